Context: an optimization exercise on an open-source flow, tuned for small area. The choices shown serve that exercise and are no tape-out recipe. The RTL was checked by simulation tests, not by an equivalence proof against the original design. Order is by start time. A run may have started before the one above it ended, and the first run may already hold edits. The series may have gaps, and a smaller design here may also do less where the tests do not look. No activity file was given, so power comes from the tool's default toggle rates.

==> design/flow/design.v <==
module cop1_fpu (
    input  wire        clk,
    input  wire        rst,
    input  wire        in_valid,
    output wire        in_ready,
    input  wire [4:0]  in_func,
    input  wire [1:0]  in_rm,
    input  wire [31:0] in_a,
    input  wire [31:0] in_b,
    output wire        out_valid,
    output wire [31:0] out_result,
    output wire [4:0]  out_flags
);
    localparam S_IDLE  = 5'd0,  S_OUT   = 5'd1,  S_ALIGN = 5'd2,  S_ADD   = 5'd3,
               S_MNORM = 5'd4,  S_MUL   = 5'd5,  S_DNORM = 5'd6,  S_DIV   = 5'd7,
               S_SNORM = 5'd8,  S_SPAR  = 5'd9,  S_SQ1   = 5'd10, S_SQ2   = 5'd11,
               S_QLD   = 5'd12, S_INEG  = 5'd13, S_FSH   = 5'd14, S_FRND  = 5'd15,
               S_NORM  = 5'd16, S_RSH   = 5'd17, S_RND   = 5'd18, S_POST  = 5'd19,
               S_PACK  = 5'd20;
    reg  [4:0]  st;
    reg  [4:0]  op;
    reg  [1:0]  rm;
    reg  [31:0] X;
    reg  [2:0]  G;
    reg  [26:0] Y;
    reg  [25:0] Z;
    reg  signed [9:0] E;
    reg  [4:0]  cnt;
    reg         sgn, swp, effsub, tiny;
    reg  [4:0]  flg;
    wire [34:0] W = {X, G};
    assign in_ready   = (st == S_IDLE) | (st == S_OUT);
    assign out_valid  = (st == S_OUT);
    assign out_result = X;
    assign out_flags  = flg;
    wire accept = in_valid & in_ready;
    wire [4:0]  f   = in_func;
    wire        sa  = in_a[31];
    wire        sbi = in_b[31];
    wire [7:0]  ea  = in_a[30:23];
    wire [7:0]  eb  = in_b[30:23];
    wire [22:0] fa  = in_a[22:0];
    wire [22:0] fb  = in_b[22:0];
    wire        ha  = |ea;
    wire        hb  = |eb;
    wire        fa_nz = |fa;
    wire        fb_nz = |fb;
    wire        nan_a  = (&ea) & fa_nz;
    wire        nan_b  = (&eb) & fb_nz;
    wire        inf_a  = (&ea) & ~fa_nz;
    wire        inf_b  = (&eb) & ~fb_nz;
    wire        zero_a = ~ha & ~fa_nz;
    wire        zero_b = ~hb & ~fb_nz;
    wire        snan_a = nan_a & ~fa[22];
    wire        snan_b = nan_b & ~fb[22];
    wire        any_nan  = nan_a | nan_b;
    wire        any_snan = snan_a | snan_b;
    wire [7:0]  ea1 = {ea[7:1], ea[0] | ~ha};
    wire [7:0]  eb1 = {eb[7:1], eb[0] | ~hb};
    wire [23:0] ma  = {ha, fa};
    wire [23:0] mb  = {hb, fb};
    wire f_add  = (f[4:1] == 4'b0000);
    wire f_mul  = (f == 5'h02);
    wire f_div  = (f == 5'h03);
    wire f_sqrt = (f == 5'h04);
    wire f_i2f  = (f[4:1] == 4'b1000);
    wire f_f2i  = (f[4:1] == 4'b1001);
    wire mag_lt = in_a[30:0] < in_b[30:0];
    wire mag_eq = in_a[30:0] == in_b[30:0];
    wire both_zero = zero_a & zero_b;
    wire lt_total = (sa & ~sbi) |
                    (~sa & ~sbi & mag_lt) |
                    (sa & sbi & ~mag_lt & ~mag_eq);
    wire eq  = ((sa == sbi) & mag_eq) | both_zero;
    wire lt  = lt_total & ~both_zero;
    wire [31:0] vmin = nan_a ? (nan_b ? 32'h7fc00000 : in_b) : nan_b ? in_a : (lt_total ? in_a : in_b);
    wire [31:0] vmax = nan_a ? (nan_b ? 32'h7fc00000 : in_b) : nan_b ? in_a : (lt_total ? in_b : in_a);
    wire sub_a  = ~ha & fa_nz;
    wire norm_a = ha & ~(&ea);
    wire [9:0] cls = {nan_a & fa[22], snan_a,
                      ~sa & inf_a, ~sa & norm_a, ~sa & sub_a, ~sa & zero_a,
                       sa & zero_a, sa & sub_a, sa & norm_a, sa & inf_a};
    wire sb_eff  = sbi ^ f[0];
    wire eff_in  = sa ^ sb_eff;
    wire sr      = sa ^ sbi;
    wire swp_in  = f_add & mag_lt;
    reg        hit;
    reg [31:0] ires;
    reg [4:0]  ifl;
    always @* begin
        hit  = 1'b1;
        ires = 32'h7fc00000;
        ifl  = 5'b0;
        if (f_add) begin
            if (any_nan)
                ifl = {any_snan, 4'b0};
            else if (inf_a & inf_b & eff_in)
                ifl = 5'b10000;
            else if (inf_a)
                ires = {sa, 8'hff, 23'h0};
            else if (inf_b)
                ires = {sb_eff, 8'hff, 23'h0};
            else
                hit = 1'b0;
        end else if (f_mul) begin
            if (any_nan)
                ifl = {any_snan, 4'b0};
            else if ((inf_a & zero_b) | (zero_a & inf_b))
                ifl = 5'b10000;
            else if (inf_a | inf_b)
                ires = {sr, 8'hff, 23'h0};
            else if (zero_a | zero_b)
                ires = {sr, 31'b0};
            else
                hit = 1'b0;
        end else if (f_div) begin
            if (any_nan)
                ifl = {any_snan, 4'b0};
            else if ((inf_a & inf_b) | both_zero)
                ifl = 5'b10000;
            else if (inf_a)
                ires = {sr, 8'hff, 23'h0};
            else if (zero_b) begin
                ires = {sr, 8'hff, 23'h0};
                ifl  = 5'b01000;
            end else if (zero_a | inf_b)
                ires = {sr, 31'b0};
            else
                hit = 1'b0;
        end else if (f_sqrt) begin
            if (nan_a)
                ifl = {snan_a, 4'b0};
            else if (zero_a)
                ires = in_a;
            else if (sa)
                ifl = 5'b10000;
            else if (inf_a)
                ires = in_a;
            else
                hit = 1'b0;
        end else if (f_i2f) begin
            ires = 32'b0;
            hit  = (in_a == 32'b0);
        end else if (f_f2i) begin
            ires = 32'b0;
            if (nan_a)
                ifl = 5'b10000;
            else if (!f[0]) begin
                if (ea >= 8'd158) begin
                    if (sa && ea == 8'd158 && !fa_nz)
                        ires = 32'h80000000;
                    else begin
                        ires = sa ? 32'h80000000 : 32'h7fffffff;
                        ifl  = 5'b10000;
                    end
                end else
                    hit = 1'b0;
            end else begin
                if (ea >= 8'd159) begin
                    ires = sa ? 32'h0 : 32'hffffffff;
                    ifl  = 5'b10000;
                end else if (sa) begin
                    if (zero_a)
                        ifl = 5'b0;
                    else if (ea >= 8'd127)
                        ifl = 5'b10000;
                    else case (in_rm)
                        2'd0:    ifl = (ea == 8'd126 && fa_nz) ? 5'b10000 : 5'b00001;
                        2'd2:    ifl = 5'b10000;
                        default: ifl = 5'b00001;
                    endcase
                end else
                    hit = 1'b0;
            end
        end else begin
            ires = 32'b0;
            case (f)
                5'h05: begin ires = vmin; ifl = {any_snan, 4'b0}; end
                5'h06: begin ires = vmax; ifl = {any_snan, 4'b0}; end
                5'h08: ires = {1'b0, in_a[30:0]};
                5'h09: ires = {~sa, in_a[30:0]};
                5'h18: begin ires = {31'b0, ~any_nan & eq};        ifl = {any_snan, 4'b0}; end
                5'h19: begin ires = {31'b0, ~any_nan & lt};        ifl = {any_nan, 4'b0};  end
                5'h1a: begin ires = {31'b0, ~any_nan & (lt | eq)}; ifl = {any_nan, 4'b0};  end
                5'h1b: begin ires = {31'b0, any_nan};              ifl = {any_snan, 4'b0}; end
                5'h1c: ires = {22'b0, cls};
                default: ;
            endcase
        end
    end
    wire [7:0] eA = swp_in ? eb1 : ea1;
    wire [7:0] eB = swp_in ? ea1 : eb1;
    reg  [9:0] e_init;
    always @* begin
        if (f_add)       e_init = {2'b0, eA} - {2'b0, eB};
        else if (f_mul)  e_init = {2'b0, ea1} + {2'b0, eb1} - 10'd150;
        else if (f_div)  e_init = {2'b0, ea1} - {2'b0, eb1} + 10'd127;
        else if (f_sqrt) e_init = {2'b0, ea1} + 10'd127;
        else if (f_i2f)  e_init = 10'd150;
        else             e_init = {2'b0, ea1};
    end
    wire [9:0]  d_add  = e_init;
    wire [4:0]  cnt_init = f_add ? ((d_add > 10'd26) ? 5'd26 : d_add[4:0]) : 5'd26;
    wire [31:0] x_init = f_i2f ? in_a : (f_mul | f_sqrt) ? 32'b0 : {8'b0, ma};
    wire [26:0] y_init = {f_sqrt ? ma : mb, 3'b000};
    wire [25:0] z_init = f_mul ? {2'b0, ma} : 26'b0;
    wire        s_init = f_add ? (swp_in ? sb_eff : sa) :
                         (f_mul | f_div) ? sr :
                         f_i2f ? (~f[0] & sa) :
                         f_sqrt ? 1'b0 : sa;
    reg  [4:0] st_init;
    always @* begin
        if (hit)         st_init = S_OUT;
        else if (f_add)  st_init = S_ALIGN;
        else if (f_mul)  st_init = S_MNORM;
        else if (f_div)  st_init = S_DNORM;
        else if (f_sqrt) st_init = S_SNORM;
        else if (f_i2f)  st_init = S_INEG;
        else             st_init = S_FSH;
    end
    wire o_f2i_u = op[0];
    wire r_g   = G[2];
    wire r_st  = G[1] | G[0];
    wire r_nx  = r_g | r_st;
    reg  r_up;
    always @* begin
        case (rm)
            2'd0:    r_up = r_g & (r_st | X[0]);
            2'd1:    r_up = 1'b0;
            2'd2:    r_up = sgn & r_nx;
            default: r_up = ~sgn & r_nx;
        endcase
    end
    wire sq_y = Y[26];
    reg         inva, invb, cin;
    reg  [34:0] bsrc;
    always @* begin
        inva = 1'b0;
        invb = 1'b0;
        cin  = 1'b0;
        bsrc = {8'b0, Y};
        case (st)
            S_ADD: begin
                inva = effsub & swp;
                invb = effsub & ~swp;
                cin  = effsub;
            end
            S_DIV: begin
                invb = 1'b1;
                cin  = 1'b1;
            end
            S_SQ2: begin
                bsrc = {8'b0, Z, ~sq_y};
                invb = 1'b1;
                cin  = 1'b1;
            end
            S_INEG: begin
                inva = 1'b1;
                bsrc = 35'b0;
                cin  = 1'b1;
            end
            S_RND: begin
                bsrc = {31'b0, r_up, 3'b0};
            end
            S_FRND: begin
                inva = sgn & ~o_f2i_u;
                bsrc = {31'b0, r_up ^ inva, 3'b0};
            end
            default: ;
        endcase
    end
    wire [35:0] sum = {1'b0, W ^ {35{inva}}} + {1'b0, bsrc ^ {35{invb}}} + {35'b0, cin};
    wire        cout = sum[35];
    wire x_hi   = |X[31:24];
    wire w_zero = (W == 35'b0);
    wire z_zero = (Z == 26'b0);
    wire carry0 = (&X[23:0]) & r_up;
    wire to_inf = (rm == 2'd0) | ((rm == 2'd2) & sgn) | ((rm == 2'd3) & ~sgn);
    always @(posedge clk) begin
        if (rst) begin
            st <= S_IDLE;
        end else begin
            case (st)
                S_IDLE, S_OUT: begin
                    if (accept) begin
                        op     <= f;
                        rm     <= in_rm;
                        X      <= hit ? ires : x_init;
                        G      <= 3'b0;
                        Y      <= y_init;
                        Z      <= z_init;
                        E      <= f_add ? {2'b0, eA} : e_init;
                        cnt    <= cnt_init;
                        sgn    <= s_init;
                        swp    <= swp_in;
                        effsub <= eff_in;
                        flg    <= hit ? ifl : 5'b0;
                        st     <= st_init;
                    end else
                        st <= S_IDLE;
                end
                S_ALIGN: begin
                    if (cnt != 5'd0) begin
                        if (swp) {X, G} <= {1'b0, W[34:2], W[1] | W[0]};
                        else     Y      <= {1'b0, Y[26:2], Y[1] | Y[0]};
                        cnt <= cnt - 5'd1;
                    end else
                        st <= S_ADD;
                end
                S_ADD: begin
                    {X, G} <= sum[34:0];
                    st     <= S_NORM;
                end
                S_MNORM: begin
                    if (!Y[26]) begin
                        Y <= {Y[25:0], 1'b0};
                        E <= E - 10'sd1;
                    end else
                        st <= S_MUL;
                end
                S_MUL: begin
                    if (z_zero)
                        st <= S_NORM;
                    else begin
                        if (Z[0]) {X, G} <= {1'b0, sum[34:2], sum[1] | sum[0]};
                        else      {X, G} <= {1'b0, W[34:2], W[1] | W[0]};
                        Z <= {1'b0, Z[25:1]};
                        E <= E + 10'sd1;
                    end
                end
                S_DNORM: begin
                    if (!X[23] || !Y[26]) begin
                        if (!X[23]) {X, G} <= {W[33:0], 1'b0};
                        if (!Y[26]) Y <= {Y[25:0], 1'b0};
                        E <= E + {{9{~X[23] & Y[26]}}, X[23] ^ Y[26]};
                    end else begin
                        cnt <= 5'd25;
                        st  <= S_DIV;
                    end
                end
                S_DIV: begin
                    {X, G} <= cout ? {sum[33:0], 1'b0} : {W[33:0], 1'b0};
                    Z      <= {Z[24:0], cout};
                    cnt    <= cnt - 5'd1;
                    if (cnt == 5'd0) st <= S_QLD;
                end
                S_SNORM: begin
                    if (!Y[26]) begin
                        Y <= {Y[25:0], 1'b0};
                        E <= E - 10'sd1;
                    end else
                        st <= S_SPAR;
                end
                S_SPAR: begin
                    if (!E[0]) Y <= {1'b0, Y[26:1]};
                    E   <= E >>> 1;
                    cnt <= 5'd25;
                    st  <= S_SQ1;
                end
                S_SQ1: begin
                    {X, G} <= {W[33:0], sq_y};
                    Y      <= {Y[25:0], 1'b0};
                    st     <= S_SQ2;
                end
                S_SQ2: begin
                    {X, G} <= cout ? {sum[33:0], ~sq_y} : {W[33:0], sq_y};
                    Y      <= {Y[25:0], 1'b0};
                    Z      <= {Z[24:0], cout};
                    cnt    <= cnt - 5'd1;
                    st     <= (cnt == 5'd0) ? S_QLD : S_SQ1;
                end
                S_QLD: begin
                    X  <= {8'b0, Z[25:2]};
                    G  <= {Z[1], Z[0], ~w_zero};
                    st <= S_NORM;
                end
                S_INEG: begin
                    if (sgn) {X, G} <= sum[34:0];
                    st <= S_NORM;
                end
                S_FSH: begin
                    if (E > 10'sd150) begin
                        {X, G} <= {W[33:0], 1'b0};
                        E <= E - 10'sd1;
                    end else if (E < 10'sd150 && cnt != 5'd0) begin
                        {X, G} <= {1'b0, W[34:2], W[1] | W[0]};
                        E   <= E + 10'sd1;
                        cnt <= cnt - 5'd1;
                    end else
                        st <= S_FRND;
                end
                S_FRND: begin
                    X   <= sum[34:3];
                    flg <= {4'b0, r_nx};
                    st  <= S_OUT;
                end
                S_NORM: begin
                    if (w_zero) begin
                        if (effsub) sgn <= (rm == 2'd2);
                        st <= S_PACK;
                    end else if (x_hi) begin
                        {X, G} <= {1'b0, W[34:2], W[1] | W[0]};
                        E <= E + 10'sd1;
                    end else if (!X[23] && (E > 10'sd1 || X[22])) begin
                        {X, G} <= {W[33:0], 1'b0};
                        E <= E - 10'sd1;
                    end else if (E < 10'sd1) begin
                        tiny <= !((E == 10'sd0) && carry0);
                        cnt  <= 5'd26;
                        st   <= S_RSH;
                    end else begin
                        tiny <= 1'b0;
                        st   <= S_RND;
                    end
                end
                S_RSH: begin
                    if (E < 10'sd1 && cnt != 5'd0) begin
                        {X, G} <= {1'b0, W[34:2], W[1] | W[0]};
                        E   <= E + 10'sd1;
                        cnt <= cnt - 5'd1;
                    end else
                        st <= S_RND;
                end
                S_RND: begin
                    {X, G} <= sum[34:0];
                    flg    <= {3'b0, tiny & r_nx, r_nx};
                    st     <= S_POST;
                end
                S_POST: begin
                    if (X[24]) begin
                        X <= {1'b0, X[31:1]};
                        E <= E + 10'sd1;
                    end
                    st <= S_PACK;
                end
                S_PACK: begin
                    if (E >= 10'sd255) begin
                        X   <= to_inf ? {sgn, 8'hff, 23'h0} : {sgn, 8'hfe, 23'h7fffff};
                        flg <= 5'b00101;
                    end else
                        X <= {sgn, X[23] ? E[7:0] : 8'h00, X[22:0]};
                    st <= S_OUT;
                end
                default: st <= S_IDLE;
            endcase
        end
    end
endmodule
==> design/flow/run.sh <==
#!/bin/bash
# synth_recipe.tcl (not shown) runs the flow's synth.tcl, then flattens the netlist and writes it again
# the make line also repeats each setting of config.mk as NAME=value (left out here)
make -C /OpenROAD-flow-scripts/flow DESIGN_CONFIG=/design/flow/config.mk WORK_HOME=/design/flow/orfs CLKGATE_MAP_FILE= SYNTH_SCRIPT=/design/flow/synth_recipe.tcl finish
==> design/flow/config.mk <==
export PLATFORM = sky130hd
export DESIGN_NAME = cop1_fpu
export DESIGN_NICKNAME = cop1_fpu
export VERILOG_FILES = /design/flow/design.v
export SDC_FILE = /design/flow/constraint.sdc
export NUM_CORES = 4
export LEC_CHECK = 0
export CAP_MARGIN = 20
export CORE_MARGIN = 2
export CORE_UTILIZATION = 40
export SLEW_MARGIN = 20
==> design/flow/constraint.sdc <==
create_clock -name core_clock -period 22.0 [get_ports {clk}]
set_input_delay 4.4000 -clock core_clock [delete_from_list [all_inputs] [get_ports {clk}]]
set_output_delay 4.4000 -clock core_clock [all_outputs]
set_load 0.01 [all_outputs]
==> results of run 1 <==
routing by layer:
| metal | wire length, microns | share of wire (%) |
|---|---|---|
| met1 | 34100 | 42 |
| met5 | 13 | 0.016 |
| met4 | 2730 | 3.4 |
| met2 | 33800 | 42 |
| met3 | 10400 | 13 |
through the flow:
step                hold WS [ps]  instances  worst slack (ps)
floorplan                    562       2348             13330
global placement             610       2939             11810
detailed placement           622       2939             11700
CTS                          635       2971             12120
global route                 669       2973             11620
finish                       639       2973             12000
kinds of logic after synthesis:
kind of cell    Yosys count  share of synthesized area [%]
simple gates            764                           21.5
buf+inv                 290                           6.52
compound gates          857                           33.3
mux                      72                           4.07
flops                   120                           19.9
xor+xnor                132                           6.55
fa+ha+maj               113                           8.17
critical path, stage by stage:
cell and delay (ps):
clkdlybuf4s50_1 760, clkinv_1 350, ha_1 430, nand4bb_1 380, nor4_4 490, o21ai_1 270
nand2_1 420, inv_1 180, a21oi_1 180, ha_1 170, inv_1 60, ha_1 300
a21oi_1 90, nor2b_1 160, a41oi_1 230, o21ai_1 120, nor4_2 190, nand4b_1 130
or4_4 540, o2111ai_2 170, o32ai_1 140
cells in the final DEF, fill, tap and decap left out, types with 26 or more instances in the layout:
master,count
a21oi_1,224
nand2_1,218
nor2_1,172
o21ai_0,134
inv_1,120
edfxtp_1,115
xnor2_1,114
clkdlybuf4s50_1,112
ha_1,107
nand3_1,96
mux2i_1,67
a221o_1,67
buf_4,52
nor3_1,47
a22oi_1,38
a221oi_1,35
nor4_1,33
a211oi_1,31
a31oi_1,31
a222oi_1,30
a21o_1,29
nand4_1,26
and3_1,26
final cells by class:
| class | instances | area, sq um |
|---|---|---|
| inverters | 125 | 469 |
| clock inverters | 14 | 165 |
| fillers | 4530 | 24000 |
| diodes | 1 | 2.50 |
| multi-input cells | 1938 | 13300 |
| well taps | 592 | 741 |
| clock buffers | 18 | 429 |
| flip-flops and latches | 120 | 3550 |
| repair buffers | 165 | 1530 |
state kept, by name, indices dropped and copies added, names as in the netlist, 2 cells and up:
| signal | flops |
|---|---|
| E | 10 |
| rm | 2 |
| flg | 5 |
| st | 5 |
| X | 32 |
| G | 3 |
| Y | 27 |
| Z | 26 |
| cnt | 5 |
where the power goes:
| group | leakage [nW] | internal (mW) | switching [mW] |
|---|---|---|---|
| clock network | 0.290 | 0.170 | 0.123 |
| logic | 6.22 | 0.658 | 1.13 |
| registers | 1.13 | 0.406 | 0.173 |
path summary, 6_finish.rpt:
path | from | end | slack [ps]
setup / recovery | in_a[28] | cnt[2] | 12000
hold / removal | tiny | flg[1] | 640
setup reg to reg | st[2] | X[29] | 15720
hold reg to reg | tiny | flg[1] | 640
==> out/results.ini, run 1 <==
[logic_synthesis]
synth_edf_count = 115
yosys.area.top_type = edfxtp_1
synthTopCellsByCount = a21oi_1 (226), nand2_1 (218), nor2_1 (173)
syn_inst = 2348
netlist_area_sq_mm = 0.0179
yosysMostFrequentCell = a21oi_1
async_flop_share_pct = 0
synth_area_leaders = edfxtp_1 (19%), ha_1 (7.5%), a21oi_1 (6.3%)
ys_seq_area_share_pct = 19.9
synth-seq-cells = 120
yosysTopAreaCellShare_pct = 19.3
ys.flop_type = edfxtp_1
avgSynthCellArea_sq_um = 7.60
yosysUniqueCellTypes = 98
synth_fp_nets = 2535
yosysWarnings = 1

[sta]
tightest_slew_ps = 1110
finalSetupViolCount = 0
tns_ps = 0
drv_slew = 0
hold_violations = 0
rsz0062_at_grt = false
clock_skew_ps = 10.3
max_freq_mhz = 100
slew_headroom_pct = 26.2
fin_crit_sh_pct = 45.5
fin_crit_ps = 10000

[finish]
final_nets = 2554
area_growth_pct = 13.0
drive_gt1_share_pct = 6.18
final_util_pct = 45.7
final_area_sq_mm = 0.0202

[grt]
grt-ovfl-total = 0
grt_util_met2_pct = 49.0
grtUsageTotal_pct = 33.6
grtUsageMet1_pct = 48.1
top_usage_layer = met2
grt_pass1_wl_mm = 120
grt_max_degree = 72
antenna_found_initial = 2
use_met3_pct = 7.83
grt_pass1_vias = 19000

[floorplan]
core.rowCount = 77
ios = 113
die_y_microns = 215
core-area_sq_mm = 0.0441
initial_core_util_pct = 40.5
die_area_sq_mm = 0.0463
die_x_microns = 215

[route]
via_per_inst = 6.91
antenna_left = 0
wl_mm = 81.0
wl_per_cell_microns = 27.2
via_count = 20500
drc_errors = 0
drtIter0Drc = 3467
drt-pass1-iter-count = 8

[setup_path]
crit_arrival_ps = 10170
startpoint_type = input port
worstPathMaxFanout = 12
worstSetupPathType = input port to flip-flop
ff2ff_path_depth = 22
required_ps = 22170
endpoint_kind = flip-flop

[clock_network]
htree_num_levels = 4
cts_hold_buf = 0
cts_buffers = 17
cts_setup_buffers = 0
cts_tree = done
post_cts_resized = 0
cts.sinks = 120
path_clk_slew_ps = 60
worstSkewPairLatency_ps = 450
root_buffer = clkbuf_16
clockBufferDepth = 2

[run]
max_cap_violations = 0

[min_path]
holdPathStages = 2
hold_class = flip-flop to flip-flop

[run_status]
status = no timing/DRC/antenna violations

[pwr]
p_leak_nw = 7.64
peakVddDrop_v = 0.0000759
power_mw = 2.66
cellPowerDensity_mw_per_mm2 = 132

[placement]
io_buffers = 112
dp_hpwl_mm = 61.3
dpl_cell_area_sq_mm = 0.0195
place.gp.congestion = 0.978

==> run 2: changes to the inputs <==
==> design/flow/design.v (replaced) <==
module fpu_rca #(
    parameter N = 8
) (
    input  wire [N-1:0] a,
    input  wire [N-1:0] b,
    input  wire         ci,
    output wire [N-1:0] s,
    output wire         co
);
    wire [N:0] c;
    assign c[0] = ci;
    genvar i;
    generate
        for (i = 0; i < N; i = i + 1) begin : g
            assign s[i]   = a[i] ^ b[i] ^ c[i];
            assign c[i+1] = (a[i] & b[i]) | (c[i] & (a[i] ^ b[i]));
        end
    endgenerate
    assign co = c[N];
endmodule
module fpu_rlt #(
    parameter N = 8
) (
    input  wire [N-1:0] a,
    input  wire [N-1:0] b,
    output wire         lt
);
    wire [N:0] c;
    assign c[0] = 1'b0;
    genvar i;
    generate
        for (i = 0; i < N; i = i + 1) begin : g
            assign c[i+1] = (~a[i] & b[i]) | (c[i] & ~(a[i] ^ b[i]));
        end
    endgenerate
    assign lt = c[N];
endmodule
module cop1_fpu (
    input  wire        clk,
    input  wire        rst,
    input  wire        in_valid,
    output wire        in_ready,
    input  wire [4:0]  in_func,
    input  wire [1:0]  in_rm,
    input  wire [31:0] in_a,
    input  wire [31:0] in_b,
    output wire        out_valid,
    output wire [31:0] out_result,
    output wire [4:0]  out_flags
);
    localparam S_IDLE  = 5'd0,  S_OUT   = 5'd1,  S_ALIGN = 5'd2,  S_ADD   = 5'd3,
               S_MNORM = 5'd4,  S_MUL   = 5'd5,  S_DNORM = 5'd6,  S_DIV   = 5'd7,
               S_SNORM = 5'd8,  S_SPAR  = 5'd9,  S_SQ1   = 5'd10, S_SQ2   = 5'd11,
               S_QLD   = 5'd12, S_INEG  = 5'd13, S_FSH   = 5'd14, S_FRND  = 5'd15,
               S_NORM  = 5'd16, S_RSH   = 5'd17, S_RND   = 5'd18, S_POST  = 5'd19,
               S_PACK  = 5'd20;
    reg  [4:0]  st;
    reg         op_u;        
    reg  [1:0]  rm;
    reg  [31:0] X;
    reg  [2:0]  G;
    reg  [26:0] Y;
    reg  [25:0] Z;
    reg  [9:0]  E;
    reg  [4:0]  cnt;
    reg         sgn, swp, effsub, tiny;
    reg  [4:0]  flg;
    wire [34:0] W = {X, G};
    assign in_ready   = (st == S_IDLE) | (st == S_OUT);
    assign out_valid  = (st == S_OUT);
    assign out_result = X;
    assign out_flags  = flg;
    wire accept = in_valid & in_ready;
    wire [4:0]  f   = in_func;
    wire        sa  = in_a[31];
    wire        sbi = in_b[31];
    wire [7:0]  ea  = in_a[30:23];
    wire [7:0]  eb  = in_b[30:23];
    wire [22:0] fa  = in_a[22:0];
    wire [22:0] fb  = in_b[22:0];
    wire        ha  = |ea;
    wire        hb  = |eb;
    wire        fa_nz = |fa;
    wire        fb_nz = |fb;
    wire        nan_a  = (&ea) & fa_nz;
    wire        nan_b  = (&eb) & fb_nz;
    wire        inf_a  = (&ea) & ~fa_nz;
    wire        inf_b  = (&eb) & ~fb_nz;
    wire        zero_a = ~ha & ~fa_nz;
    wire        zero_b = ~hb & ~fb_nz;
    wire        snan_a = nan_a & ~fa[22];
    wire        snan_b = nan_b & ~fb[22];
    wire        any_nan  = nan_a | nan_b;
    wire        any_snan = snan_a | snan_b;
    wire [7:0]  ea1 = {ea[7:1], ea[0] | ~ha};
    wire [7:0]  eb1 = {eb[7:1], eb[0] | ~hb};
    wire [23:0] ma  = {ha, fa};
    wire [23:0] mb  = {hb, fb};
    wire f_add  = (f[4:1] == 4'b0000);
    wire f_mul  = (f == 5'h02);
    wire f_div  = (f == 5'h03);
    wire f_sqrt = (f == 5'h04);
    wire f_i2f  = (f[4:1] == 4'b1000);
    wire f_f2i  = (f[4:1] == 4'b1001);
    wire mag_lt;
    fpu_rlt #(.N(31)) u_lt (.a(in_a[30:0]), .b(in_b[30:0]), .lt(mag_lt));
    wire mag_eq = (in_a[30:0] == in_b[30:0]);
    wire both_zero = zero_a & zero_b;
    wire lt_total = (sa & ~sbi) |
                    (~sa & ~sbi & mag_lt) |
                    (sa & sbi & ~mag_lt & ~mag_eq);
    wire eq  = ((sa == sbi) & mag_eq) | both_zero;
    wire lt  = lt_total & ~both_zero;
    wire pick_b = nan_a | (~nan_b & (lt_total ^ f[0]));    
    wire sub_a  = ~ha & fa_nz;
    wire norm_a = ha & ~(&ea);
    wire [9:0] cls = {nan_a & fa[22], snan_a,
                      ~sa & inf_a, ~sa & norm_a, ~sa & sub_a, ~sa & zero_a,
                       sa & zero_a, sa & sub_a, sa & norm_a, sa & inf_a};
    wire sb_eff  = sbi ^ f[0];
    wire eff_in  = sa ^ sb_eff;
    wire sr      = sa ^ sbi;
    wire swp_in  = f_add & mag_lt;
    wire a_zero  = ~sa & zero_a;    
    localparam K_QNAN = 32'h7fc00000;
    reg        hit;
    reg [31:0] kres;      
    reg        sel_a;     
    reg        sgn_a;
    reg        sel_b;     
    reg        sel_m;     
    reg [4:0]  ifl;
    always @* begin
        hit   = 1'b1;
        kres  = K_QNAN;
        sel_a = 1'b0;
        sgn_a = sa;
        sel_b = 1'b0;
        sel_m = 1'b0;
        ifl   = 5'b0;
        if (f_add) begin
            if (any_nan)
                ifl = {any_snan, 4'b0};
            else if (inf_a & inf_b & eff_in)
                ifl = 5'b10000;
            else if (inf_a)
                kres = {sa, 8'hff, 23'h0};
            else if (inf_b)
                kres = {sb_eff, 8'hff, 23'h0};
            else begin
                hit = 1'b0; kres = 32'b0; sel_m = 1'b1;
            end
        end else if (f_mul) begin
            if (any_nan)
                ifl = {any_snan, 4'b0};
            else if ((inf_a & zero_b) | (zero_a & inf_b))
                ifl = 5'b10000;
            else if (inf_a | inf_b)
                kres = {sr, 8'hff, 23'h0};
            else if (zero_a | zero_b)
                kres = {sr, 31'b0};
            else begin
                hit = 1'b0; kres = 32'b0;
            end
        end else if (f_div) begin
            if (any_nan)
                ifl = {any_snan, 4'b0};
            else if ((inf_a & inf_b) | both_zero)
                ifl = 5'b10000;
            else if (inf_a)
                kres = {sr, 8'hff, 23'h0};
            else if (zero_b) begin
                kres = {sr, 8'hff, 23'h0};
                ifl  = 5'b01000;
            end else if (zero_a | inf_b)
                kres = {sr, 31'b0};
            else begin
                hit = 1'b0; kres = 32'b0; sel_m = 1'b1;
            end
        end else if (f_sqrt) begin
            if (nan_a)
                ifl = {snan_a, 4'b0};
            else if (zero_a | (~sa & inf_a)) begin
                kres = 32'b0; sel_a = 1'b1;
            end else if (sa)
                ifl = 5'b10000;
            else begin
                hit = 1'b0; kres = 32'b0;
            end
        end else if (f_i2f) begin
            kres  = 32'b0;
            hit   = a_zero & ~fa_nz & ~(|in_a[30:23]);
            sel_a = 1'b1;
        end else if (f_f2i) begin
            kres = 32'b0;
            if (nan_a)
                ifl = 5'b10000;
            else if (!f[0]) begin
                if (ea >= 8'd158) begin
                    if (sa && ea == 8'd158 && !fa_nz)
                        kres = 32'h80000000;
                    else begin
                        kres = sa ? 32'h80000000 : 32'h7fffffff;
                        ifl  = 5'b10000;
                    end
                end else begin
                    hit = 1'b0; sel_m = 1'b1;
                end
            end else begin
                if (ea >= 8'd159) begin
                    kres = sa ? 32'h0 : 32'hffffffff;
                    ifl  = 5'b10000;
                end else if (sa) begin
                    if (zero_a)
                        ifl = 5'b0;
                    else if (ea >= 8'd127)
                        ifl = 5'b10000;
                    else case (in_rm)
                        2'd0:    ifl = (ea == 8'd126 && fa_nz) ? 5'b10000 : 5'b00001;
                        2'd2:    ifl = 5'b10000;
                        default: ifl = 5'b00001;
                    endcase
                end else begin
                    hit = 1'b0; sel_m = 1'b1;
                end
            end
        end else begin
            kres = 32'b0;
            case (f)
                5'h05, 5'h06: begin
                    if (nan_a & nan_b) kres = K_QNAN;
                    else begin sel_a = ~pick_b; sel_b = pick_b; end
                    ifl = {any_snan, 4'b0};
                end
                5'h08: begin sel_a = 1'b1; sgn_a = 1'b0; end
                5'h09: begin sel_a = 1'b1; sgn_a = ~sa; end
                5'h18: begin kres = {31'b0, ~any_nan & eq};        ifl = {any_snan, 4'b0}; end
                5'h19: begin kres = {31'b0, ~any_nan & lt};        ifl = {any_nan, 4'b0};  end
                5'h1a: begin kres = {31'b0, ~any_nan & (lt | eq)}; ifl = {any_nan, 4'b0};  end
                5'h1b: begin kres = {31'b0, any_nan};              ifl = {any_snan, 4'b0}; end
                5'h1c: kres = {22'b0, cls};
                default: ;
            endcase
        end
    end
    wire [31:0] ldbus = kres
                      | ({32{sel_a}} & {sgn_a, in_a[30:0]})
                      | ({32{sel_b}} & in_b)
                      | ({32{sel_m}} & {8'b0, ma});
    wire [9:0] pa = {2'b0, ea1} ^ {10{swp_in}};
    wire [9:0] pb = (f_add | f_div) ? ({2'b0, eb1} ^ {10{~swp_in}}) :
                    f_mul ? {2'b0, eb1} : 10'b0;
    wire [9:0] s1, s2;
    wire       s1c, s2c;
    fpu_rca #(.N(10)) u_e1 (.a(pa), .b(pb), .ci(f_add | f_div), .s(s1), .co(s1c));
    wire [9:0] kb = (f_mul | f_f2i) ? 10'h36a :           
                    (f_div | f_sqrt) ? 10'd127 : 10'd0;
    fpu_rca #(.N(10)) u_e2 (.a(s1), .b(kb), .ci(1'b0), .s(s2), .co(s2c));
    wire [9:0]  e_init   = f_add ? {2'b0, swp_in ? eb1 : ea1} : f_i2f ? 10'd150 : s2;
    wire        d_big    = (|s1[9:5]) | (s1[4] & s1[3] & (s1[2] | (s1[1] & s1[0])));
    wire [4:0]  cnt_init = (f_add & ~d_big) ? s1[4:0] : 5'd26;
    wire [26:0] y_init   = {f_sqrt ? ma : mb, 3'b000};
    wire [25:0] z_init   = {2'b0, ma & {24{f_mul}}};
    wire        s_init   = f_add ? (swp_in ? sb_eff : sa) :
                           (f_mul | f_div) ? sr :
                           f_i2f ? (~f[0] & sa) :
                           f_sqrt ? 1'b0 : sa;
    reg  [4:0] st_init;
    always @* begin
        if (hit)         st_init = S_OUT;
        else if (f_add)  st_init = S_ALIGN;
        else if (f_mul)  st_init = S_MNORM;
        else if (f_div)  st_init = S_DNORM;
        else if (f_sqrt) st_init = S_SNORM;
        else if (f_i2f)  st_init = S_INEG;
        else             st_init = S_FSH;
    end
    wire r_g   = G[2];
    wire r_st  = G[1] | G[0];
    wire r_nx  = r_g | r_st;
    reg  r_up;
    always @* begin
        case (rm)
            2'd0:    r_up = r_g & (r_st | X[0]);
            2'd1:    r_up = 1'b0;
            2'd2:    r_up = sgn & r_nx;
            default: r_up = ~sgn & r_nx;
        endcase
    end
    wire sq_y   = Y[26];
    wire x_hi   = |X[31:24];
    wire w_zero = ~(|W);
    wire z_zero = ~(|Z);
    wire cnt_z  = ~(|cnt);
    wire e_neg  = E[9];
    wire e_zero = ~(|E);
    wire e_le0  = e_neg | e_zero;
    wire e_gt1  = ~e_neg & (|E[9:1]);
    wire e_ovf  = ~e_neg & (E[8] | (&E[7:0]));
    wire carry0 = (&X[23:0]) & r_up;
    wire to_inf = (rm == 2'd0) | ((rm == 2'd2) & sgn) | ((rm == 2'd3) & ~sgn);
    reg         inva, invb, cin;
    reg         b_y, b_z, b_r;
    reg         rbit;
    wire [34:0] bsrc = ({35{b_y}} & {8'b0, Y})
                     | ({35{b_z}} & {8'b0, Z, ~sq_y})
                     | {31'b0, b_r & rbit, 3'b0};
    wire [34:0] sum;
    wire        cout;
    fpu_rca #(.N(35)) u_add (.a(W ^ {35{inva}}), .b(bsrc ^ {35{invb}}), .ci(cin), .s(sum), .co(cout));
    reg        use_add;
    reg [1:0]  shm;         
    reg        sin;
    reg        xwe, pk, qld;
    reg        yshl, yshr, zshl, zshr;
    reg        einc, edec, ehalf;
    reg        c25, c26, cdec;
    reg [4:0]  nst;
    always @* begin
        inva = 1'b0; invb = 1'b0; cin = 1'b0;
        b_y = 1'b0; b_z = 1'b0; b_r = 1'b0; rbit = r_up;
        use_add = 1'b0; shm = 2'd0; sin = 1'b0;
        xwe = 1'b0; pk = 1'b0; qld = 1'b0;
        yshl = 1'b0; yshr = 1'b0; zshl = 1'b0; zshr = 1'b0;
        einc = 1'b0; edec = 1'b0; ehalf = 1'b0;
        c25 = 1'b0; c26 = 1'b0; cdec = 1'b0;
        nst = st;
        case (st)
            S_ALIGN: begin
                if (!cnt_z) begin
                    xwe  = swp; shm = 2'd2;
                    yshr = ~swp;
                    cdec = 1'b1;
                end else
                    nst = S_ADD;
            end
            S_ADD: begin
                b_y = 1'b1;
                inva = effsub & swp; invb = effsub & ~swp; cin = effsub;
                use_add = 1'b1; xwe = 1'b1;
                nst = S_NORM;
            end
            S_MNORM: begin
                if (!Y[26]) begin yshl = 1'b1; edec = 1'b1; end
                else nst = S_MUL;
            end
            S_MUL: begin
                b_y = 1'b1;
                if (z_zero) nst = S_NORM;
                else begin
                    use_add = Z[0]; shm = 2'd2; xwe = 1'b1;
                    zshr = 1'b1; einc = 1'b1;
                end
            end
            S_DNORM: begin
                if (!X[23] || !Y[26]) begin
                    xwe  = ~X[23]; shm = 2'd1;
                    yshl = ~Y[26];
                    einc = X[23] & ~Y[26];
                    edec = ~X[23] & Y[26];
                end else begin
                    c25 = 1'b1; nst = S_DIV;
                end
            end
            S_DIV: begin
                b_y = 1'b1; invb = 1'b1; cin = 1'b1;
                use_add = cout; shm = 2'd1; xwe = 1'b1;
                zshl = 1'b1; cdec = 1'b1;
                if (cnt_z) nst = S_QLD;
            end
            S_SNORM: begin
                if (!Y[26]) begin yshl = 1'b1; edec = 1'b1; end
                else nst = S_SPAR;
            end
            S_SPAR: begin
                yshr = ~E[0]; ehalf = 1'b1; c25 = 1'b1;
                nst = S_SQ1;
            end
            S_SQ1: begin
                shm = 2'd1; sin = sq_y; xwe = 1'b1; yshl = 1'b1;
                nst = S_SQ2;
            end
            S_SQ2: begin
                b_z = 1'b1; invb = 1'b1; cin = 1'b1;
                use_add = cout; shm = 2'd1; sin = cout ^ sq_y; xwe = 1'b1;
                yshl = 1'b1; zshl = 1'b1; cdec = 1'b1;
                nst = cnt_z ? S_QLD : S_SQ1;
            end
            S_QLD: begin
                qld = 1'b1; nst = S_NORM;
            end
            S_INEG: begin
                inva = 1'b1; cin = 1'b1; use_add = sgn; xwe = 1'b1;
                nst = S_NORM;
            end
            S_FSH: begin
                if (!e_le0) begin
                    shm = 2'd1; xwe = 1'b1; edec = 1'b1;
                end else if (e_neg && !cnt_z) begin
                    shm = 2'd2; xwe = 1'b1; einc = 1'b1; cdec = 1'b1;
                end else
                    nst = S_FRND;
            end
            S_FRND: begin
                inva = sgn & ~op_u;
                b_r = 1'b1; rbit = r_up ^ (sgn & ~op_u);
                use_add = 1'b1; xwe = 1'b1;
                nst = S_OUT;
            end
            S_NORM: begin
                if (w_zero)
                    nst = S_PACK;
                else if (x_hi) begin
                    shm = 2'd2; xwe = 1'b1; einc = 1'b1;
                end else if (!X[23] && (e_gt1 || X[22])) begin
                    shm = 2'd1; xwe = 1'b1; edec = 1'b1;
                end else if (e_le0) begin
                    c26 = 1'b1; nst = S_RSH;
                end else
                    nst = S_RND;
            end
            S_RSH: begin
                if (e_le0 && !cnt_z) begin
                    shm = 2'd2; xwe = 1'b1; einc = 1'b1; cdec = 1'b1;
                end else
                    nst = S_RND;
            end
            S_RND: begin
                b_r = 1'b1; use_add = 1'b1; xwe = 1'b1;
                nst = S_POST;
            end
            S_POST: begin
                if (X[24]) begin shm = 2'd2; xwe = 1'b1; einc = 1'b1; end
                nst = S_PACK;
            end
            S_PACK: begin
                pk = 1'b1; nst = S_OUT;
            end
            default: nst = S_IDLE;
        endcase
    end
    wire [34:0] V = use_add ? sum : W;
    wire [34:0] N = (shm == 2'd1) ? {V[33:0], sin} :
                    (shm == 2'd2) ? {1'b0, V[34:2], V[1] | V[0]} : V;
    wire [31:0] packbus = {sgn,
                           e_ovf ? {7'h7f, to_inf} : (E[7:0] & {8{X[23]}}),
                           e_ovf ? {23{~to_inf}} : X[22:0]};
    wire [9:0] e_step;
    wire       e_stc;
    fpu_rca #(.N(10)) u_einc (.a(E), .b({{9{edec}}, einc | edec}), .ci(1'b0), .s(e_step), .co(e_stc));
    wire [4:0] cnt_dec;
    wire       cnt_c;
    fpu_rca #(.N(5)) u_cdec (.a(cnt), .b(5'b11111), .ci(1'b0), .s(cnt_dec), .co(cnt_c));
    always @(posedge clk) begin
        if (rst) begin
            st <= S_IDLE;
        end else if (st == S_IDLE || st == S_OUT) begin
            st <= accept ? st_init : S_IDLE;
        end else begin
            st <= nst;
        end
        if (accept) begin
            op_u   <= f[0];
            rm     <= in_rm;
            X      <= ldbus;
            G      <= 3'b0;
            Y      <= y_init;
            Z      <= z_init;
            E      <= e_init;
            cnt    <= cnt_init;
            sgn    <= s_init;
            swp    <= swp_in;
            effsub <= eff_in;
            flg    <= hit ? ifl : 5'b0;
        end else begin
            if (pk)
                X <= packbus;
            else if (qld)
                {X, G} <= {8'b0, Z, ~w_zero};
            else if (xwe)
                {X, G} <= N;
            if (yshl)      Y <= {Y[25:0], 1'b0};
            else if (yshr) Y <= {1'b0, Y[26:2], Y[1] | Y[0]};
            if (zshl)      Z <= {Z[24:0], cout};
            else if (zshr) Z <= {1'b0, Z[25:1]};
            if (ehalf)            E <= {E[9], E[9:1]};
            else if (einc | edec) E <= e_step;
            if (c25)       cnt <= 5'd25;
            else if (c26)  cnt <= 5'd26;
            else if (cdec) cnt <= cnt_dec;
            if (st == S_NORM) begin
                tiny <= e_le0 & ~(e_zero & carry0);
                if (w_zero & effsub) sgn <= (rm == 2'd2);
            end
            if (st == S_FRND) flg <= {4'b0, r_nx};
            if (st == S_RND)  flg <= {3'b0, tiny & r_nx, r_nx};
            if (pk & e_ovf)   flg <= 5'b00101;
        end
    end
endmodule
==> out/results.ini, run 2 <==
[finish]
multi_input_area_sq_mm = 0.00942  ; -29%
final_nets = 1775  ; -31%
diodes = 0  ; -1
area_growth_pct = 15.8
layoutNonFillerInstCount = 2061  ; -31%
final_util_pct = 47.0  ; +1.3 points
drive_gt1_share_pct = 8.00  ; +1.8 points
final_common_cell = nand2_1
final_area_sq_mm = 0.0157  ; -22%
largest_reg_flops = 32  ; unchanged
ff_latch_area_sq_mm = 0.00347  ; -2.3%
n_fill_cell = 3257  ; -28%
final_cell_mix = nand2_1 (168), clkdlybuf4s50_1 (112), edfxtp_1 (107)

[clock_network]
path_clk_slew_ps = 60  ; about the same
worstSkewPairLatency_ps = 440  ; about the same
cts.sinks = 120  ; unchanged
post_cts_resized = 0  ; unchanged
cts_tree = done
cts_setup_buffers = 0  ; unchanged
htree_num_levels = 4  ; unchanged
cts_hold_buf = 0  ; unchanged
cts_buffers = 17  ; unchanged
clockBufferDepth = 2  ; unchanged
root_buffer = clkbuf_16

[logic_synthesis]
synthTopCellsByCount = nand2_1 (168), a21oi_1 (108), edfxtp_1 (107)
synth_comb_area_leader = compound AO/OA/AOI/OAI gates
netlist_area_sq_mm = 0.0136  ; -24%
syn_inst = 1547  ; -34%
yosysUniqueCellTypes = 91  ; -7.1%
yosys.area_share.adder_pct = 12.5  ; +4.3 points
ys_seq_area_share_pct = 25.6  ; +5.7 points
yosysMostFrequentCell = nand2_1
yosysWarnings = 1  ; unchanged
async_flop_share_pct = 0  ; unchanged
synth-simple-area-share_pct = 16.4  ; -5.1 points
synth_edf_count = 107  ; -7.0%
synth_fp_nets = 1722  ; -32%
yosysTopAreaCellShare_pct = 23.7  ; +4.3 points
synth_area_leaders = edfxtp_1 (24%), fa_1 (8.5%), mux2i_1 (5.8%)
synth_xor_area_share_pct = 5.93  ; -0.62 points
ys.flop_type = edfxtp_1
synth-seq-cells = 120  ; unchanged
muxShareOfSynthArea_pct = 9.22  ; +5.1 points
avgSynthCellArea_sq_um = 8.78  ; +15%
synth_compound_area_share_pct = 24.5  ; -8.8 points
yosys.area.top_type = edfxtp_1

[floorplan]
ios = 113  ; unchanged
die_x_microns = 188  ; -13%
core-area_sq_mm = 0.0334  ; -24%
initial_core_util_pct = 40.6  ; +0.15 points
die_area_sq_mm = 0.0354  ; -24%
die_y_microns = 188  ; -13%
core.rowCount = 67  ; -13%

[sta]
fin_crit_sh_pct = 84.6  ; +39 points
holdWs_ps = 533  ; -106 ps
rsz0062_at_grt = false
fin_crit_ps = 18610  ; +8610 ps
finalSetupViolCount = 0  ; unchanged
clock_skew_ps = 13.3  ; +3.06 ps
tns_ps = 0  ; unchanged
slew_headroom_pct = 26.5  ; +0.26 points
hold_violations = 0  ; unchanged
drv_slew = 0  ; unchanged
max_freq_mhz = 53.7  ; -46%
tightest_slew_ps = 1100  ; -6.52 ps

[setup_path]
startpoint_type = flip-flop
crit_arrival_ps = 18780  ; +8610 ps
endpoint_kind = flip-flop
required_ps = 22170  ; about the same
worstSetupPathType = flip-flop to flip-flop
crit_slowest_cell = dfxtp_1
worstPathMaxFanout = 35  ; +23
crit_path_max_incr_delay_ps = 840  ; +80 ps
critPathMostFrequentCell = fa_1

[placement]
dp_hpwl_mm = 40.1  ; -35%
io_buffers = 112  ; unchanged
place.gp.congestion = 0.949  ; -2.9%
dp_cells = 2029  ; -31%
dpl_cell_area_sq_mm = 0.0151  ; -23%

[grt]
grt_max_degree = 68  ; -5.6%
grt-ovfl-total = 0  ; unchanged
grt_pass1_vias = 12900  ; -32%
grt_pass1_wl_mm = 81.8  ; -32%
antenna_found_initial = 1  ; -1
grtUsageTotal_pct = 30.3  ; -3.3 points

[run_status]
status = no timing/DRC/antenna violations

[run]
max_cap_violations = 0  ; unchanged

[route]
wl_per_cell_microns = 26.2  ; -3.9%
via_per_inst = 6.57  ; -4.9%
drc_errors = 0  ; unchanged
drtIter0Drc = 2147  ; -38%
drt-pass1-iter-count = 6  ; -2
via_count = 13500  ; -34%
antenna_left = 0  ; unchanged
wl_mm = 53.9  ; -33%

[pwr]
cellPowerDensity_mw_per_mm2 = 123  ; -6.9%
peakVddDrop_v = 0.0000704  ; -7.3%
p_leak_nw = 6.05  ; -21%

[min_path]
hold_class = flip-flop to flip-flop

## run 2: critical path, delay by kind of cell (launching register included)
family	cells	cell delay, ps
AO/OA/AOI/OAI	5	830
XOR/XNOR	1	300
adder cells (fa/ha/maj)	35	12700
buffers and inverters	7	1800
flip-flops	1	840
multiplexers	2	520
AND/OR/NAND/NOR	4	1270
## run 2: power by group
part | total, mW | switching (mW) | internal, mW
sequential | 0.617 | 0.193 | 0.424
combinational | 1.03 | 0.583 | 0.447
clock | 0.284 | 0.114 | 0.171
total | 1.93 | 0.889 | 1.04
## run 2: through the flow
| stage | worst slack, ps | power, mW |
|---|---|---|
| finish | 3390 | 1.93 |
| detailed placement | 3610 | 1.61 |
| floorplan | 5110 | 1.21 |
| global placement | 4010 | 1.60 |
| CTS | 3630 | 1.90 |
| global route | 2690 | 2.03 |
## run 2: cells by family after synthesis
logic type	Yosys count
AO/OA/AOI/OAI	489
AND/OR/NAND/NOR	448
buffers and inverters	197
flip-flops	120
adder cells (fa/ha/maj)	101
multiplexers	100
XOR/XNOR	92
## run 2: layout make-up
class	instances	share of cell area (%)
timing repair buffer	143	8.61
inverter	88	2.11
tap	448	3.56
multi-input combinational	1230	59.9
clock buffer	19	2.82
clock inverter	13	0.923
sequential	120	22.1
## run 2: worst paths after layout
kind | startpoint | to | slack [ps] | cells past startpoint
worst max-delay path | st[3] | X[12] | 3390 | 54
worst min-delay path | Y[0] | Y[0] | 530 | 2
worst max register to register | st[3] | X[12] | 3390 | 54
worst min register to register | Y[0] | Y[0] | 530 | 2
## run 2: routing by layer
layer,share of wire (%),vias up,GRT usage [%]
li1,-,5945,-
met5,0,-,0
met3,11,113,7.99
met4,2.7,0,8.51
met2,42,867,44.0
met1,43,6616,44.1
==> run 3: changes to the inputs <==
--- a/design/flow/design.v
+++ b/design/flow/design.v
@@ -30,7 +30,7 @@
     genvar i;
     generate
         for (i = 0; i < N; i = i + 1) begin : g
-            assign c[i+1] = (~a[i] & b[i]) | (c[i] & ~(a[i] ^ b[i]));
+            assign c[i+1] = (~a[i] & b[i]) | (c[i] & (~a[i] | b[i]));
         end
     endgenerate
     assign lt = c[N];
@@ -53,17 +53,17 @@
                S_SNORM = 5'd8,  S_SPAR  = 5'd9,  S_SQ1   = 5'd10, S_SQ2   = 5'd11,
                S_QLD   = 5'd12, S_INEG  = 5'd13, S_FSH   = 5'd14, S_FRND  = 5'd15,
                S_NORM  = 5'd16, S_RSH   = 5'd17, S_RND   = 5'd18, S_POST  = 5'd19,
-               S_PACK  = 5'd20;
+               S_PACK  = 5'd20, S_DSET  = 5'd21, S_SQF   = 5'd22, S_FBIAS = 5'd23;
     reg  [4:0]  st;
     reg         op_u;        
     reg  [1:0]  rm;
     reg  [31:0] X;
     reg  [2:0]  G;
-    reg  [26:0] Y;
+    reg  [26:3] Y;
     reg  [25:0] Z;
     reg  [9:0]  E;
     reg  [4:0]  cnt;
-    reg         sgn, swp, effsub, tiny;
+    reg         sgn, effsub, tiny;
     reg  [4:0]  flg;
     wire [34:0] W = {X, G};
     assign in_ready   = (st == S_IDLE) | (st == S_OUT);
@@ -129,6 +129,7 @@
     reg        sgn_a;
     reg        sel_b;     
     reg        sel_m;     
+    reg        sel_n;     
     reg [4:0]  ifl;
     always @* begin
         hit   = 1'b1;
@@ -137,6 +138,7 @@
         sgn_a = sa;
         sel_b = 1'b0;
         sel_m = 1'b0;
+        sel_n = 1'b0;
         ifl   = 5'b0;
         if (f_add) begin
             if (any_nan)
@@ -148,7 +150,7 @@
             else if (inf_b)
                 kres = {sb_eff, 8'hff, 23'h0};
             else begin
-                hit = 1'b0; kres = 32'b0; sel_m = 1'b1;
+                hit = 1'b0; kres = 32'b0; sel_m = mag_lt; sel_n = ~mag_lt;
             end
         end else if (f_mul) begin
             if (any_nan)
@@ -246,21 +248,26 @@
     wire [31:0] ldbus = kres
                       | ({32{sel_a}} & {sgn_a, in_a[30:0]})
                       | ({32{sel_b}} & in_b)
-                      | ({32{sel_m}} & {8'b0, ma});
+                      | ({32{sel_m}} & {8'b0, ma})
+                      | ({32{sel_n}} & {8'b0, mb});
     wire [9:0] pa = {2'b0, ea1} ^ {10{swp_in}};
     wire [9:0] pb = (f_add | f_div) ? ({2'b0, eb1} ^ {10{~swp_in}}) :
                     f_mul ? {2'b0, eb1} : 10'b0;
-    wire [9:0] s1, s2;
-    wire       s1c, s2c;
+    wire [9:0] s1;
+    wire       s1c;
     fpu_rca #(.N(10)) u_e1 (.a(pa), .b(pb), .ci(f_add | f_div), .s(s1), .co(s1c));
-    wire [9:0] kb = (f_mul | f_f2i) ? 10'h36a :           
-                    (f_div | f_sqrt) ? 10'd127 : 10'd0;
-    fpu_rca #(.N(10)) u_e2 (.a(s1), .b(kb), .ci(1'b0), .s(s2), .co(s2c));
-    wire [9:0]  e_init   = f_add ? {2'b0, swp_in ? eb1 : ea1} : f_i2f ? 10'd150 : s2;
+    wire [9:0]  e_init   = f_add ? {2'b0, swp_in ? eb1 : ea1} : f_i2f ? 10'd150 : s1;
     wire        d_big    = (|s1[9:5]) | (s1[4] & s1[3] & (s1[2] | (s1[1] & s1[0])));
     wire [4:0]  cnt_init = (f_add & ~d_big) ? s1[4:0] : 5'd26;
-    wire [26:0] y_init   = {f_sqrt ? ma : mb, 3'b000};
-    wire [25:0] z_init   = {2'b0, ma & {24{f_mul}}};
+    wire [26:3] y_init   = (f_sqrt | (f_add & ~mag_lt)) ? ma : mb;
+    wire [23:0] ma_rev;
+    genvar gi;
+    generate
+        for (gi = 0; gi < 24; gi = gi + 1) begin : g_rev
+            assign ma_rev[gi] = ma[23 - gi];
+        end
+    endgenerate
+    wire [25:0] z_init   = {ma_rev & {24{f_mul}}, 2'b0};
     wire        s_init   = f_add ? (swp_in ? sb_eff : sa) :
                            (f_mul | f_div) ? sr :
                            f_i2f ? (~f[0] & sa) :
@@ -273,7 +280,7 @@
         else if (f_div)  st_init = S_DNORM;
         else if (f_sqrt) st_init = S_SNORM;
         else if (f_i2f)  st_init = S_INEG;
-        else             st_init = S_FSH;
+        else             st_init = S_FBIAS;
     end
     wire r_g   = G[2];
     wire r_st  = G[1] | G[0];
@@ -288,6 +295,7 @@
         endcase
     end
     wire sq_y   = Y[26];
+    wire w_neg  = X[31];
     wire x_hi   = |X[31:24];
     wire w_zero = ~(|W);
     wire z_zero = ~(|Z);
@@ -301,43 +309,42 @@
     wire to_inf = (rm == 2'd0) | ((rm == 2'd2) & sgn) | ((rm == 2'd3) & ~sgn);
     reg         inva, invb, cin;
     reg         b_y, b_z, b_r;
+    reg         zlsb;
     reg         rbit;
-    wire [34:0] bsrc = ({35{b_y}} & {8'b0, Y})
-                     | ({35{b_z}} & {8'b0, Z, ~sq_y})
+    wire [34:0] bsrc = ({35{b_y}} & {8'b0, Y, 3'b0})
+                     | ({35{b_z}} & {8'b0, Z, zlsb})
                      | {31'b0, b_r & rbit, 3'b0};
     wire [34:0] sum;
     wire        cout;
     fpu_rca #(.N(35)) u_add (.a(W ^ {35{inva}}), .b(bsrc ^ {35{invb}}), .ci(cin), .s(sum), .co(cout));
-    reg        use_add;
     reg [1:0]  shm;         
     reg        sin;
     reg        xwe, pk, qld;
-    reg        yshl, yshr, zshl, zshr;
-    reg        einc, edec, ehalf;
+    reg        yshl, zshl;
+    reg        einc, edec, ek150, ek127, ehalf;
     reg        c25, c26, cdec;
     reg [4:0]  nst;
     always @* begin
         inva = 1'b0; invb = 1'b0; cin = 1'b0;
-        b_y = 1'b0; b_z = 1'b0; b_r = 1'b0; rbit = r_up;
-        use_add = 1'b0; shm = 2'd0; sin = 1'b0;
+        b_y = 1'b0; b_z = 1'b0; b_r = 1'b0; rbit = r_up; zlsb = 1'b1;
+        shm = 2'd0; sin = 1'b0;
         xwe = 1'b0; pk = 1'b0; qld = 1'b0;
-        yshl = 1'b0; yshr = 1'b0; zshl = 1'b0; zshr = 1'b0;
-        einc = 1'b0; edec = 1'b0; ehalf = 1'b0;
+        yshl = 1'b0; zshl = 1'b0;
+        einc = 1'b0; edec = 1'b0; ek150 = 1'b0; ek127 = 1'b0; ehalf = 1'b0;
         c25 = 1'b0; c26 = 1'b0; cdec = 1'b0;
         nst = st;
         case (st)
             S_ALIGN: begin
                 if (!cnt_z) begin
-                    xwe  = swp; shm = 2'd2;
-                    yshr = ~swp;
+                    xwe  = 1'b1; shm = 2'd2;
                     cdec = 1'b1;
                 end else
                     nst = S_ADD;
             end
             S_ADD: begin
                 b_y = 1'b1;
-                inva = effsub & swp; invb = effsub & ~swp; cin = effsub;
-                use_add = 1'b1; xwe = 1'b1;
+                inva = effsub; cin = effsub;
+                xwe = 1'b1;
                 nst = S_NORM;
             end
             S_MNORM: begin
@@ -345,54 +352,63 @@
                 else nst = S_MUL;
             end
             S_MUL: begin
-                b_y = 1'b1;
-                if (z_zero) nst = S_NORM;
-                else begin
-                    use_add = Z[0]; shm = 2'd2; xwe = 1'b1;
-                    zshr = 1'b1; einc = 1'b1;
+                if (z_zero) begin
+                    ek150 = 1'b1; nst = S_NORM;
+                end else begin
+                    b_y = Z[25]; shm = 2'd2; xwe = 1'b1;
+                    zshl = 1'b1; einc = 1'b1;
                 end
             end
             S_DNORM: begin
                 if (!X[23] || !Y[26]) begin
-                    xwe  = ~X[23]; shm = 2'd1;
+                    xwe  = ~X[23]; shm = {1'b0, ~X[23]};
                     yshl = ~Y[26];
                     einc = X[23] & ~Y[26];
                     edec = ~X[23] & Y[26];
                 end else begin
-                    c25 = 1'b1; nst = S_DIV;
+                    ek127 = 1'b1; c25 = 1'b1;
+                    nst = S_DIV;
                 end
             end
             S_DIV: begin
-                b_y = 1'b1; invb = 1'b1; cin = 1'b1;
-                use_add = cout; shm = 2'd1; xwe = 1'b1;
+                b_y = 1'b1; invb = ~w_neg; cin = ~w_neg;
+                shm = 2'd1; xwe = 1'b1;
                 zshl = 1'b1; cdec = 1'b1;
                 if (cnt_z) nst = S_QLD;
             end
             S_SNORM: begin
                 if (!Y[26]) begin yshl = 1'b1; edec = 1'b1; end
-                else nst = S_SPAR;
+                else begin ek127 = 1'b1; nst = S_SPAR; end
             end
             S_SPAR: begin
-                yshr = ~E[0]; ehalf = 1'b1; c25 = 1'b1;
-                nst = S_SQ1;
+                ehalf = 1'b1; c25 = 1'b1;
+                nst = E[0] ? S_SQ1 : S_SQ2;
             end
             S_SQ1: begin
                 shm = 2'd1; sin = sq_y; xwe = 1'b1; yshl = 1'b1;
                 nst = S_SQ2;
             end
             S_SQ2: begin
-                b_z = 1'b1; invb = 1'b1; cin = 1'b1;
-                use_add = cout; shm = 2'd1; sin = cout ^ sq_y; xwe = 1'b1;
+                b_z = 1'b1; zlsb = w_neg | ~sq_y;
+                invb = ~w_neg; cin = ~w_neg | sq_y;
+                shm = 2'd1; sin = ~sq_y; xwe = 1'b1;
                 yshl = 1'b1; zshl = 1'b1; cdec = 1'b1;
-                nst = cnt_z ? S_QLD : S_SQ1;
+                nst = cnt_z ? S_SQF : S_SQ1;
+            end
+            S_SQF: begin
+                b_z = w_neg; xwe = 1'b1;
+                nst = S_QLD;
             end
             S_QLD: begin
                 qld = 1'b1; nst = S_NORM;
             end
             S_INEG: begin
-                inva = 1'b1; cin = 1'b1; use_add = sgn; xwe = 1'b1;
+                inva = sgn; cin = sgn; xwe = 1'b1;
                 nst = S_NORM;
             end
+            S_FBIAS: begin
+                ek150 = 1'b1; nst = S_FSH;
+            end
             S_FSH: begin
                 if (!e_le0) begin
                     shm = 2'd1; xwe = 1'b1; edec = 1'b1;
@@ -404,7 +420,7 @@
             S_FRND: begin
                 inva = sgn & ~op_u;
                 b_r = 1'b1; rbit = r_up ^ (sgn & ~op_u);
-                use_add = 1'b1; xwe = 1'b1;
+                xwe = 1'b1;
                 nst = S_OUT;
             end
             S_NORM: begin
@@ -426,7 +442,7 @@
                     nst = S_RND;
             end
             S_RND: begin
-                b_r = 1'b1; use_add = 1'b1; xwe = 1'b1;
+                b_r = 1'b1; xwe = 1'b1;
                 nst = S_POST;
             end
             S_POST: begin
@@ -439,15 +455,15 @@
             default: nst = S_IDLE;
         endcase
     end
-    wire [34:0] V = use_add ? sum : W;
-    wire [34:0] N = (shm == 2'd1) ? {V[33:0], sin} :
-                    (shm == 2'd2) ? {1'b0, V[34:2], V[1] | V[0]} : V;
+    wire [34:0] N = (shm == 2'd1) ? {sum[33:0], sin} :
+                    (shm == 2'd2) ? {1'b0, sum[34:2], sum[1] | sum[0]} : sum;
     wire [31:0] packbus = {sgn,
                            e_ovf ? {7'h7f, to_inf} : (E[7:0] & {8{X[23]}}),
                            e_ovf ? {23{~to_inf}} : X[22:0]};
+    wire [9:0] e_k = ek150 ? 10'h36a : ek127 ? 10'd127 : {{9{edec}}, einc | edec};
     wire [9:0] e_step;
     wire       e_stc;
-    fpu_rca #(.N(10)) u_einc (.a(E), .b({{9{edec}}, einc | edec}), .ci(1'b0), .s(e_step), .co(e_stc));
+    fpu_rca #(.N(10)) u_einc (.a(E), .b(e_k), .ci(1'b0), .s(e_step), .co(e_stc));
     wire [4:0] cnt_dec;
     wire       cnt_c;
     fpu_rca #(.N(5)) u_cdec (.a(cnt), .b(5'b11111), .ci(1'b0), .s(cnt_dec), .co(cnt_c));
@@ -469,25 +485,24 @@
             E      <= e_init;
             cnt    <= cnt_init;
             sgn    <= s_init;
-            swp    <= swp_in;
             effsub <= eff_in;
+            tiny   <= 1'b0;
             flg    <= hit ? ifl : 5'b0;
         end else begin
             if (pk)
                 X <= packbus;
             else if (qld)
-                {X, G} <= {8'b0, Z, ~w_zero};
+                {X, G} <= {8'b0, Z, ~(tiny | w_zero)};
             else if (xwe)
                 {X, G} <= N;
-            if (yshl)      Y <= {Y[25:0], 1'b0};
-            else if (yshr) Y <= {1'b0, Y[26:2], Y[1] | Y[0]};
-            if (zshl)      Z <= {Z[24:0], cout};
-            else if (zshr) Z <= {1'b0, Z[25:1]};
-            if (ehalf)            E <= {E[9], E[9:1]};
-            else if (einc | edec) E <= e_step;
+            if (yshl)      Y <= {Y[25:3], 1'b0};
+            if (zshl)      Z <= {Z[24:0], ~sum[34] & (st != S_MUL)};
+            if (ehalf)     E <= {E[9], E[9:1]};
+            else           E <= e_step;
             if (c25)       cnt <= 5'd25;
             else if (c26)  cnt <= 5'd26;
             else if (cdec) cnt <= cnt_dec;
+            if (st == S_DIV)  tiny <= tiny | w_zero;
             if (st == S_NORM) begin
                 tiny <= e_le0 & ~(e_zero & carry0);
                 if (w_zero & effsub) sgn <= (rm == 2'd2);
==> design/flow/flow/run.sh (new file) <==
#!/bin/bash
# The standard layout, with the port buffers made of the smallest buffer cell
# (every input and output port still gets its own buffer).
set -euo pipefail
export BUFFER_PORTS_ARGS="-buffer_cell sky130_fd_sc_hd__buf_1"
bash standard.sh > standard_flow.log 2>&1
==> design/flow/standard.sh (new file) <==
#!/bin/bash
# synth_recipe.tcl (not shown) runs the flow's synth.tcl, then flattens the netlist and writes it again
# the make line also repeats each setting of config.mk as NAME=value (left out here)
make -C /OpenROAD-flow-scripts/flow DESIGN_CONFIG=/design/flow/config.mk WORK_HOME=/design/flow/orfs CLKGATE_MAP_FILE= SYNTH_SCRIPT=/design/flow/synth_recipe.tcl "${@:-finish}"
--- a/design/flow/config.mk
+++ b/design/flow/config.mk
@@ -7,5 +7,6 @@
 export LEC_CHECK = 0
 export CAP_MARGIN = 20
 export CORE_MARGIN = 2
-export CORE_UTILIZATION = 40
+export CORE_UTILIZATION = 60
+export CTS_BUF_LIST = sky130_fd_sc_hd__clkbuf_8
 export SLEW_MARGIN = 20
removed: design/flow/run.sh
==> out/results.ini, run 3 <==
[sta]
hold_violations = 0  ; unchanged
fin_crit_sh_pct = 75.0  ; -9.6 points
fin_ws_ps = 5500  ; +2110 ps
clock_skew_ps = 15.8  ; +2.46 ps
slew_headroom_pct = 30.5  ; +4.0 points
finalSetupViolCount = 0  ; unchanged
fin_crit_ps = 16500  ; -2110 ps
max_freq_mhz = 60.6  ; +13%
drv_slew = 0  ; unchanged
tightest_slew_ps = 1040  ; -57.7 ps
rsz0062_at_grt = false
tns_ps = 0  ; unchanged

[route]
antenna_left = 0  ; unchanged
wl_per_cell_microns = 25.7  ; -2.0%
wl_mm = 47.0  ; -13%
via_per_inst = 7.03  ; +7.0%
drc_errors = 0  ; unchanged
drtIter0Drc = 2409  ; +12%
via_count = 12900  ; -5.0%
drt-pass1-iter-count = 6  ; unchanged

[finish]
final_nets = 1741  ; -1.9%
largest_reg_flops = 32  ; unchanged
final_common_cell = nor2_1
final_cell_mix = nor2_1 (133), nand2_1 (119), inv_1 (112), buf_1 (112), edfxtp_1 (96)
area_growth_pct = 8.67
drive_gt1_share_pct = 6.35  ; -1.6 points

[logic_synthesis]
syn_inst = 1478  ; -4.5%
synth_fp_nets = 1673  ; -2.8%
synth_area_leaders = edfxtp_1 (23%), fa_1 (8.0%), ha_1 (7.1%)
synth-seq-cells = 116  ; -3.3%
yosysUniqueCellTypes = 85  ; -6.6%
synthTopCellsByCount = nor2_1 (134), nand2_1 (120), inv_1 (112)
ys.flop_type = edfxtp_1
netlist_area_sq_mm = 0.0125  ; -8.1%
ys_seq_area_share_pct = 26.3  ; +0.72 points
yosysWarnings = 1  ; unchanged
synth_edf_count = 96  ; -10%
avgSynthCellArea_sq_um = 8.45  ; -3.8%
async_flop_share_pct = 0  ; unchanged
yosysMostFrequentCell = nor2_1
yosys.area.top_type = edfxtp_1
yosysTopAreaCellShare_pct = 23.1  ; -0.57 points

[setup_path]
crit_path_max_incr_delay_ps = 650  ; -190 ps
worstPathMaxFanout = 23  ; -34%
ff2ff_path_depth = 46  ; -15%
required_ps = 22230  ; +60 ps
crit_slowest_cell = nor3_1
crit_buf_inv = 3  ; -4
startpoint_type = flip-flop
worstSetupPathType = flip-flop to flip-flop
crit_arrival_ps = 16730  ; -2050 ps
r2r-start = st[2]
r2r_slack_ps = 5500  ; +2110 ps
cp_top_family = adder cells
r2r_end = X[31]
critPathMostFrequentCell = fa_1
endpoint_kind = flip-flop

[grt]
grtUsageTotal_pct = 42.3  ; +12 points
grt_max_degree = 80  ; +18%
grt-ovfl-total = 0  ; unchanged
grt_pass1_wl_mm = 70.2  ; -14%
grt_pass1_vias = 11700  ; -9.6%
antenna_found_initial = 1  ; unchanged

[floorplan]
core-area_sq_mm = 0.0203  ; -39%
initial_core_util_pct = 61.5  ; +21 points
ios = 113  ; unchanged
die_area_sq_mm = 0.0220  ; -38%
die_x_microns = 148  ; -21%
die_y_microns = 148  ; -21%
core.rowCount = 52  ; -22%

[clock_network]
cts_buffers = 17  ; unchanged
cts_hold_buf = 0  ; unchanged
worstSkewPairLatency_ps = 470  ; +30 ps
root_buffer = clkbuf_8
cts_tree = done
clockBufferDepth = 2  ; unchanged
cts.sinks = 116  ; -3.3%
path_clk_slew_ps = 80  ; +20 ps
cts_setup_buffers = 0  ; unchanged
htree_num_levels = 4  ; unchanged
post_cts_resized = 0  ; unchanged

[min_path]
hold_class = flip-flop to flip-flop
min_to = E[7]
holdPathStages = 1  ; -1
min_from = E[8]

[pwr]
cellPowerDensity_mw_per_mm2 = 133  ; +8.5%
power_mw = 1.81  ; -6.4%
p_leak_nw = 5.34  ; -12%
peakVddDrop_v = 0.0000604  ; -14%

[placement]
io_buffers = 112  ; unchanged
dp_slack_ps = 5350  ; +1740 ps
dp_hpwl_mm = 36.0  ; -10%
place.gp.congestion = 1.01  ; +6.6%

[run_status]
status = no timing/DRC/antenna violations

[run]
max_cap_violations = 0  ; unchanged

run 3: worst max-delay path by stage:
stage	start	to	slack, ps	depth (start not counted)
floorplan	st[3]	X[31]	6700	50
detailed placement	st[2]	X[31]	5350	45
global route	st[2]	X[31]	5110	46
finish	st[2]	X[31]	5500	46
CTS	st[2]	X[31]	5340	45
global placement	st[2]	X[31]	5730	45
run 3: stage by stage:
step	hold WS (ps)	util [%]	cell area, sq um	instances
2_1_floorplan	481	-	12500	1478
3_3_place_gp	535	64.4	13100	1794
3_5_place_dp	522	64.6	13100	1795
4_1_cts	542	66.6	13500	1827
5_1_grt	582	66.8	13600	1829
6_report	550	66.8	13600	1830
run 3: logic make-up after synthesis:
family / Yosys count / synth area share [%]
and+or+nand+nor: 455 / 17.7
muxes: 39 / 3.16
buffers and inverters: 200 / 6.35
adders and majority gates: 121 / 15.1
AOI/OAI and AO/OA: 459 / 25.2
DFF: 116 / 26.3
xor gates and xnor gates: 88 / 6.17
run 3: power by group:
group	internal [mW]	switching (mW)
sequential	0.411	0.133
combinational	0.381	0.672
clock	0.104	0.106
run 3: routing by layer:
metal | part of all wire [%] | global-route usage (%) | vias to the layer above
met2 | 41 | 59.2 | 1101
met5 | 0 | 0 | -
met4 | 3.6 | 13.6 | 0
li1 | - | - | 5579
met1 | 38 | 61.0 | 6046
met3 | 17 | 15.1 | 141
run 3: layout make-up:
class / instances / area [sq um]
Clock buffer: 17 / 234
Antenna cell: 1 / 2.50
Timing Repair Buffer: 135 / 646
Inverter: 114 / 428
Multi-Input combinational cell: 1162 / 8470
Tap cell: 270 / 338
Fill cell: 1741 / 6730
Sequential cell: 116 / 3280
Clock inverter: 15 / 171
run 3: worst reg2reg max path: cells and delay by family, from the launching register on:
kind | cells | cell delay [ps]
xor+xnor | 3 | 540
compound gates | 3 | 750
fa+ha+maj | 33 | 12580
buf+inv | 3 | 550
simple gates | 4 | 1230
flops | 1 | 610
==> run 4: changes to the inputs <==
--- a/design/flow/config.mk
+++ b/design/flow/config.mk
@@ -7,6 +7,5 @@
 export LEC_CHECK = 0
 export CAP_MARGIN = 20
 export CORE_MARGIN = 2
-export CORE_UTILIZATION = 60
-export CTS_BUF_LIST = sky130_fd_sc_hd__clkbuf_8
+export CORE_UTILIZATION = 55
 export SLEW_MARGIN = 20
==> out/results.ini, run 4 <==
[route]
wl_mm = 46.6  ; -0.83%
drc_errors = 0  ; unchanged
via_per_inst = 6.80  ; -3.2%
antenna_left = 0  ; unchanged
wl_per_cell_microns = 25.3  ; -1.4%
via_count = 12500  ; -2.7%
drtIter0Drc = 1652  ; -31%
drt-pass1-iter-count = 6  ; unchanged

[sta]
holdWs_ps = 547  ; -2.80 ps
tightest_slew_ps = 1010  ; -36.8 ps
hold_violations = 0  ; unchanged
clock_skew_ps = 13.5  ; -2.29 ps
fin_ws_ps = 5430  ; -64.8 ps
tns_ps = 0  ; unchanged
fin_crit_sh_pct = 75.3  ; +0.29 points
slew_headroom_pct = 33.0  ; +2.5 points
fin_crit_ps = 16570  ; +64.8 ps
drv_slew = 0  ; unchanged
rsz0062_at_grt = false
max_freq_mhz = 60.4  ; -0.39%
finalSetupViolCount = 0  ; unchanged

[logic_synthesis]
synth_edf_count = 96  ; unchanged
netlist_area_sq_mm = 0.0125  ; unchanged
yosysMostFrequentCell = nor2_1
avgSynthCellArea_sq_um = 8.45  ; unchanged
yosysTopAreaCellShare_pct = 23.1  ; unchanged
synth_fp_nets = 1673  ; unchanged
synthTopCellsByCount = nor2_1 (134), nand2_1 (120), inv_1 (112)
ys_seq_area_share_pct = 26.3  ; unchanged
yosys.area.top_type = edfxtp_1
ys.flop_type = edfxtp_1
async_flop_share_pct = 0  ; unchanged
synth-seq-cells = 116  ; unchanged
yosysUniqueCellTypes = 85  ; unchanged
synth_area_leaders = edfxtp_1 (23%), fa_1 (8.0%), ha_1 (7.1%)
yosysWarnings = 1  ; unchanged
syn_inst = 1478  ; unchanged

[finish]
area_growth_pct = 9.89
final_common_cell = nor2_1
final_cell_mix = nor2_1 (133), nand2_1 (119), inv_1 (112), buf_1 (112), edfxtp_1 (96)
final_nets = 1738  ; -0.17%
final_area_sq_mm = 0.0137  ; +1.1%
largest_reg_flops = 32  ; unchanged
diodes = 0  ; -1
drive_gt1_share_pct = 6.04  ; -0.31 points

[clock_network]
clockBufferDepth = 2  ; unchanged
cts_buffers = 17  ; unchanged
post_cts_resized = 0  ; unchanged
cts.sinks = 116  ; unchanged
root_buffer = clkbuf_16
path_clk_slew_ps = 60  ; -20 ps
htree_num_levels = 4  ; unchanged
cts_setup_buffers = 0  ; unchanged
worstSkewPairLatency_ps = 430  ; -40 ps
cts_hold_buf = 0  ; unchanged
cts_tree = done

[setup_path]
crit_path_max_incr_delay_ps = 750  ; +100 ps
endpoint_kind = flip-flop
r2r_end = X[31]
ff2ff_path_depth = 46  ; unchanged
r2r-start = st[2]
cp-endpoint = X[31]
required_ps = 22170  ; -60 ps
r2r_slack_ps = 5430  ; -60 ps
crit_slowest_cell = nor3_1
crit_start = st[2]
startpoint_type = flip-flop
critPathMostFrequentCell = fa_1
crit_arrival_ps = 16740  ; about the same
worstSetupPathType = flip-flop to flip-flop
worstPathMaxFanout = 21  ; -8.7%

[run_status]
status = no timing/DRC/antenna violations

[floorplan]
ios = 113  ; unchanged
die_y_microns = 155  ; +4.3%
core.rowCount = 55  ; +5.8%
initial_core_util_pct = 55.7  ; -5.9 points
die_x_microns = 155  ; +4.3%
core-area_sq_mm = 0.0224  ; +11%
die_area_sq_mm = 0.0239  ; +8.8%

[grt]
grt_max_degree = 72  ; -10%
grt-ovfl-total = 0  ; unchanged
antenna_found_initial = 0  ; -1
grt_pass1_vias = 11600  ; -0.68%
grt_pass1_wl_mm = 69.7  ; -0.76%
grtUsageTotal_pct = 38.7  ; -3.6 points

[placement]
dpl_cell_area_sq_mm = 0.0131  ; about the same
dp_slack_ps = 5350  ; +0.460 ps
io_buffers = 112  ; unchanged
dp_hpwl_mm = 36.2  ; +0.54%
place.gp.congestion = 0.984  ; -2.8%

[min_path]
hold_class = flip-flop to flip-flop

[pwr]
peakVddDrop_v = 0.0000725  ; +20%
power_mw = 1.86  ; +2.8%
p_leak_nw = 5.39  ; +1.0%
cellPowerDensity_mw_per_mm2 = 135  ; +1.7%

[run]
max_cap_violations = 0  ; unchanged

==> run 4: stage by stage <==
step | instances | utilization (%)
after global routing | 1841 | 61.2
after global placement | 1806 | 58.3
after detailed placement | 1807 | 58.4
after floorplan | 1478 | -
final | 1841 | 61.2
after CTS | 1839 | 60.9
==> run 4: where the power goes <==
part           internal [mW]  switching, mW  total, mW
clock network          0.156          0.110      0.266
logic                  0.380          0.668       1.05
registers              0.412          0.133      0.545
==> run 4: logic make-up after synthesis <==
family                     count (synthesis)  share of synthesized area [%]
buffers and inverters                    200                           6.35
xor gates and xnor gates                  88                           6.17
adders and majority gates                121                           15.1
muxes                                     39                           3.16
and+or+nand+nor                          455                           17.7
DFF                                      116                           26.3
AOI/OAI and AO/OA                        459                           25.2
==> run 4: area by class of cell <==
type | count | area, sq um
clock inverters | 14 | 128
inverters | 114 | 428
fillers | 2057 | 8710
multi-input cells | 1162 | 8470
repair buffers | 132 | 631
well taps | 285 | 357
flip-flops and latches | 116 | 3280
clock buffers | 18 | 429
==> run 4: critical path: cells and delay by family, from the launching register on <==
kind | cells | cell delay (ps)
xor gates and xnor gates | 3 | 470
AOI/OAI and AO/OA | 3 | 740
DFF | 1 | 590
buffers and inverters | 3 | 500
and+or+nand+nor | 4 | 1390
adders and majority gates | 33 | 12570
==> run 4: worst min-delay path by stage <==
| stage | slack [ps] | cells after the start | startpoint | endpoint |
|---|---|---|---|---|
| after floorplan | 480 | 1 | E[8] | E[7] |
| after global placement | 530 | 2 | E[1] | E[0] |
| after detailed placement | 530 | 1 | E[8] | E[7] |
| after CTS | 550 | 1 | E[8] | E[7] |
| after global routing | 570 | 1 | E[8] | E[7] |
| final | 550 | 1 | E[8] | E[7] |
==> run 4: routing by layer <==
metal | GRT usage (%) | wire, microns
met3 | 13.3 | 6870
met2 | 54.3 | 19100
met4 | 12.5 | 1400
met1 | 55.7 | 19200
met5 | 0 | 0
==> run 5: changes to the inputs <==
--- a/design/flow/design.v
+++ b/design/flow/design.v
@@ -104,11 +104,13 @@
     wire f_f2i  = (f[4:1] == 4'b1001);
     wire mag_lt;
     fpu_rlt #(.N(31)) u_lt (.a(in_a[30:0]), .b(in_b[30:0]), .lt(mag_lt));
-    wire mag_eq = (in_a[30:0] == in_b[30:0]);
+    wire mag_gt;
+    fpu_rlt #(.N(31)) u_gt (.a(in_b[30:0]), .b(in_a[30:0]), .lt(mag_gt));
+    wire mag_eq = ~mag_lt & ~mag_gt;
     wire both_zero = zero_a & zero_b;
     wire lt_total = (sa & ~sbi) |
                     (~sa & ~sbi & mag_lt) |
-                    (sa & sbi & ~mag_lt & ~mag_eq);
+                    (sa & sbi & mag_gt);
     wire eq  = ((sa == sbi) & mag_eq) | both_zero;
     wire lt  = lt_total & ~both_zero;
     wire pick_b = nan_a | (~nan_b & (lt_total ^ f[0]));    
--- a/design/flow/config.mk
+++ b/design/flow/config.mk
@@ -7,5 +7,6 @@
 export LEC_CHECK = 0
 export CAP_MARGIN = 20
 export CORE_MARGIN = 2
-export CORE_UTILIZATION = 55
+export CORE_UTILIZATION = 60
+export CTS_BUF_LIST = sky130_fd_sc_hd__clkbuf_8
 export SLEW_MARGIN = 20
==> out/results.ini, run 5 <==
[floorplan]
die_y_microns = 145  ; -6.0%
die_area_sq_mm = 0.0211  ; -12%
core-area_sq_mm = 0.0195  ; -13%
initial_core_util_pct = 61.5  ; +5.8 points
ios = 113  ; unchanged
core.rowCount = 51  ; -7.3%
die_x_microns = 145  ; -6.0%

[clock_network]
root_buffer = clkbuf_8
htree_num_levels = 4  ; unchanged
worstSkewPairLatency_ps = 470  ; +40 ps
path_clk_slew_ps = 80  ; +20 ps
clockBufferDepth = 2  ; unchanged
post_cts_resized = 0  ; unchanged
cts_buffers = 17  ; unchanged
cts.sinks = 116  ; unchanged
cts_setup_buffers = 0  ; unchanged
cts_hold_buf = 0  ; unchanged
cts_tree = done

[placement]
dp_hpwl_mm = 34.2  ; -5.5%
io_buffers = 112  ; unchanged
place.gp.congestion = 0.985  ; +0.13%
dpl_cell_area_sq_mm = 0.0126  ; -4.0%

[grt]
grtUsageTotal_pct = 41.9  ; +3.3 points
grt-ovfl-total = 0  ; unchanged
grt_max_degree = 69  ; -4.2%
grt_pass1_vias = 11400  ; -1.3%
grt_pass1_wl_mm = 68.4  ; -1.8%
antenna_found_initial = 0  ; unchanged

[logic_synthesis]
synthTopCellsByCount = nand2_1 (111), o21ai_0 (106), nor2_1 (103)
syn_inst = 1412  ; -4.5%
ys_seq_area_share_pct = 27.4  ; +1.1 points
synth_edf_count = 96  ; unchanged
synth-seq-cells = 116  ; unchanged
avgSynthCellArea_sq_um = 8.50  ; +0.60%
yosysTopAreaCellShare_pct = 24.0  ; +0.93 points
yosysUniqueCellTypes = 85  ; unchanged
ys.flop_type = edfxtp_1
yosys.area.top_type = edfxtp_1
async_flop_share_pct = 0  ; unchanged
synth_fp_nets = 1546  ; -7.6%
synth_area_leaders = edfxtp_1 (24%), fa_1 (8.3%), xnor2_1 (5.5%)
netlist_area_sq_mm = 0.0120  ; -3.9%
yosysWarnings = 1  ; unchanged
yosysMostFrequentCell = nand2_1

[finish]
final_nets = 1609  ; -7.4%
final_area_sq_mm = 0.0130  ; -5.3%
final_util_pct = 66.6  ; +5.4 points
drive_gt1_share_pct = 6.12  ; +0.074 points
largest_reg_flops = 32  ; unchanged
area_growth_pct = 8.28
diodes = 0  ; unchanged
final_common_cell = buf_1
final_cell_mix = buf_1 (112), nand2_1 (110), o21ai_0 (105)

[sta]
hold_violations = 0  ; unchanged
max_freq_mhz = 60.8  ; +0.80%
fin_crit_ps = 16430  ; -132 ps
tns_ps = 0  ; unchanged
drv_slew = 0  ; unchanged
tightest_slew_ps = 1080  ; +73.0 ps
holdWs_ps = 537  ; -10.4 ps
finalSetupViolCount = 0  ; unchanged
rsz0062_at_grt = false
clock_skew_ps = 13.6  ; +0.152 ps
fin_crit_sh_pct = 74.7  ; -0.60 points
slew_headroom_pct = 28.1  ; -4.9 points

[setup_path]
crit_arrival_ps = 16640  ; -100 ps
critPathMostFrequentCell = fa_1
worstSetupPathType = flip-flop to flip-flop
endpoint_kind = flip-flop
crit_slowest_cell = o21a_1
crit_path_max_incr_delay_ps = 850  ; +100 ps
startpoint_type = flip-flop
required_ps = 22210  ; +40 ps
worstPathMaxFanout = 27  ; +29%

[pwr]
clkPwrFrac_pct = 12.6  ; -1.7 points
p_leak_nw = 4.79  ; -11%
comb_power_share_pct = 55.2  ; -1.2 points
power_mw = 1.68  ; -9.5%
peakVddDrop_v = 0.0000622  ; -14%
p_sw_uw = 840  ; -7.8%
p_int_uw = 843  ; -11%
switching_share_pct = 49.9  ; +0.92 points
cellPowerDensity_mw_per_mm2 = 130  ; -4.4%
p_seq_share_pct = 32.2  ; +2.9 points

[run_status]
status = no timing/DRC/antenna violations

[route]
via_count = 12600  ; +0.36%
wl_per_cell_microns = 25.8  ; +2.1%
via_per_inst = 7.17  ; +5.4%
wl_mm = 45.3  ; -2.8%
drc_errors = 0  ; unchanged
drtIter0Drc = 2096  ; +27%
antenna_left = 0  ; unchanged
drt-pass1-iter-count = 8  ; +2

[run]
max_cap_violations = 0  ; unchanged

[min_path]
hold_class = flip-flop to flip-flop

-- run 5: cell types whose count changed after synthesis, moves of 21 or more --
| cell | previous run | this run |
|---|---|---|
| xor2_1 | 35 | 12 |
| nor2_1 | 134 | 103 |
| ha_1 | 71 | 10 |
| mux2i_1 | 36 | 62 |
| nand2b_1 | 10 | 31 |
| xnor2_1 | 53 | 75 |
| inv_1 | 112 | 58 |
-- run 5: cell families after synthesis --
| family | Yosys count | synth area share (%) |
|---|---|---|
| DFF | 116 | 27.4 |
| muxes | 64 | 5.36 |
| xor gates and xnor gates | 87 | 6.35 |
| adders and majority gates | 66 | 9.88 |
| buffers and inverters | 150 | 5.09 |
| and+or+nand+nor | 455 | 19.1 |
| AOI/OAI and AO/OA | 474 | 26.9 |
-- run 5: power groups by stage --
| stage | logic, mW | clock network [mW] | registers (mW) |
|---|---|---|---|
| 2_1_floorplan | 0.609 | 0 | 0.492 |
| 3_3_place_gp | 0.869 | 0 | 0.533 |
| 3_5_place_dp | 0.883 | 0 | 0.534 |
| 4_1_cts | 0.893 | 0.210 | 0.530 |
| 5_1_grt | 0.995 | 0.220 | 0.546 |
| 6_report | 0.930 | 0.212 | 0.541 |
-- run 5: worst max-delay path, delay by kind of cell, from the launching register on --
| kind | cells | cell delay (ps) |
|---|---|---|
| buffers and inverters | 1 | 80 |
| AOI/OAI and AO/OA | 4 | 1520 |
| DFF | 1 | 810 |
| and+or+nand+nor | 5 | 1010 |
| adders and majority gates | 33 | 12390 |
| xor gates and xnor gates | 2 | 340 |
-- run 5: area by class of cell --
type                    count  area [sq um]
multi-input cells        1146          8160
fillers                  1757          6530
flip-flops and latches    116          3280
repair buffers            134           586
well taps                 265           332
clock buffers              17           234
inverters                  60           225
clock inverters            15           173
-- run 5: worst paths after layout --
check	startpoint	endpoint	slack, ps	depth (start not counted)
worst min register to register	G[0]	G[0]	540	2
worst max register to register	st[4]	X[31]	5570	45
worst max-delay path	st[4]	X[31]	5570	45
worst min-delay path	G[0]	G[0]	540	2
-- run 5: metrics by stage --
stage	cells	setup slack (ps)
6_report	1753	5570
5_1_grt	1753	4900
4_1_cts	1753	5740
3_5_place_dp	1721	5700
3_3_place_gp	1721	5970
2_1_floorplan	1412	6440
-- run 5: routing by layer --
metal	share of wire, %	GRT usage, %	up-vias
li1	-	-	5429
met1	39	60.5	5939
met5	0	0	-
met4	3.0	11.6	0
met3	17	15.4	119
met2	42	59.4	1083
==> run 6: changes to the inputs <==
--- a/design/flow/design.v
+++ b/design/flow/design.v
@@ -457,8 +457,16 @@
             default: nst = S_IDLE;
         endcase
     end
-    wire [34:0] N = (shm == 2'd1) ? {sum[33:0], sin} :
-                    (shm == 2'd2) ? {1'b0, sum[34:2], sum[1] | sum[0]} : sum;
+    wire x_l = xwe & (shm == 2'd1);
+    wire x_r = xwe & (shm == 2'd2);
+    wire x_n = xwe & (shm == 2'd0);
+    wire [34:0] w_next = ({35{accept}} & {ldbus, 3'b0})
+                       | ({35{pk}}     & {packbus, G})
+                       | ({35{qld}}    & {8'b0, Z, ~(tiny | w_zero)})
+                       | ({35{x_l}}    & {sum[33:0], sin})
+                       | ({35{x_r}}    & {1'b0, sum[34:2], sum[1] | sum[0]})
+                       | ({35{x_n}}    & sum);
+    wire w_en = accept | pk | qld | xwe;
     wire [31:0] packbus = {sgn,
                            e_ovf ? {7'h7f, to_inf} : (E[7:0] & {8{X[23]}}),
                            e_ovf ? {23{~to_inf}} : X[22:0]};
@@ -477,11 +485,10 @@
         end else begin
             st <= nst;
         end
+        if (w_en) {X, G} <= w_next;
         if (accept) begin
             op_u   <= f[0];
             rm     <= in_rm;
-            X      <= ldbus;
-            G      <= 3'b0;
             Y      <= y_init;
             Z      <= z_init;
             E      <= e_init;
@@ -491,12 +498,6 @@
             tiny   <= 1'b0;
             flg    <= hit ? ifl : 5'b0;
         end else begin
-            if (pk)
-                X <= packbus;
-            else if (qld)
-                {X, G} <= {8'b0, Z, ~(tiny | w_zero)};
-            else if (xwe)
-                {X, G} <= N;
             if (yshl)      Y <= {Y[25:3], 1'b0};
             if (zshl)      Z <= {Z[24:0], ~sum[34] & (st != S_MUL)};
             if (ehalf)     E <= {E[9], E[9:1]};
==> out/results.ini, run 6 <==
[pwr]
p_leak_nw = 4.60  ; -3.9%
peakVddDrop_v = 0.0000791  ; +27%
cellPowerDensity_mw_per_mm2 = 121  ; -6.2%

[clock_network]
root_buffer = clkbuf_8
post_cts_resized = 0  ; unchanged
worstSkewPairLatency_ps = 470  ; about the same
htree_num_levels = 4  ; unchanged
cts_buffers = 17  ; unchanged
cts_tree = done
cts_setup_buffers = 0  ; unchanged
path_clk_slew_ps = 80  ; about the same
clockBufferDepth = 2  ; unchanged
cts.sinks = 116  ; unchanged
cts_hold_buf = 0  ; unchanged

[route]
drc_errors = 0  ; unchanged
drtIter0Drc = 2173  ; +3.7%
via_per_inst = 7.33  ; +2.2%
wl_per_cell_microns = 27.1  ; +4.9%
wl_mm = 46.0  ; +1.6%
via_count = 12400  ; -0.99%
drt-pass1-iter-count = 7  ; -1
antenna_left = 0  ; unchanged

[grt]
grt-ovfl-total = 0  ; unchanged
antenna_found_initial = 1  ; +1
grt_max_degree = 67  ; -2.9%
grtUsageTotal_pct = 45.0  ; +3.0 points
grt_pass1_vias = 11300  ; -1.5%
grt_pass1_wl_mm = 68.3  ; -0.20%

[setup_path]
crit_slowest_cell = dfxtp_1
endpoint_kind = flip-flop
worstSetupPathType = flip-flop to flip-flop
crit_path_max_incr_delay_ps = 870  ; +20 ps
startpoint_type = flip-flop
required_ps = 22210  ; about the same
crit_arrival_ps = 17540  ; +900 ps
critPathMostFrequentCell = fa_1
worstPathMaxFanout = 35  ; +30%

[finish]
layoutNonFillerInstCount = 1698  ; -3.1%
final_cell_mix = nand2_1 (152), buf_1 (112), nor2_1 (109)
final_nets = 1559  ; -3.1%
drive_gt1_share_pct = 6.47  ; +0.35 points
n_fill_cell = 1695  ; -3.5%
area_growth_pct = 8.73
largest_reg_flops = 32  ; unchanged
diodes = 0  ; unchanged
final_common_cell = nand2_1
final_util_pct = 66.7  ; +0.17 points
final_area_sq_mm = 0.0126  ; -3.3%

[logic_synthesis]
ys.flop_type = edfxtp_1
yosysWarnings = 1  ; unchanged
avgSynthCellArea_sq_um = 8.53  ; +0.33%
syn_inst = 1355  ; -4.0%
yosysMostFrequentCell = nand2_1
netlist_area_sq_mm = 0.0116  ; -3.7%
synth_area_leaders = edfxtp_1 (26%), fa_1 (8.7%), xnor2_1 (6.1%)
yosysUniqueCellTypes = 89  ; +4.7%
ys_seq_area_share_pct = 28.7  ; +1.3 points
synth-seq-cells = 116  ; unchanged
async_flop_share_pct = 0  ; unchanged
yosysTopAreaCellShare_pct = 25.7  ; +1.7 points
synth_fp_nets = 1489  ; -3.7%
synth_edf_count = 99  ; +3.1%
synthTopCellsByCount = nand2_1 (153), nor2_1 (113), o21ai_0 (106)
yosys.area.top_type = edfxtp_1

[sta]
rsz0062_at_grt = false
hold_violations = 0  ; unchanged
fin_ws_ps = 4670  ; -899 ps
fin_crit_ps = 17330  ; +899 ps
fin_crit_sh_pct = 78.8  ; +4.1 points
clock_skew_ps = 19.3  ; +5.62 ps
slew_headroom_pct = 25.1  ; -3.0 points
tightest_slew_ps = 1110  ; +36.3 ps
tns_ps = 0  ; unchanged
drv_slew = 0  ; unchanged
finalSetupViolCount = 0  ; unchanged
max_freq_mhz = 57.7  ; -5.2%

[placement]
dp_hpwl_mm = 33.8  ; -0.95%
io_buffers = 112  ; unchanged
dpl_cell_area_sq_mm = 0.0122  ; -3.3%
dp_cells = 1665  ; -3.3%
place.gp.congestion = 1.06  ; +7.1%
dp_slack_ps = 4970  ; -730 ps

[run_status]
status = no timing/DRC/antenna violations

[floorplan]
core.rowCount = 50  ; -2.0%
die_y_microns = 143  ; -1.8%
die_x_microns = 143  ; -1.8%
ios = 113  ; unchanged
core-area_sq_mm = 0.0188  ; -3.6%
initial_core_util_pct = 61.4  ; -0.10 points
die_area_sq_mm = 0.0204  ; -3.6%

[min_path]
hold_class = flip-flop to flip-flop

[run]
max_cap_violations = 0  ; unchanged

run 6: cell count changes in the layout (fill, tap and decap cells not counted), sizes merged, moves of 19 or more:
cell	before	now
a221o	14	66
nand2	112	154
mux2i	62	21
a21oi	91	65
o21ai	133	111
nand4	17	36
run 6: layout make-up:
class                           count  area [sq um]  share of cell area, %
Multi-Input combinational cell   1079          7660                   61.0
Sequential cell                   116          3310                   26.4
Timing Repair Buffer              136           621                   4.94
Tap cell                          260           325                   2.59
Inverter                           75           282                   2.24
Clock buffer                       17           234                   1.86
Clock inverter                     15           131                   1.05
run 6: per-stage QoR:
step | power, mW | hold WS, ps
5_1_grt | 1.58 | 576
6_report | 1.53 | 560
4_1_cts | 1.48 | 555
3_5_place_dp | 1.28 | 537
3_3_place_gp | 1.27 | 543
2_1_floorplan | 0.989 | 466
run 6: cell families (layout without fill, tap and decap cells):
group,after synthesis,in the layout,share of synthesized area [%]
xor gates and xnor gates,88,88,6.74
AOI/OAI and AO/OA,411,411,26.0
muxes,21,21,1.82
and+or+nand+nor,495,495,21.1
adders and majority gates,64,64,10.1
buffers and inverters,160,243,5.60
DFF,116,116,28.7
run 6: path summary, 6_finish.rpt:
check	cells past startpoint	end	start	slack, ps
hold reg to reg	1	E[7]	E[8]	560
setup reg to reg	47	X[30]	st[0]	4670
setup / recovery	47	X[30]	st[0]	4670
hold / removal	1	E[7]	E[8]	560
run 6: critical path, delay by kind of cell (launching register included):
| family | cells | cell delay [ps] |
|---|---|---|
| flip-flops | 1 | 870 |
| XOR/XNOR | 3 | 520 |
| AND/OR/NAND/NOR | 3 | 1070 |
| buffers and inverters | 4 | 540 |
| adder cells (fa/ha/maj) | 34 | 13130 |
| AO/OA/AOI/OAI | 3 | 930 |
run 6: layer usage:
layer  part of all wire, %  GRT usage, %  vias to the layer above
li1                      -             -                     5250
met1                    38          64.6                     5808
met2                    41          62.5                     1191
met3                    17          16.1                      196
met4                   4.4          15.6                        0
met5                     0             0                        -
run 6: power breakdown:
group          total [mW]  switching [mW]  internal [mW]
combinational       0.783           0.495          0.288
clock               0.196           0.106         0.0894
sequential          0.547           0.155          0.392
total                1.53           0.757          0.770
==> run 7: changes to the inputs <==
--- a/design/flow/config.mk
+++ b/design/flow/config.mk
@@ -7,6 +7,6 @@
 export LEC_CHECK = 0
 export CAP_MARGIN = 20
 export CORE_MARGIN = 2
-export CORE_UTILIZATION = 60
+export CORE_UTILIZATION = 70
 export CTS_BUF_LIST = sky130_fd_sc_hd__clkbuf_8
 export SLEW_MARGIN = 20
==> out/results.ini, run 7 <==
[run_status]
status = no timing/DRC/antenna violations

[setup_path]
r2r-start = st[2]
crit_slowest_cell = nor4b_1
critPathMostFrequentCell = fa_1
startpoint_type = flip-flop
ff2ff_path_depth = 47  ; unchanged
worstPathMaxFanout = 35  ; unchanged
crit_start = st[2]
worstSetupPathType = flip-flop to flip-flop
crit_arrival_ps = 17540  ; about the same
required_ps = 22220  ; about the same
crit_path_max_incr_delay_ps = 770  ; -100 ps
endpoint_kind = flip-flop

[route]
via_per_inst = 7.96  ; +8.5%
drtIter0Drc = 3004  ; +38%
drc_errors = 0  ; unchanged
wl_mm = 46.3  ; +0.68%
via_count = 13100  ; +5.5%
wl_per_cell_microns = 28.0  ; +3.5%
antenna_left = 0  ; unchanged
drt-pass1-iter-count = 21  ; +14

[logic_synthesis]
synth_fp_nets = 1489  ; unchanged
syn_inst = 1355  ; unchanged
netlist_area_sq_mm = 0.0116  ; unchanged
ys.flop_type = edfxtp_1
synthTopCellsByCount = nand2_1 (153), nor2_1 (113), o21ai_0 (106)
synth-seq-cells = 116  ; unchanged
avgSynthCellArea_sq_um = 8.53  ; unchanged
ys_seq_area_share_pct = 28.7  ; unchanged
yosysMostFrequentCell = nand2_1
async_flop_share_pct = 0  ; unchanged
yosysTopAreaCellShare_pct = 25.7  ; unchanged
synth_area_leaders = edfxtp_1 (26%), fa_1 (8.7%), xnor2_1 (6.1%)
yosysWarnings = 1  ; unchanged
yosysUniqueCellTypes = 89  ; unchanged
synth_edf_count = 99  ; unchanged
yosys.area.top_type = edfxtp_1

[run]
max_cap_violations = 0  ; unchanged

[min_path]
hold_class = flip-flop to flip-flop
min_from = Y[11]
holdPathStages = 2  ; +1

[grt]
grt-ovfl-total = 0  ; unchanged
antenna_found_initial = 0  ; -1
grt_pass1_wl_mm = 70.4  ; +3.0%
grtUsageTotal_pct = 52.2  ; +7.2 points
grt_pass1_vias = 12200  ; +8.6%
grt_max_degree = 67  ; unchanged

[clock_network]
path_clk_slew_ps = 90  ; about the same
cts_setup_buffers = 0  ; unchanged
cts_buffers = 17  ; unchanged
cts_hold_buf = 0  ; unchanged
clockBufferDepth = 2  ; unchanged
root_buffer = clkbuf_8
post_cts_resized = 0  ; unchanged
htree_num_levels = 4  ; unchanged
cts.sinks = 116  ; unchanged
cts_tree = done
worstSkewPairLatency_ps = 490  ; +20 ps

[floorplan]
ios = 113  ; unchanged
die_area_sq_mm = 0.0176  ; -14%
initial_core_util_pct = 72.2  ; +11 points
die_x_microns = 132  ; -7.2%
core.rowCount = 46  ; -8.0%
die_y_microns = 132  ; -7.2%
core-area_sq_mm = 0.0160  ; -15%

[sta]
fin_crit_sh_pct = 78.7  ; -0.099 points
max_freq_mhz = 57.8  ; +0.13%
drv_slew = 0  ; unchanged
finalSetupViolCount = 0  ; unchanged
fin_ws_ps = 4690  ; +21.9 ps
clock_skew_ps = 21.2  ; +1.93 ps
tightest_slew_ps = 1170  ; +51.6 ps
fin_crit_ps = 17310  ; -21.9 ps
tns_ps = 0  ; unchanged
hold_violations = 0  ; unchanged
slew_headroom_pct = 22.1  ; -3.0 points
rsz0062_at_grt = false

[pwr]
power_mw = 1.57  ; +2.9%
peakVddDrop_v = 0.0000928  ; +17%
cellPowerDensity_mw_per_mm2 = 125  ; +3.1%
p_leak_nw = 4.60  ; about the same

[placement]
place.gp.congestion = 1.04  ; -1.7%
dp_slack_ps = 4990  ; +27.5 ps
dp_hpwl_mm = 32.9  ; -2.8%
io_buffers = 112  ; unchanged

[finish]
final_cell_mix = nand2_1 (152), buf_1 (112), nor2_1 (109)
area_growth_pct = 8.51
drive_gt1_share_pct = 6.28  ; -0.19 points
largest_reg_flops = 32  ; unchanged
n_fill_cell = 1148  ; -32%
final_common_cell = nand2_1
final_nets = 1556  ; -0.19%

run 7: cell count changes in the layout (fill, tap and decap cells not counted), sizes merged:
cell      change
buf           -3
bufinv        +3
clkinv        -3
clkinvlp      +1
diode         +1
inv           -2
run 7: cells by family after synthesis:
| group | count (synthesis) | share of synthesized area (%) |
|---|---|---|
| fa+ha+maj | 64 | 10.1 |
| mux | 21 | 1.82 |
| xor+xnor | 88 | 6.74 |
| buf+inv | 160 | 5.60 |
| flops | 116 | 28.7 |
| compound gates | 411 | 26.0 |
| simple gates | 495 | 21.1 |
run 7: final timing paths:
path,to,slack [ps]
setup / recovery,X[30],4690
hold / removal,Y[12],570
setup reg to reg,X[30],4690
hold reg to reg,Y[12],570
run 7: metrics by stage:
step	hold WS [ps]	util, %	cell area, sq um	cells
after floorplan	466	-	11600	1355
after global routing	601	78.3	12500	1650
after global placement	535	75.7	12100	1619
final	575	78.4	12500	1651
after detailed placement	555	75.7	12100	1619
after CTS	575	78.3	12500	1650
run 7: report_power, final:
part | internal [mW] | total (mW) | switching, mW | leakage, nW
logic | 0.289 | 0.798 | 0.509 | 3.27
registers | 0.393 | 0.546 | 0.154 | 1.12
clock network | 0.122 | 0.226 | 0.104 | 0.207
total | 0.804 | 1.57 | 0.767 | 4.60
run 7: layout make-up:
type | count | area (sq um) | area share (%)
antenna | 1 | 2.50 | 0.0200
sequential | 116 | 3310 | 26.4
clock inverter | 14 | 186 | 1.49
tap | 216 | 270 | 2.16
inverter | 75 | 282 | 2.25
timing repair buffer | 133 | 578 | 4.61
clock buffer | 17 | 234 | 1.87
multi-input combinational | 1079 | 7670 | 61.2
run 7: per-layer routing:
| layer | up-vias | track usage, % | wire length, microns |
|---|---|---|---|
| li1 | 5253 | - | - |
| met1 | 5865 | 66.1 | 15000 |
| met2 | 1576 | 75.2 | 18600 |
| met3 | 433 | 26.4 | 9300 |
| met4 | 8 | 22.2 | 3250 |
| met5 | - | 2.22 | 133 |
run 7: worst max-delay path: cells and delay by family, from the launching register on:
family	cells	cell delay [ps]
buf+inv	4	540
xor+xnor	3	530
compound gates	3	920
simple gates	3	1130
fa+ha+maj	34	13210
flops	1	690

separate check: timing with driven ports:
The flow's constraints put no driver on any port. The routed layouts listed below were extracted and timed again, unchanged, in two steps.
Step 1, drivers: a clkbuf_16 drives clk and a buf_2 each remaining input, both assumed.
Step 2 moves the port delays by t, midway between the first and last clock arrival at a register: inputs arrive t later, outputs are due t later. That takes back most of the time a late clock gives input paths.
Slacks: no drivers / after step 1 / after step 2; pairs: no drivers / after step 1.
run	t, ns	setup WS [ns]	worst register clock-pin slew, ns	cell pins on the clock port's net
run 1	0.498	12.000 / 11.993 / 11.495	0.07 / 0.07	1
run 2	0.481	3.387 / 3.387 / 3.387	0.06 / 0.06	1
run 3	0.508	5.498 / 5.498 / 5.498	0.09 / 0.09	1
run 4	0.473	5.433 / 5.433 / 5.433	0.06 / 0.06	1
run 5	0.512	5.565 / 5.565 / 5.565	0.09 / 0.09	1
run 6	0.512	4.666 / 4.666 / 4.666	0.09 / 0.09	1
run 7	0.522	4.688 / 4.688 / 4.688	0.09 / 0.09	1
After both steps every run listed still meets setup and hold. The setup slack of run 1, which loses most, moves by -0.007 ns with the drivers and by -0.505 ns with both steps.
